From an optimization exercise on the open Yosys and OpenROAD flow, aimed at small area, a short achievable clock period and few clock cycles per item; shortcuts taken in it are not production practice. RTL that was checked went through simulation tests only; none was proved equivalent to the original. The runs stand in the order in which they began. Some may have run side by side, so a run need not build on the results above it, and the first need not be the original design. Not every run is shown, and edits may drop behaviour that the tests do not exercise. No functional check of the RTL was part of run 2.

## design/flow/config.mk

```make
export PLATFORM = sky130hd
export DESIGN_NAME = ozhan_arith
export DESIGN_NICKNAME = ozhan_arith
export VERILOG_FILES = /design/flow/design.v
export SDC_FILE = /design/flow/constraint.sdc
export NUM_CORES = 4
export LEC_CHECK = 0
export CAP_MARGIN = 20
export CORE_MARGIN = 2
export CORE_UTILIZATION = 30
export PLACE_DENSITY = 0.5
export SLEW_MARGIN = 20
```

## design/flow/constraint.sdc

```tcl
create_clock -name core_clock -period 11.5 [get_ports {clk}]
set_input_delay 2.3000 -clock core_clock [delete_from_list [all_inputs] [get_ports {clk}]]
set_output_delay 2.3000 -clock core_clock [all_outputs]
set_load 0.01 [all_outputs]
```

## design/flow/design.v

```verilog
module ozhan_arith (
    input  wire        clk,
    input  wire        rst,         
    input  wire        in_valid,
    output wire        in_ready,
    input  wire [4:0]  op,
    input  wire [31:0] a,
    input  wire [3:0]  a_tag,
    input  wire [31:0] b,
    input  wire [3:0]  b_tag,
    output reg         out_valid,
    output reg  [31:0] r,           
    output reg  [3:0]  r_tag,
    output reg  [31:0] r2,          
    output reg  [3:0]  r2_tag,
    output reg         ov,
    output reg         sat,
    output reg         dz,
    output reg         tag_fault
);
    localparam OP_ADD  = 5'd0,  OP_SUB  = 5'd1,  OP_ADDS = 5'd2,  OP_SUBS = 5'd3;
    localparam OP_AND  = 5'd4,  OP_OR   = 5'd5,  OP_XOR  = 5'd6,  OP_SHL  = 5'd7;
    localparam OP_SHR  = 5'd8,  OP_SAR  = 5'd9,  OP_ROL  = 5'd10, OP_MIN  = 5'd11;
    localparam OP_MAX  = 5'd12, OP_CEQ  = 5'd13, OP_CLT  = 5'd14, OP_CLTU = 5'd15;
    localparam OP_TSET = 5'd16, OP_TCHK = 5'd17, OP_MULS = 5'd18, OP_MULU = 5'd19;
    localparam OP_DIVS = 5'd20, OP_DIVU = 5'd21;
    localparam T_RAW = 4'd0,  T_COUNT = 4'd1, T_TEMP = 4'd2,  T_PRES  = 4'd3;
    localparam T_FLOW = 4'd4, T_VOL   = 4'd5, T_TIME = 4'd6,  T_POWER = 4'd7;
    localparam T_ENERGY = 4'd8, T_FRAC = 4'd9, T_COND = 4'd10, T_STATE = 4'd11;
    localparam T_HANDLE = 4'd12, T_CURR = 4'd13, T_14 = 4'd14, T_POISON = 4'd15;
    localparam [31:0] MIN = 32'h8000_0000;
    localparam [31:0] MAX = 32'h7FFF_FFFF;
    function is_scalar(input [3:0] t);
        is_scalar = (t == T_COUNT) || (t == T_FRAC);
    endfunction
    function is_dim(input [3:0] t);
        is_dim = (t >= T_TEMP && t <= T_ENERGY) || (t == T_COND) || (t == T_CURR);
    endfunction
    function [4:0] tag_alu(input [3:0] ta, input [3:0] tb, input cmp);
        if (ta == T_POISON || tb == T_POISON)      tag_alu = {1'b0, T_POISON};
        else if (ta == T_14 || tb == T_14)         tag_alu = {1'b1, T_POISON};
        else if (ta == tb || ta == T_RAW || tb == T_RAW)
            tag_alu = {1'b0, cmp ? T_RAW : (ta == T_RAW ? tb : ta)};
        else                                        tag_alu = {1'b1, T_POISON};
    endfunction
    function [4:0] tag_shift(input [3:0] ta, input [3:0] tb);
        if (ta == T_POISON || tb == T_POISON)      tag_shift = {1'b0, T_POISON};
        else if (ta == T_14 || (tb != T_RAW && tb != T_COUNT))
                                                    tag_shift = {1'b1, T_POISON};
        else                                        tag_shift = {1'b0, ta};
    endfunction
    function [4:0] tag_mul(input [3:0] ta, input [3:0] tb);
        if (ta == T_POISON || tb == T_POISON)      tag_mul = {1'b0, T_POISON};
        else if (ta == T_14 || tb == T_14)         tag_mul = {1'b1, T_POISON};
        else if (ta == T_RAW)                      tag_mul = {1'b0, tb};
        else if (tb == T_RAW)                      tag_mul = {1'b0, ta};
        else if (is_scalar(ta) && is_scalar(tb))
            tag_mul = {1'b0, (ta == T_FRAC && tb == T_FRAC) ? T_FRAC : T_COUNT};
        else if (is_scalar(ta) && is_dim(tb))      tag_mul = {1'b0, tb};
        else if (is_scalar(tb) && is_dim(ta))      tag_mul = {1'b0, ta};
        else if ((ta == T_FLOW && tb == T_TIME) || (ta == T_TIME && tb == T_FLOW))
                                                    tag_mul = {1'b0, T_VOL};
        else if ((ta == T_POWER && tb == T_TIME) || (ta == T_TIME && tb == T_POWER))
                                                    tag_mul = {1'b0, T_ENERGY};
        else                                        tag_mul = {1'b1, T_POISON};
    endfunction
    function [4:0] tag_div(input [3:0] ta, input [3:0] tb);
        if (ta == T_POISON || tb == T_POISON)      tag_div = {1'b0, T_POISON};
        else if (ta == T_14 || tb == T_14)         tag_div = {1'b1, T_POISON};
        else if (ta == T_RAW)                      tag_div = {1'b0, tb};
        else if (tb == T_RAW)                      tag_div = {1'b0, ta};
        else if (ta == tb && (is_scalar(ta) || is_dim(ta)))
                                                    tag_div = {1'b0, T_FRAC};
        else if ((is_scalar(ta) || is_dim(ta)) && is_scalar(tb))
                                                    tag_div = {1'b0, ta};
        else if (ta == T_VOL && tb == T_TIME)      tag_div = {1'b0, T_FLOW};
        else if (ta == T_VOL && tb == T_FLOW)      tag_div = {1'b0, T_TIME};
        else if (ta == T_ENERGY && tb == T_TIME)   tag_div = {1'b0, T_POWER};
        else if (ta == T_ENERGY && tb == T_POWER)  tag_div = {1'b0, T_TIME};
        else                                        tag_div = {1'b1, T_POISON};
    endfunction
    localparam S_IDLE = 2'd0, S_DIV = 2'd1, S_DFIN = 2'd2;
    reg [1:0] state;
    reg [5:0] count;
    assign in_ready = (state == S_IDLE);
    wire accept = in_valid && in_ready;
    wire is_div = (op == OP_DIVS) || (op == OP_DIVU);
    wire signed [31:0] sa = a;
    wire signed [31:0] sb = b;
    wire [7:0]  sh = b[7:0];
    wire [31:0] sar_d = sa >>> sh[4:0];
    wire [32:0] sum  = {a[31], a} + {b[31], b};
    wire [32:0] diff = {a[31], a} - {b[31], b};
    wire sum_ovf  = sum[32]  != sum[31];
    wire diff_ovf = diff[32] != diff[31];
    reg  [31:0] alu_d;
    reg         alu_ov, alu_sat;
    reg  [4:0]  alu_t;
    always @(*) begin
        alu_d   = 32'd0;
        alu_ov  = 1'b0;
        alu_sat = 1'b0;
        case (op)
            OP_ADD:  begin alu_d = sum[31:0];  alu_ov = sum_ovf;  end
            OP_SUB:  begin alu_d = diff[31:0]; alu_ov = diff_ovf; end
            OP_ADDS: begin
                alu_d   = sum_ovf ? (sum[32] ? MIN : MAX) : sum[31:0];
                alu_sat = sum_ovf;
            end
            OP_SUBS: begin
                alu_d   = diff_ovf ? (diff[32] ? MIN : MAX) : diff[31:0];
                alu_sat = diff_ovf;
            end
            OP_AND:  alu_d = a & b;
            OP_OR:   alu_d = a | b;
            OP_XOR:  alu_d = a ^ b;
            OP_SHL:  alu_d = (sh < 8'd32) ? (a << sh[4:0]) : 32'd0;
            OP_SHR:  alu_d = (sh < 8'd32) ? (a >> sh[4:0]) : 32'd0;
            OP_SAR:  alu_d = (sh < 8'd32) ? sar_d : {32{a[31]}};
            OP_ROL:  alu_d = (a << sh[4:0]) | (a >> (6'd32 - {1'b0, sh[4:0]}));
            OP_MIN:  alu_d = (sa < sb) ? a : b;
            OP_MAX:  alu_d = (sa > sb) ? a : b;
            OP_CEQ:  alu_d = {31'd0, a == b};
            OP_CLT:  alu_d = {31'd0, sa < sb};
            OP_CLTU: alu_d = {31'd0, a < b};
            OP_TSET: alu_d = a;
            OP_TCHK: alu_d = a;
            default: alu_d = 32'd0;
        endcase
    end
    always @(*) begin
        case (op)
            OP_SHL, OP_SHR, OP_SAR, OP_ROL:
                alu_t = tag_shift(a_tag, b_tag);
            OP_CEQ, OP_CLT, OP_CLTU:
                alu_t = tag_alu(a_tag, b_tag, 1'b1);
            OP_TSET:    
                if (a_tag == T_POISON || b_tag == T_POISON || b[3:0] == T_POISON)
                    alu_t = {1'b0, T_POISON};
                else if (b[3:0] == T_14)
                    alu_t = {1'b1, T_POISON};
                else
                    alu_t = {1'b0, b[3:0]};
            OP_TCHK:
                if (a_tag == T_POISON || b_tag == T_POISON)
                    alu_t = {1'b0, T_POISON};
                else if (a_tag == T_14 || b[3:0] == T_14)
                    alu_t = {1'b1, T_POISON};
                else if (a_tag == b[3:0] || a_tag == T_RAW)
                    alu_t = {1'b0, a_tag};
                else
                    alu_t = {1'b1, T_POISON};
            default:
                alu_t = tag_alu(a_tag, b_tag, 1'b0);
        endcase
    end
    wire        mul_signed = (op == OP_MULS);
    wire signed [32:0] ma = {mul_signed & a[31], a};
    wire signed [32:0] mb = {mul_signed & b[31], b};
    wire signed [65:0] prod = ma * mb;
    wire [4:0]  mul_t = tag_mul(a_tag, b_tag);
    reg         d_signed;
    reg         d_neg_q, d_neg_r;
    reg  [31:0] d_a;           
    reg  [31:0] d_div;         
    reg  [31:0] d_quo;         
    reg  [32:0] d_rem;
    reg  [4:0]  d_qtag;        
    reg  [3:0]  d_rtag;
    wire [31:0] abs_a = (op == OP_DIVS && a[31]) ? (~a + 32'd1) : a;
    wire [31:0] abs_b = (op == OP_DIVS && b[31]) ? (~b + 32'd1) : b;
    wire [32:0] rem_sh  = {d_rem[31:0], d_quo[31]};
    wire [32:0] rem_sub = rem_sh - {1'b0, d_div};
    wire        d_zero   = (d_div == 32'd0);
    wire [31:0] q_fix    = d_neg_q ? (~d_quo + 32'd1) : d_quo;
    wire [31:0] r_fix    = d_neg_r ? (~d_rem[31:0] + 32'd1) : d_rem[31:0];
    wire        d_minus1 = d_signed && (d_a == MIN) && (d_div == 32'd1) && !d_neg_q;
    always @(posedge clk) begin
        if (rst) begin
            state     <= S_IDLE;
            out_valid <= 1'b0;
        end else begin
            out_valid <= 1'b0;
            case (state)
                S_IDLE: if (accept) begin
                    if (is_div) begin
                        state    <= S_DIV;
                        count    <= 6'd32;
                        d_signed <= (op == OP_DIVS);
                        d_neg_q  <= (op == OP_DIVS) && (a[31] != b[31]);
                        d_neg_r  <= (op == OP_DIVS) && a[31];
                        d_a      <= a;
                        d_div    <= abs_b;
                        d_quo    <= abs_a;
                        d_rem    <= 33'd0;
                        d_qtag   <= tag_div(a_tag, b_tag);
                        d_rtag   <= a_tag;
                    end else begin
                        out_valid <= 1'b1;
                        dz        <= 1'b0;
                        if (op == OP_MULS || op == OP_MULU) begin
                            ov        <= 1'b0;
                            sat       <= 1'b0;
                            tag_fault <= mul_t[4];
                            if (mul_t[3:0] == T_POISON) begin
                                r  <= 32'd0; r_tag  <= T_POISON;
                                r2 <= 32'd0; r2_tag <= T_POISON;
                            end else begin
                                r  <= prod[31:0];  r_tag  <= mul_t[3:0];
                                r2 <= prod[63:32]; r2_tag <= T_RAW;
                            end
                        end else begin
                            tag_fault <= alu_t[4];
                            r2        <= 32'd0;
                            r2_tag    <= T_RAW;
                            if (alu_t[3:0] == T_POISON) begin
                                r   <= 32'd0; r_tag <= T_POISON;
                                ov  <= 1'b0;
                                sat <= 1'b0;
                            end else begin
                                r   <= alu_d; r_tag <= alu_t[3:0];
                                ov  <= alu_ov;
                                sat <= alu_sat;
                            end
                        end
                    end
                end
                S_DIV: begin
                    if (!rem_sub[32]) begin
                        d_rem <= rem_sub;
                        d_quo <= {d_quo[30:0], 1'b1};
                    end else begin
                        d_rem <= rem_sh;
                        d_quo <= {d_quo[30:0], 1'b0};
                    end
                    count <= count - 6'd1;
                    if (count == 6'd1)
                        state <= S_DFIN;
                end
                S_DFIN: begin
                    state     <= S_IDLE;
                    out_valid <= 1'b1;
                    sat       <= 1'b0;
                    tag_fault <= d_qtag[4];
                    if (d_qtag[3:0] == T_POISON) begin
                        r  <= 32'd0; r_tag  <= T_POISON;
                        r2 <= 32'd0; r2_tag <= T_POISON;
                        ov <= 1'b0;
                        dz <= 1'b0;
                    end else if (d_zero) begin
                        r  <= !d_signed ? 32'hFFFF_FFFF : (d_a[31] ? MIN : MAX);
                        r_tag  <= d_qtag[3:0];
                        r2 <= d_a; r2_tag <= d_rtag;
                        ov <= 1'b0;
                        dz <= 1'b1;
                    end else begin
                        r  <= q_fix;  r_tag  <= d_qtag[3:0];
                        r2 <= r_fix;  r2_tag <= d_rtag;
                        ov <= d_minus1;
                        dz <= 1'b0;
                    end
                end
                default: state <= S_IDLE;
            endcase
        end
    end
endmodule
```

## design/flow/run.sh

```bash
#!/bin/bash
# synth_recipe.tcl (not shown) runs the flow's synth.tcl, then flattens the netlist and writes it again
# the make line also repeats each setting of config.mk as NAME=value (left out here)
make -C /OpenROAD-flow-scripts/flow DESIGN_CONFIG=/design/flow/config.mk WORK_HOME=/design/flow/orfs CLKGATE_MAP_FILE= SYNTH_SCRIPT=/design/flow/synth_recipe.tcl finish
```

==> results of run 1 <==
area by class of cell:
class | instances | area [um2]
fill | 22383 | 140700
inverter | 1319 | 4951
clock buffer | 25 | 625.6
sequential | 225 | 6726
multi-input combinational | 5537 | 50590
tap | 2821 | 3530
clock inverter | 20 | 311.5
timing repair buffer | 589 | 4818
antenna | 25 | 62.56
stage by stage:
stage               worst slack [ns]  hold slack [ns]  TNS (ns)  util [%]
finish                        0.4377           0.5638         0     33.73
global route                 0.01584           0.5909         0     33.71
CTS                           0.5671           0.5649         0     33.70
detailed placement          -0.07212           0.5542   -0.1311     33.26
global placement            -0.02687           0.5378  -0.03514     33.26
floorplan                     0.3296           0.5099         0         -
placed cells by master (no fill, tap or decap), types with 27 or more instances in the layout:
master,n
sky130_fd_sc_hd__inv_1,1300
sky130_fd_sc_hd__fa_1,1128
sky130_fd_sc_hd__nand2_1,1093
sky130_fd_sc_hd__nor2_1,676
sky130_fd_sc_hd__buf_4,413
sky130_fd_sc_hd__a21oi_1,364
sky130_fd_sc_hd__ha_1,349
sky130_fd_sc_hd__o21ai_0,253
sky130_fd_sc_hd__edfxtp_1,222
sky130_fd_sc_hd__xnor2_1,200
sky130_fd_sc_hd__mux2i_1,126
sky130_fd_sc_hd__nor3_1,103
sky130_fd_sc_hd__clkdlybuf4s50_1,100
sky130_fd_sc_hd__xor2_1,84
sky130_fd_sc_hd__nand3_1,81
sky130_fd_sc_hd__a21o_1,71
sky130_fd_sc_hd__a211oi_1,60
sky130_fd_sc_hd__o211ai_1,59
sky130_fd_sc_hd__a31oi_1,59
sky130_fd_sc_hd__nor4_1,58
sky130_fd_sc_hd__mux4_2,54
sky130_fd_sc_hd__buf_2,53
sky130_fd_sc_hd__o22ai_1,51
sky130_fd_sc_hd__o31ai_1,42
sky130_fd_sc_hd__nand2b_1,38
sky130_fd_sc_hd__nand4_1,35
sky130_fd_sc_hd__or3_1,34
sky130_fd_sc_hd__a22oi_1,33
sky130_fd_sc_hd__o21a_1,31
sky130_fd_sc_hd__a221oi_1,27
state kept, by name, indices dropped and copies added (netlist names), 2 cells and up:
register  count
r2           32
r            32
d_a          32
count         6
d_div        32
d_rem        32
d_quo        32
state         2
r2_tag        4
r_tag         4
d_rtag        4
d_qtag        5
cell usage after synthesis (43+ instances only):
| master | n | area [um2] |
|---|---|---|
| sky130_fd_sc_hd__o22ai_1 | 51 | 319.1 |
| sky130_fd_sc_hd__a211oi_1 | 62 | 465.5 |
| sky130_fd_sc_hd__buf_2 | 45 | 225.2 |
| sky130_fd_sc_hd__nor3_1 | 108 | 540.5 |
| sky130_fd_sc_hd__fa_1 | 1128 | 22580 |
| sky130_fd_sc_hd__inv_1 | 1301 | 4883 |
| sky130_fd_sc_hd__a21oi_1 | 365 | 1827 |
| sky130_fd_sc_hd__nor2_1 | 680 | 2552 |
| sky130_fd_sc_hd__ha_1 | 350 | 4379 |
| sky130_fd_sc_hd__nand2_1 | 1093 | 4103 |
| sky130_fd_sc_hd__edfxtp_1 | 222 | 6666 |
| sky130_fd_sc_hd__a21o_1 | 71 | 533.0 |
| sky130_fd_sc_hd__o31ai_1 | 43 | 322.8 |
| sky130_fd_sc_hd__nor4_1 | 60 | 375.4 |
| sky130_fd_sc_hd__xnor2_1 | 202 | 1769 |
| sky130_fd_sc_hd__xor2_1 | 85 | 744.5 |
| sky130_fd_sc_hd__o21ai_0 | 253 | 1266 |
| sky130_fd_sc_hd__buf_1 | 119 | 446.7 |
| sky130_fd_sc_hd__o211ai_1 | 59 | 442.9 |
| sky130_fd_sc_hd__mux4_2 | 54 | 1216 |
| sky130_fd_sc_hd__clkbuf_1 | 345 | 1295 |
| sky130_fd_sc_hd__mux2i_1 | 126 | 1261 |
| sky130_fd_sc_hd__nand3_1 | 82 | 410.4 |
| sky130_fd_sc_hd__a31oi_1 | 59 | 369.1 |
final timing paths:
kind | end | slack (ns) | depth (start not counted)
hold / removal | r2_tag[3] | 0.56 | 2
hold reg to reg | r2_tag[3] | 0.56 | 2
setup / recovery | r2[30] | 0.44 | 33
setup reg to reg | r[28] | 6.68 | 11
critical path: cells and delay by family:
family,cells,cell delay [ns]
adder cells (fa/ha/maj),9,4.29
AND/OR/NAND/NOR,9,2.35
buffers and inverters,10,1.84
AO/OA/AOI/OAI,5,0.68
logic make-up after synthesis:
| logic type | after synthesis | share of synthesized area [%] |
|---|---|---|
| buf+inv | 1836 | 10.89 |
| simple gates | 2268 | 15.15 |
| flops | 225 | 10.49 |
| compound gates | 1302 | 13.27 |
| xor+xnor | 287 | 3.919 |
| mux | 202 | 4.249 |
| fa+ha+maj | 1478 | 42.04 |
routing by layer:
metal	part of all wire [%]	up-vias	track usage, %
met2	42	3661	47.85
met5	0.039	-	0
li1	-	24685	-
met3	11	937	9.402
met4	7.6	20	20.56
met1	40	31328	42.22
==> results.txt, run 1 <==
Timing
Setup repair after global routing left no endpoint under its margin. The time the final worst path needs with I/O delays and setup is ~11 ns. Setup violations remaining at the end of the flow were counted as 0. The final hold violation count was 0. The final max-slew violation count is 0.

In this run the tightest slew margin relative to its limit is 12.27%. Dividing the final minimum period by the clock period gives 96.19%. Static timing analysis puts the maximum clock frequency at approximately 90 MHz.

At the pin with the least slew margin, the transition time is around 1.3 ns. The maximum clock skew at final layout is about 0.034 ns.

Synth
The total number of yosys warnings is 1. The number of synthesized flops with an enable pin is between 200 and 250. The top flip-flop cell by instance count after synthesis is sky130_fd_sc_hd__edfxtp_1. The post-synth design cell area is 64140 um2. The number of nets produced by synthesis is about 9200. The async set-reset flop share out of synthesis is 0%. The mean area per synthesized cell is roughly 8.4 um2. The register area share after synthesis is between 10% and 20%. The register bit total from synthesis is between 200 and 250. The number of different library cells in the post-synthesis netlist is 115. The number of instances in the synthesized netlist is 7598.

Setup path
The setup path with the least slack is of type in -> reg. Along the worst path, the maximum fanout reaches 5. In this run the worst setup path begins at op[1]. In this run the critical register-to-register path is launched from d_quo[2]. The worst setup path is launched from a primary input. The most frequent cell on the critical path is sky130_fd_sc_hd__fa_1.

The master of the slowest instance on the critical path is sky130_fd_sc_hd__fa_1. STA classifies the critical path endpoint as a flop. STA puts the critical path data arrival time at roughly 12 ns. On the worst path, the slowest cell contributes a delay of approximately 0.63 ns.

At the worst endpoint, the required time is 11.96 ns.

GRT
The wire length of the first global-routing pass is ~500 mm. Global routing used about a third of the available tracks across all layers. The via count of the first global-routing pass is between 60000 and 70000. After global routing the overflow that remains totals 0. Entering global routing, the biggest net connects slightly above 70 pins.

The initial antenna violation count came to 42.

Final layout
Compared with the post-synthesis result, the final layout area differs by 11.67%. The summed area of non-filler cells in the final layout is approximately 72000 um2. At the end of the flow, the number of nets in the layout was 9255. In the final layout, the share of cells above drive strength 1 is a little under a tenth. Once layout is complete, the cells apart from fillers number roughly 11000.

CTS
The number of clock sinks is ~230. The count of buffers added by post-CTS timing repair for setup is 0. The tree is rooted in a sky130_fd_sc_hd__clkbuf_16. The number of hold buffers added after CTS was 0. The number of gates resized after CTS was 0. The clock insertion delay at the later pin of the skew report is about 0.62 ns.

TritonCTS built the clock tree. The CTS buffer count is 25. The clock passes through at most 3 buffers. In this run the number of H-tree levels came out at 1. After clock tree synthesis, the clock-pin slew on the worst setup and hold paths is about 0.07 ns.

Floorplan
The height of the die is ~470 um. The I/O pin count is 158. The initial cell density of the core is between 30% and 40%. The core region is 212300 um2.

The floorplan die area is between 200000 and 250000 um2. The initialized floorplan defines ~170 standard-cell rows. The chip width is 466.4 um.

Place
Detailed placement ended at an HPWL of around 290 mm. The congestion estimate from routability-driven global placement came to 1.064. After detailed placement, the total cell area comes to 70610 um2.

The count of port buffers added during placement is 157. The number of placed instances, taps included, is ~10000.

Drt
After detailed routing, the number of remaining DRC violations is 0. The DRC violation total after the first TritonRoute iteration is just under 8000. The final route contains just over 60000 vias. After detailed routing, the average wire length per cell comes to about 34 um.

The final antenna-violating net count is 0. The average vias per placed instance is 5.741. The total length of routed wires is 360.9 mm. The pre-antenna-repair detailed-routing pass consisted of 7 iterations.

Run status
The flow ran to the end and the layout has no timing, DRC or antenna violations.

Worst hold path
The tightest min-delay check is of the reg -> reg type. In this run the most critical hold path is launched from d_rtag[3].

Run
Across the run, the number of max-cap violations was 0.
Testbench counts, summed over its fixed seeds: cycles 58,889, items 24,000.
Power of run 1 is left out: the tool's default activity adds up to more than one toggle a clock period on the data nets, which glitch-free logic cannot reach.
==> run 2: changes to the inputs <==
==> design/flow/design.v (replaced) <==
module ozhan_arith (
    input  wire        clk,
    input  wire        rst,         
    input  wire        in_valid,
    output wire        in_ready,
    input  wire [4:0]  op,
    input  wire [31:0] a,
    input  wire [3:0]  a_tag,
    input  wire [31:0] b,
    input  wire [3:0]  b_tag,
    output reg         out_valid,
    output reg  [31:0] r,           
    output reg  [3:0]  r_tag,
    output reg  [31:0] r2,          
    output reg  [3:0]  r2_tag,
    output reg         ov,
    output reg         sat,
    output reg         dz,
    output reg         tag_fault
);
    localparam OP_ADD  = 5'd0,  OP_SUB  = 5'd1,  OP_ADDS = 5'd2,  OP_SUBS = 5'd3;
    localparam OP_AND  = 5'd4,  OP_OR   = 5'd5,  OP_XOR  = 5'd6,  OP_SHL  = 5'd7;
    localparam OP_SHR  = 5'd8,  OP_SAR  = 5'd9,  OP_ROL  = 5'd10, OP_MIN  = 5'd11;
    localparam OP_MAX  = 5'd12, OP_CEQ  = 5'd13, OP_CLT  = 5'd14, OP_CLTU = 5'd15;
    localparam OP_TSET = 5'd16, OP_TCHK = 5'd17, OP_MULS = 5'd18, OP_MULU = 5'd19;
    localparam OP_DIVS = 5'd20, OP_DIVU = 5'd21;
    localparam T_RAW = 4'd0,  T_COUNT = 4'd1, T_TEMP = 4'd2,  T_PRES  = 4'd3;
    localparam T_FLOW = 4'd4, T_VOL   = 4'd5, T_TIME = 4'd6,  T_POWER = 4'd7;
    localparam T_ENERGY = 4'd8, T_FRAC = 4'd9, T_COND = 4'd10, T_STATE = 4'd11;
    localparam T_HANDLE = 4'd12, T_CURR = 4'd13, T_14 = 4'd14, T_POISON = 4'd15;
    localparam [31:0] MIN = 32'h8000_0000;
    localparam [31:0] MAX = 32'h7FFF_FFFF;
    function is_scalar(input [3:0] t);
        is_scalar = (t == T_COUNT) || (t == T_FRAC);
    endfunction
    function is_dim(input [3:0] t);
        is_dim = (t >= T_TEMP && t <= T_ENERGY) || (t == T_COND) || (t == T_CURR);
    endfunction
    function [4:0] tag_alu(input [3:0] ta, input [3:0] tb, input cmp);
        if (ta == T_POISON || tb == T_POISON)      tag_alu = {1'b0, T_POISON};
        else if (ta == T_14 || tb == T_14)         tag_alu = {1'b1, T_POISON};
        else if (ta == tb || ta == T_RAW || tb == T_RAW)
            tag_alu = {1'b0, cmp ? T_RAW : (ta == T_RAW ? tb : ta)};
        else                                        tag_alu = {1'b1, T_POISON};
    endfunction
    function [4:0] tag_shift(input [3:0] ta, input [3:0] tb);
        if (ta == T_POISON || tb == T_POISON)      tag_shift = {1'b0, T_POISON};
        else if (ta == T_14 || (tb != T_RAW && tb != T_COUNT))
                                                    tag_shift = {1'b1, T_POISON};
        else                                        tag_shift = {1'b0, ta};
    endfunction
    function [4:0] tag_mul(input [3:0] ta, input [3:0] tb);
        if (ta == T_POISON || tb == T_POISON)      tag_mul = {1'b0, T_POISON};
        else if (ta == T_14 || tb == T_14)         tag_mul = {1'b1, T_POISON};
        else if (ta == T_RAW)                      tag_mul = {1'b0, tb};
        else if (tb == T_RAW)                      tag_mul = {1'b0, ta};
        else if (is_scalar(ta) && is_scalar(tb))
            tag_mul = {1'b0, (ta == T_FRAC && tb == T_FRAC) ? T_FRAC : T_COUNT};
        else if (is_scalar(ta) && is_dim(tb))      tag_mul = {1'b0, tb};
        else if (is_scalar(tb) && is_dim(ta))      tag_mul = {1'b0, ta};
        else if ((ta == T_FLOW && tb == T_TIME) || (ta == T_TIME && tb == T_FLOW))
                                                    tag_mul = {1'b0, T_VOL};
        else if ((ta == T_POWER && tb == T_TIME) || (ta == T_TIME && tb == T_POWER))
                                                    tag_mul = {1'b0, T_ENERGY};
        else                                        tag_mul = {1'b1, T_POISON};
    endfunction
    function [4:0] tag_div(input [3:0] ta, input [3:0] tb);
        if (ta == T_POISON || tb == T_POISON)      tag_div = {1'b0, T_POISON};
        else if (ta == T_14 || tb == T_14)         tag_div = {1'b1, T_POISON};
        else if (ta == T_RAW)                      tag_div = {1'b0, tb};
        else if (tb == T_RAW)                      tag_div = {1'b0, ta};
        else if (ta == tb && (is_scalar(ta) || is_dim(ta)))
                                                    tag_div = {1'b0, T_FRAC};
        else if ((is_scalar(ta) || is_dim(ta)) && is_scalar(tb))
                                                    tag_div = {1'b0, ta};
        else if (ta == T_VOL && tb == T_TIME)      tag_div = {1'b0, T_FLOW};
        else if (ta == T_VOL && tb == T_FLOW)      tag_div = {1'b0, T_TIME};
        else if (ta == T_ENERGY && tb == T_TIME)   tag_div = {1'b0, T_POWER};
        else if (ta == T_ENERGY && tb == T_POWER)  tag_div = {1'b0, T_TIME};
        else                                        tag_div = {1'b1, T_POISON};
    endfunction
    function [1:0] mul_len(input [31:0] x, input sg);
        if (sg ? (&x[31:7]  || ~|x[31:7])  : ~|x[31:8])  mul_len = 2'd0;
        else if (sg ? (&x[31:15] || ~|x[31:15]) : ~|x[31:16]) mul_len = 2'd1;
        else if (sg ? (&x[31:23] || ~|x[31:23]) : ~|x[31:24]) mul_len = 2'd2;
        else                                                 mul_len = 2'd3;
    endfunction
    function [5:0] bit_len(input [31:0] x);
        integer i;
        begin
            bit_len = 6'd0;
            for (i = 0; i < 32; i = i + 1)
                if (x[i]) bit_len = i + 1;
        end
    endfunction
    reg        busy;            
    reg        iv;              
    reg [4:0]  q_op;
    reg [31:0] qa, qb;
    reg [3:0]  qta, qtb;
    reg        q_swap;          
    reg [1:0]  q_k;             
    assign in_ready = !busy;
    wire accept = in_valid && !busy;
    wire       in_muls = (op == OP_MULS);
    wire       in_mul  = (op == OP_MULS) || (op == OP_MULU);
    wire       in_div  = (op == OP_DIVS) || (op == OP_DIVU);
    wire [1:0] len_a   = mul_len(a, in_muls);
    wire [1:0] len_b   = mul_len(b, in_muls);
    wire       in_swap = len_a < len_b;
    wire [1:0] in_k    = in_swap ? len_a : len_b;
    wire [4:0] in_mt   = tag_mul(a_tag, b_tag);
    wire [4:0] in_dt   = tag_div(a_tag, b_tag);
    wire       in_multi = (in_mul && in_k != 2'd0 && in_mt[3:0] != T_POISON) ||
                          (in_div && in_dt[3:0] != T_POISON);
    localparam PH_FIRST = 3'd0, PH_MUL = 3'd1, PH_DNORM = 3'd2,
               PH_DITER = 3'd3, PH_DFIN = 3'd4;
    reg  [2:0] phase;
    reg  [5:0] cnt;             
    reg        dneg_q, dneg_r, dov;
    wire x_mul  = (q_op == OP_MULS) || (q_op == OP_MULU);
    wire x_muls = (q_op == OP_MULS);
    wire x_div  = (q_op == OP_DIVS) || (q_op == OP_DIVU);
    wire x_divs = (q_op == OP_DIVS);
    wire first  = (phase == PH_FIRST);
    wire [4:0] mul_t = tag_mul(qta, qtb);
    wire [4:0] div_t = tag_div(qta, qtb);
    wire a_sub = (q_op == OP_SUB) || (q_op == OP_SUBS) || (q_op == OP_MIN) ||
                 (q_op == OP_MAX) || (q_op == OP_CEQ) || (q_op == OP_CLT) ||
                 (q_op == OP_CLTU);
    wire a_ext = (q_op != OP_CLTU);
    wire [32:0] ax  = {a_ext & qa[31], qa};
    wire [32:0] bx  = {a_ext & qb[31], qb} ^ {33{a_sub}};
    wire [32:0] s33 = ax + bx + {32'd0, a_sub};
    wire s_ovf = s33[32] != s33[31];
    wire s_lt  = s33[32];
    wire s_eq  = (s33[31:0] == 32'd0);
    wire        d_norm = x_div && ((first && !(x_divs && (qa[31] || qb[31]))) ||
                                   (phase == PH_DNORM));
    wire [5:0]  la  = bit_len(qa);
    wire [5:0]  lb  = bit_len(qb);
    wire [6:0]  nd  = {1'b0, la} - {1'b0, lb} + 7'd1;
    wire [5:0]  n_eff = (lb == 6'd0 || nd[6] || nd == 7'd0) ? 6'd0 : nd[5:0];
    wire [4:0]  sh  = qb[4:0];
    wire        sh_left = (q_op == OP_SHL) || (q_op == OP_ROL);
    wire [4:0]  rot_amt = d_norm ? n_eff[4:0] : (sh_left ? (5'd0 - sh) : sh);
    wire [5:0]  msk_amt = d_norm ? n_eff : {1'b0, sh};
    wire [63:0] rot2 = {qa, qa} >> rot_amt;
    wire [31:0] rot  = rot2[31:0];
    wire [31:0] mrt  = 32'hFFFF_FFFF >> msk_amt;        
    wire [31:0] mlt;                                     
    genvar gi;
    generate for (gi = 0; gi < 32; gi = gi + 1) begin : g_ml
        assign mlt[gi] = mrt[31 - gi];
    end endgenerate
    wire sh_big = |qb[7:5];
    reg [31:0] alu_d;
    reg        alu_ov, alu_sat;
    always @(*) begin
        alu_d   = 32'd0;
        alu_ov  = 1'b0;
        alu_sat = 1'b0;
        case (q_op)
            OP_ADD, OP_SUB: begin alu_d = s33[31:0]; alu_ov = s_ovf; end
            OP_ADDS, OP_SUBS: begin
                alu_d   = s_ovf ? (s33[32] ? MIN : MAX) : s33[31:0];
                alu_sat = s_ovf;
            end
            OP_AND:  alu_d = qa & qb;
            OP_OR:   alu_d = qa | qb;
            OP_XOR:  alu_d = qa ^ qb;
            OP_SHL:  alu_d = sh_big ? 32'd0 : (rot & mlt);
            OP_SHR:  alu_d = sh_big ? 32'd0 : (rot & mrt);
            OP_SAR:  alu_d = sh_big ? {32{qa[31]}} : ((rot & mrt) | ({32{qa[31]}} & ~mrt));
            OP_ROL:  alu_d = rot;
            OP_MIN:  alu_d = s_lt ? qa : qb;
            OP_MAX:  alu_d = s_lt ? qb : qa;
            OP_CEQ:  alu_d = {31'd0, s_eq};
            OP_CLT, OP_CLTU: alu_d = {31'd0, s_lt};
            OP_TSET, OP_TCHK: alu_d = qa;
            default: alu_d = 32'd0;
        endcase
    end
    reg [4:0] alu_t;
    always @(*) begin
        case (q_op)
            OP_SHL, OP_SHR, OP_SAR, OP_ROL:
                alu_t = tag_shift(qta, qtb);
            OP_CEQ, OP_CLT, OP_CLTU:
                alu_t = tag_alu(qta, qtb, 1'b1);
            OP_TSET:
                if (qta == T_POISON || qtb == T_POISON || qb[3:0] == T_POISON)
                    alu_t = {1'b0, T_POISON};
                else if (qb[3:0] == T_14)
                    alu_t = {1'b1, T_POISON};
                else
                    alu_t = {1'b0, qb[3:0]};
            OP_TCHK:
                if (qta == T_POISON || qtb == T_POISON)
                    alu_t = {1'b0, T_POISON};
                else if (qta == T_14 || qb[3:0] == T_14)
                    alu_t = {1'b1, T_POISON};
                else if (qta == qb[3:0] || qta == T_RAW)
                    alu_t = {1'b0, qta};
                else
                    alu_t = {1'b1, T_POISON};
            default:
                alu_t = tag_alu(qta, qtb, 1'b0);
        endcase
    end
    wire [31:0] m_cand = q_swap ? qb : qa;
    wire [31:0] m_plier = q_swap ? qa : qb;
    wire [1:0]  m_idx  = first ? q_k : cnt[1:0];
    reg  [7:0]  m_chunk;
    always @(*) begin
        case (m_idx)
            2'd0: m_chunk = m_plier[7:0];
            2'd1: m_chunk = m_plier[15:8];
            2'd2: m_chunk = m_plier[23:16];
            default: m_chunk = m_plier[31:24];
        endcase
    end
    wire signed [32:0] m_c33 = {x_muls & m_cand[31], m_cand};
    wire signed [8:0]  m_ch9 = {first & x_muls & m_chunk[7], m_chunk};
    wire signed [63:0] m_acc = first ? 64'sd0 : $signed({r2[23:0], r, 8'd0});
    wire signed [63:0] m_sum = m_acc + m_c33 * m_ch9;
    wire        need_neg = x_divs && (qa[31] || qb[31]);
    wire [31:0] neg_a = 32'd0 - qa;
    wire [31:0] neg_r = 32'd0 - r2;
    wire [31:0] mag_b = qb[31] ? (32'd0 - qb) : qb;
    wire [32:0] d_sh  = {r2, qa[31]};
    wire [32:0] d_sub = d_sh - {1'b0, qb};
    wire        d_q   = !d_sub[32];
    wire [31:0] d_rem = d_q ? d_sub[31:0] : d_sh[31:0];
    wire [31:0] d_quo = {qa[30:0], d_q};
    wire        d_z   = (qb == 32'd0);
    always @(posedge clk) begin
        if (rst) begin
            busy      <= 1'b0;
            iv        <= 1'b0;
            phase     <= PH_FIRST;
            out_valid <= 1'b0;
        end else begin
            out_valid <= 1'b0;
            if (iv) begin
                case (phase)
                PH_FIRST: begin
                    if (x_mul) begin
                        if (mul_t[3:0] == T_POISON) begin
                            out_valid <= 1'b1;
                            iv <= 1'b0;
                            r <= 32'd0; r_tag <= T_POISON;
                            r2 <= 32'd0; r2_tag <= T_POISON;
                            ov <= 1'b0; sat <= 1'b0; dz <= 1'b0;
                            tag_fault <= mul_t[4];
                        end else begin
                            {r2, r} <= m_sum;
                            if (q_k == 2'd0) begin
                                out_valid <= 1'b1;
                                iv <= 1'b0;
                                r_tag <= mul_t[3:0]; r2_tag <= T_RAW;
                                ov <= 1'b0; sat <= 1'b0; dz <= 1'b0;
                                tag_fault <= 1'b0;
                            end else begin
                                phase <= PH_MUL;
                                cnt   <= {4'd0, q_k - 2'd1};
                                busy  <= (q_k != 2'd1);
                            end
                        end
                    end else if (x_div) begin
                        if (div_t[3:0] == T_POISON) begin
                            out_valid <= 1'b1;
                            iv <= 1'b0;
                            r <= 32'd0; r_tag <= T_POISON;
                            r2 <= 32'd0; r2_tag <= T_POISON;
                            ov <= 1'b0; sat <= 1'b0; dz <= 1'b0;
                            tag_fault <= div_t[4];
                        end else begin
                            dneg_q <= need_neg && (qa[31] != qb[31]);
                            dneg_r <= need_neg && qa[31];
                            dov    <= need_neg && (qa == MIN) && (qb == 32'hFFFF_FFFF);
                            if (need_neg) begin
                                qa <= qa[31] ? neg_a : qa;
                                qb <= mag_b;
                                phase <= PH_DNORM;
                            end else begin
                                r2 <= rot & mrt;
                                qa <= rot & ~mrt;
                                cnt <= n_eff;
                                if (n_eff == 6'd0) begin
                                    phase <= PH_DFIN;
                                    busy  <= 1'b0;
                                end else begin
                                    phase <= PH_DITER;
                                    busy  <= (n_eff != 6'd1);
                                end
                            end
                        end
                    end else begin
                        out_valid <= 1'b1;
                        iv <= 1'b0;
                        tag_fault <= alu_t[4];
                        r2 <= 32'd0; r2_tag <= T_RAW;
                        dz <= 1'b0;
                        if (alu_t[3:0] == T_POISON) begin
                            r <= 32'd0; r_tag <= T_POISON;
                            ov <= 1'b0; sat <= 1'b0;
                        end else begin
                            r <= alu_d; r_tag <= alu_t[3:0];
                            ov <= alu_ov; sat <= alu_sat;
                        end
                    end
                end
                PH_MUL: begin
                    {r2, r} <= m_sum;
                    cnt <= cnt - 6'd1;
                    busy <= (cnt[1:0] != 2'd1) && (cnt[1:0] != 2'd0);
                    if (cnt[1:0] == 2'd0) begin
                        out_valid <= 1'b1;
                        iv <= 1'b0;
                        phase <= PH_FIRST;
                        r_tag <= mul_t[3:0]; r2_tag <= T_RAW;
                        ov <= 1'b0; sat <= 1'b0; dz <= 1'b0;
                        tag_fault <= 1'b0;
                    end
                end
                PH_DNORM: begin
                    r2 <= rot & mrt;
                    qa <= rot & ~mrt;
                    cnt <= n_eff;
                    busy <= 1'b1;
                    if (n_eff == 6'd0) begin
                        phase <= PH_DFIN;
                        busy  <= 1'b0;
                    end else
                        phase <= PH_DITER;
                end
                PH_DITER: begin
                    r2  <= d_rem;
                    qa  <= d_quo;
                    cnt <= cnt - 6'd1;
                    if (dneg_q || dneg_r) begin
                        busy <= (cnt != 6'd1);
                        if (cnt == 6'd1) phase <= PH_DFIN;
                    end else begin
                        busy <= (cnt != 6'd2) && (cnt != 6'd1);
                        if (cnt == 6'd1) begin
                            phase <= PH_FIRST;
                            out_valid <= 1'b1;
                            iv <= 1'b0;
                            r <= d_quo; r_tag <= div_t[3:0];
                            r2_tag <= qta;
                            ov <= 1'b0; sat <= 1'b0; dz <= 1'b0;
                            tag_fault <= 1'b0;
                        end
                    end
                end
                default: begin  
                    phase <= PH_FIRST;
                    out_valid <= 1'b1;
                    iv <= 1'b0;
                    r <= d_z ? (!x_divs ? 32'hFFFF_FFFF : (dneg_r ? MIN : MAX))
                             : (dneg_q ? neg_a : qa);
                    r2 <= dneg_r ? neg_r : r2;
                    r_tag <= div_t[3:0];
                    r2_tag <= qta;
                    ov <= dov; sat <= 1'b0; dz <= d_z;
                    tag_fault <= 1'b0;
                end
                endcase
            end
            if (accept) begin
                iv     <= 1'b1;
                busy   <= in_multi;
                phase  <= PH_FIRST;
                q_op   <= op;
                qa     <= a;
                qb     <= b;
                qta    <= a_tag;
                qtb    <= b_tag;
                q_swap <= in_swap;
                q_k    <= in_k;
            end
        end
    end
endmodule
==> run 2 against run 1 <==
  * Still clean
  * Design area decreased by 37%
  * Non-clock buffer count decreased by 196
  * Sequential share of layout area increased by 1.9 points
  * Core utilization increased by 0.47 points
  * Global-route usage increased by 1.7 points
  * Register-to-register slack got worse by 6.1 ns
  * Count of clock-buffer cells in the layout decreased by 6
  * Maximum frequency increased by 1.7%
  * First-iteration DRC count decreased by 22%
  * Setup slack improved by 0.19 ns
  * Hold slack got worse by 0.032 ns
  * Sequential cell count decreased by 54
  * Largest cell class unchanged
==> results.txt, run 2 <==
GRT
The overall overflow remaining after global route is 0 (unchanged). The via count of the first global-routing pass is 41399 (-32%). The pin count of the biggest net entering global routing came to 54 (-24%). The wire length of the first global-routing pass is 331.2 mm (-33%). The initial antenna violation count is 32 (-24%). The total global routing track utilization was 34.41% (+1.7 points).

Setup path
The master of the slowest instance on the critical path is sky130_fd_sc_hd__fa_1. STA classifies the critical path endpoint as a flop. STA classifies the critical path startpoint as a flop. The highest cell delay on the worst timing path is 0.70 ns (+0.07 ns). The maximum fanout along the worst path came to 25 (+20). The arrival time at the worst endpoint is 11.21 ns (-0.31 ns).

The most frequent cell on the critical path is sky130_fd_sc_hd__fa_1. The data required time of the worst path was 11.83 ns (-0.13 ns). By startpoint and endpoint, the worst setup path is classified as reg -> reg.

Drt
The number of optimization iterations in the first detailed-route pass is 6 (-1). The average vias per placed instance is 6.349 (+11%). The DRC violation total after the first TritonRoute iteration is 5979 (-22%). The total number of vias is 44168 (-27%). The detailed-routing wirelength on met1 is 95.47 mm (-33%). The final antenna-violating net count is 0 (unchanged). The wire length on met2 is 96.74 mm (-36%).

The final routed DRC violation total came to 0 (unchanged). The wire length on met3 is 28.00 mm (-29%). The detailed router used layers up to and including met5. The total length of routed wires is 239.9 mm (-34%).

The average wire length per cell after detail routing is 34.49 um (+0.93%).

Final layout
The number of inserted filler cells in the final layout is 14137 (-37%). The layout net count came to 5860 (-37%). The library cells used most frequently in the layout, excluding fill and tap cells, are sky130_fd_sc_hd__nand2_1, sky130_fd_sc_hd__inv_1, sky130_fd_sc_hd__nor2_1. The area growth from synthesis to layout is 13.00%.

The fraction of layout cells with a size suffix above 1 is 8.096% (-0.96 points). The library cell used most frequently in the layout, excluding fill and tap cells, is sky130_fd_sc_hd__nand2_1.

CTS
The clock tree from TritonCTS is done. The CTS buffer count is 17 (-32%). The clock transition at the registers of the reported paths came to 0.10 ns (+0.03 ns).

The number of clock sinks is 171 (-24%). The clock insertion delay at the later pin of the skew report is 0.58 ns (-0.04 ns). The buffer levels on the longest clock path is 2 (-1). The number of H-tree branching levels is 4 (+3). The hold buffer count at cts came to 0 (unchanged).

CTS placed an instance of sky130_fd_sc_hd__clkbuf_16 at the clock tree root.

Floorplan
The height of the die is 368.7 um (-21%). The floorplan core area is 131800 um2 (-38%). The floorplan die area is 135900 um2 (-38%).

The I/O pin count is 158 (unchanged). The initial cell density of the core came to 30.27% (+0.061 points). The number of placement rows was 133 (-21%). The chip width is 368.7 um (-21%).

Synth
The register area share after synthesis is 12.72% (+2.2 points). The commonest cells after synthesis are sky130_fd_sc_hd__nand2_1, sky130_fd_sc_hd__inv_1, sky130_fd_sc_hd__nor2_1. The portion of synthesized cell area occupied by the leading cell type came to 16.06% (-19 points).

The post-synth design cell area is 39900 um2 (-38%). The number of instances in the synthesized netlist was 5092 (-33%). The register bit total from synthesis is 171 (-24%).

The xor/xnor share of the synthesized area is 5.529% (+1.6 points). The top flip-flop cell by instance count after synthesis is sky130_fd_sc_hd__edfxtp_1. The dominant cell type by area after synthesis is sky130_fd_sc_hd__fa_1. Ranked by total cell area, the synthesized netlist is headed by sky130_fd_sc_hd__fa_1, sky130_fd_sc_hd__edfxtp_1, sky130_fd_sc_hd__ha_1. The multiplexer share of the synthesized area is 5.034% (+0.78 points). The mean area per synthesized cell was 7.835 um2 (-7.2%). The library cell with the highest instance count after synthesis is sky130_fd_sc_hd__nand2_1. The total number of yosys warnings is 1 (unchanged).

The number of different library cells in the post-synthesis netlist is 104 (-9.6%). The number of synthesized flops with an enable pin is 165 (-26%). After synthesis, the largest family of logic cells by area is compound AO/OA/AOI/OAI gates.

The adder and majority gate portion of the synthesized area is 25.05% (-17 points). The complex-gate fraction of the synthesized area is 25.20% (+12 points). The async set-reset flop share out of synthesis is 0% (unchanged). The number of nets produced by synthesis was 5777 (-37%). The area fraction in and, or, nand and nor cells after synthesis is 19.16% (+4.0 points).

Timing
The relative max-transition margin was 5.979% (-6.3 points). The post-route fraction of the period consumed by the critical path is 94.57% (-1.6 points). The final max-slew violation count was 0 (unchanged). The total negative slack for setup checks is 0 ns (unchanged). The slew at the pin closest to its max-slew limit is 1.410 ns (+0.1064 ns). The maximum clock skew at final layout came to 0.02649 ns (-0.007835 ns). The final-report setup violation count is 0 (unchanged). The time the final worst path needs with I/O delays and setup is 10.88 ns (-0.1872 ns).

Setup repair after global routing left no endpoint under its margin. The final hold violation count is 0 (unchanged). The achievable clock frequency is 91.95 MHz (+1.7%).

Run status
The flow ran to the end and the layout has no timing, DRC or antenna violations.

Place
The detailed-placement wirelength estimate is 188.3 mm (-36%). The count of port buffers added during placement is 157 (unchanged). The routability-driven placement congestion ratio is 1.117 (+5.0%).

Run
The number of maximum-capacitance violations is 0 (unchanged).

Worst hold path
The min-delay analysis places its worst path in the category reg -> reg.
run 2: cell types whose count changed after synthesis, sizes merged, moves of 39 or more:
cell    change
a21boi     +39
a21oi      -85
and2       +64
buf       -118
clkbuf     -70
edfxtp     -57
fa        -808
ha         -65
inv       -900
mux4       -51
nand2     -498
nor2      -292
o21ai     +120
run 2: layout make-up:
| type | instances | area (um2) | area share [%] |
|---|---|---|---|
| Sequential cell | 171 | 5076 | 11.26 |
| Inverter | 424 | 1592 | 3.530 |
| Multi-Input combinational cell | 4168 | 32210 | 71.46 |
| Clock inverter | 13 | 178.9 | 0.3969 |
| Tap cell | 1755 | 2196 | 4.871 |
| Antenna cell | 14 | 35.03 | 0.07771 |
| Clock buffer | 19 | 432.9 | 0.9603 |
| Timing Repair Buffer | 393 | 3356 | 7.444 |
run 2: final timing paths:
path / cells after the start / startpoint / slack, ns / endpoint
min: 2 / busy / 0.53 / busy
min reg2reg: 2 / busy / 0.53 / busy
max: 30 / phase[1] / 0.62 / r2[27]
max reg2reg: 30 / phase[1] / 0.62 / r2[27]
run 2: critical path, delay by kind of cell (launching register included):
kind | cells | cell delay (ns)
AOI/OAI and AO/OA | 13 | 4.10
adders and majority gates | 6 | 3.02
and+or+nand+nor | 5 | 1.24
buffers and inverters | 4 | 0.70
DFF | 1 | 0.68
muxes | 1 | 0.68
xor gates and xnor gates | 1 | 0.15
run 2: through the flow:
stage | setup slack, ns | instances | area, um2 | utilization [%] | hold WS, ns
after detailed placement | 0.6391 | 6910 | 44410 | 33.70 | 0.5194
after CTS | 0.6308 | 6942 | 45020 | 34.16 | 0.5316
after global placement | 0.7810 | 6910 | 44400 | 33.69 | 0.5158
final | 0.6249 | 6957 | 45080 | 34.20 | 0.5315
after floorplan | 2.402 | 5092 | 39900 | - | 0.4634
after global routing | 0.01755 | 6944 | 45050 | 34.18 | 0.5597
run 2: logic make-up after synthesis:
family,count (synthesis)
buffers and inverters,753
AO/OA/AOI/OAI,1492
flip-flops,171
XOR/XNOR,251
multiplexers,192
AND/OR/NAND/NOR,1626
adder cells (fa/ha/maj),607
run 2: repair_timing:
item	in CTS	in global routing
setup endpoints to repair	0	8
setup buffers	0	0
resized for setup	0	1
run 2: layer usage:
layer  vias up  track usage [%]
li1      18506                -
met1     21909            44.10
met2      2955            48.64
met3       774            11.26
met4        24            23.37
met5         -           0.9615
Power of run 2 is not shown: the default activity estimate is doubtful for this run.
==> run 3: changes to the inputs <==
==> design/flow/design.v (replaced) <==
module ozhan_arith (
    input  wire        clk,
    input  wire        rst,         
    input  wire        in_valid,
    output wire        in_ready,
    input  wire [4:0]  op,
    input  wire [31:0] a,
    input  wire [3:0]  a_tag,
    input  wire [31:0] b,
    input  wire [3:0]  b_tag,
    output reg         out_valid,
    output reg  [31:0] r,           
    output reg  [3:0]  r_tag,
    output reg  [31:0] r2,          
    output reg  [3:0]  r2_tag,
    output reg         ov,
    output reg         sat,
    output reg         dz,
    output reg         tag_fault
);
    localparam OP_ADD  = 5'd0,  OP_SUB  = 5'd1,  OP_ADDS = 5'd2,  OP_SUBS = 5'd3;
    localparam OP_AND  = 5'd4,  OP_OR   = 5'd5,  OP_XOR  = 5'd6,  OP_SHL  = 5'd7;
    localparam OP_SHR  = 5'd8,  OP_SAR  = 5'd9,  OP_ROL  = 5'd10, OP_MIN  = 5'd11;
    localparam OP_MAX  = 5'd12, OP_CEQ  = 5'd13, OP_CLT  = 5'd14, OP_CLTU = 5'd15;
    localparam OP_TSET = 5'd16, OP_TCHK = 5'd17, OP_MULS = 5'd18, OP_MULU = 5'd19;
    localparam OP_DIVS = 5'd20, OP_DIVU = 5'd21;
    localparam T_RAW = 4'd0,  T_COUNT = 4'd1, T_TEMP = 4'd2,  T_PRES  = 4'd3;
    localparam T_FLOW = 4'd4, T_VOL   = 4'd5, T_TIME = 4'd6,  T_POWER = 4'd7;
    localparam T_ENERGY = 4'd8, T_FRAC = 4'd9, T_COND = 4'd10, T_STATE = 4'd11;
    localparam T_HANDLE = 4'd12, T_CURR = 4'd13, T_14 = 4'd14, T_POISON = 4'd15;
    localparam [31:0] MIN = 32'h8000_0000;
    localparam [31:0] MAX = 32'h7FFF_FFFF;
    function is_scalar(input [3:0] t);
        is_scalar = (t == T_COUNT) || (t == T_FRAC);
    endfunction
    function is_dim(input [3:0] t);
        is_dim = (t >= T_TEMP && t <= T_ENERGY) || (t == T_COND) || (t == T_CURR);
    endfunction
    function [4:0] tag_alu(input [3:0] ta, input [3:0] tb, input cmp);
        if (ta == T_POISON || tb == T_POISON)      tag_alu = {1'b0, T_POISON};
        else if (ta == T_14 || tb == T_14)         tag_alu = {1'b1, T_POISON};
        else if (ta == tb || ta == T_RAW || tb == T_RAW)
            tag_alu = {1'b0, cmp ? T_RAW : (ta == T_RAW ? tb : ta)};
        else                                        tag_alu = {1'b1, T_POISON};
    endfunction
    function [4:0] tag_shift(input [3:0] ta, input [3:0] tb);
        if (ta == T_POISON || tb == T_POISON)      tag_shift = {1'b0, T_POISON};
        else if (ta == T_14 || (tb != T_RAW && tb != T_COUNT))
                                                    tag_shift = {1'b1, T_POISON};
        else                                        tag_shift = {1'b0, ta};
    endfunction
    function [4:0] tag_mul(input [3:0] ta, input [3:0] tb);
        if (ta == T_POISON || tb == T_POISON)      tag_mul = {1'b0, T_POISON};
        else if (ta == T_14 || tb == T_14)         tag_mul = {1'b1, T_POISON};
        else if (ta == T_RAW)                      tag_mul = {1'b0, tb};
        else if (tb == T_RAW)                      tag_mul = {1'b0, ta};
        else if (is_scalar(ta) && is_scalar(tb))
            tag_mul = {1'b0, (ta == T_FRAC && tb == T_FRAC) ? T_FRAC : T_COUNT};
        else if (is_scalar(ta) && is_dim(tb))      tag_mul = {1'b0, tb};
        else if (is_scalar(tb) && is_dim(ta))      tag_mul = {1'b0, ta};
        else if ((ta == T_FLOW && tb == T_TIME) || (ta == T_TIME && tb == T_FLOW))
                                                    tag_mul = {1'b0, T_VOL};
        else if ((ta == T_POWER && tb == T_TIME) || (ta == T_TIME && tb == T_POWER))
                                                    tag_mul = {1'b0, T_ENERGY};
        else                                        tag_mul = {1'b1, T_POISON};
    endfunction
    function [4:0] tag_div(input [3:0] ta, input [3:0] tb);
        if (ta == T_POISON || tb == T_POISON)      tag_div = {1'b0, T_POISON};
        else if (ta == T_14 || tb == T_14)         tag_div = {1'b1, T_POISON};
        else if (ta == T_RAW)                      tag_div = {1'b0, tb};
        else if (tb == T_RAW)                      tag_div = {1'b0, ta};
        else if (ta == tb && (is_scalar(ta) || is_dim(ta)))
                                                    tag_div = {1'b0, T_FRAC};
        else if ((is_scalar(ta) || is_dim(ta)) && is_scalar(tb))
                                                    tag_div = {1'b0, ta};
        else if (ta == T_VOL && tb == T_TIME)      tag_div = {1'b0, T_FLOW};
        else if (ta == T_VOL && tb == T_FLOW)      tag_div = {1'b0, T_TIME};
        else if (ta == T_ENERGY && tb == T_TIME)   tag_div = {1'b0, T_POWER};
        else if (ta == T_ENERGY && tb == T_POWER)  tag_div = {1'b0, T_TIME};
        else                                        tag_div = {1'b1, T_POISON};
    endfunction
    function [1:0] mul_len(input [31:0] x, input sg);
        if (sg ? (&x[31:7]  || ~|x[31:7])  : ~|x[31:8])  mul_len = 2'd0;
        else if (sg ? (&x[31:15] || ~|x[31:15]) : ~|x[31:16]) mul_len = 2'd1;
        else if (sg ? (&x[31:23] || ~|x[31:23]) : ~|x[31:24]) mul_len = 2'd2;
        else                                                 mul_len = 2'd3;
    endfunction
    function [5:0] lead1(input [31:0] x);
        reg [15:0] v1, p1;
        reg [7:0]  v2;
        reg [15:0] p2;
        reg [3:0]  v3;
        reg [11:0] p3;
        reg [1:0]  v4;
        reg [7:0]  p4;
        integer i;
        begin
            for (i = 0; i < 16; i = i + 1) begin
                v1[i] = x[2*i+1] | x[2*i];
                p1[i] = x[2*i+1];
            end
            for (i = 0; i < 8; i = i + 1) begin
                v2[i] = v1[2*i+1] | v1[2*i];
                p2[2*i +: 2] = v1[2*i+1] ? {1'b1, p1[2*i+1]} : {1'b0, p1[2*i]};
            end
            for (i = 0; i < 4; i = i + 1) begin
                v3[i] = v2[2*i+1] | v2[2*i];
                p3[3*i +: 3] = v2[2*i+1] ? {1'b1, p2[2*(2*i+1) +: 2]} : {1'b0, p2[2*(2*i) +: 2]};
            end
            for (i = 0; i < 2; i = i + 1) begin
                v4[i] = v3[2*i+1] | v3[2*i];
                p4[4*i +: 4] = v3[2*i+1] ? {1'b1, p3[3*(2*i+1) +: 3]} : {1'b0, p3[3*(2*i) +: 3]};
            end
            lead1 = {v4[1] | v4[0], v4[1] ? {1'b1, p4[7:4]} : {1'b0, p4[3:0]}};
        end
    endfunction
    function [14:0] booth(input [7:0] c, input ext);
        reg [9:0] y;
        reg b2, b1, b0;
        integer j;
        begin
            y = {ext, ext, c};
            for (j = 0; j < 5; j = j + 1) begin
                b2 = y[2*j+1];
                b1 = y[2*j];
                b0 = (j == 0) ? 1'b0 : y[2*j-1];
                booth[j]      = b1 ^ b0;                                 
                booth[5 + j]  = (b2 & !b1 & !b0) | (!b2 & b1 & b0);      
                booth[10 + j] = b2 & !(b1 & b0);                         
            end
        end
    endfunction
    function [7:0] chunk_of(input [31:0] x, input [1:0] i);
        case (i)
            2'd0: chunk_of = x[7:0];
            2'd1: chunk_of = x[15:8];
            2'd2: chunk_of = x[23:16];
            default: chunk_of = x[31:24];
        endcase
    endfunction
    function [8:0] tag_op(input [4:0] o, input [3:0] ta, input [3:0] tb, input [3:0] bl);
        reg [4:0] t;
        begin
            case (o)
                OP_SHL, OP_SHR, OP_SAR, OP_ROL: t = tag_shift(ta, tb);
                OP_CEQ, OP_CLT, OP_CLTU:        t = tag_alu(ta, tb, 1'b1);
                OP_TSET:
                    if (ta == T_POISON || tb == T_POISON || bl == T_POISON)
                        t = {1'b0, T_POISON};
                    else if (bl == T_14)
                        t = {1'b1, T_POISON};
                    else
                        t = {1'b0, bl};
                OP_TCHK:
                    if (ta == T_POISON || tb == T_POISON)
                        t = {1'b0, T_POISON};
                    else if (ta == T_14 || bl == T_14)
                        t = {1'b1, T_POISON};
                    else if (ta == bl || ta == T_RAW)
                        t = {1'b0, ta};
                    else
                        t = {1'b1, T_POISON};
                OP_MULS, OP_MULU: t = tag_mul(ta, tb);
                OP_DIVS, OP_DIVU: t = tag_div(ta, tb);
                default:          t = tag_alu(ta, tb, 1'b0);
            endcase
            if (t[3:0] == T_POISON && (o == OP_MULS || o == OP_MULU || o == OP_DIVS || o == OP_DIVU))
                tag_op = {T_POISON, t};
            else if (o == OP_DIVS || o == OP_DIVU)
                tag_op = {ta, t};
            else
                tag_op = {T_RAW, t};
        end
    endfunction
    localparam [6:0] RST_WAIT = 7'd100;   
    reg        busy;            
    reg  [6:0] rwait;           
    reg        iv;              
    reg [4:0]  q_op;
    reg [31:0] qa, qb;          
    reg [3:0]  q_rt, q_r2t;     
    reg        q_tf;            
    reg        q_p;             
    reg        q_nn;            
    assign in_ready = !busy;
    wire accept = in_valid && !busy;
    wire       in_muls = (op == OP_MULS);
    wire       in_mul  = (op == OP_MULS) || (op == OP_MULU);
    wire       in_div  = (op == OP_DIVS) || (op == OP_DIVU);
    wire [1:0] len_a   = mul_len(a, in_muls);
    wire [1:0] len_b   = mul_len(b, in_muls);
    wire       a_short = (len_a < len_b);
    wire       in_swap = in_mul && a_short;
    wire [1:0] in_k    = a_short ? len_a : len_b;
    wire [7:0] in_ch   = chunk_of(a_short ? a : b, in_k);
    wire [14:0] in_bth = booth(in_ch, in_muls & in_ch[7]);
    wire [8:0] in_t    = tag_op(op, a_tag, b_tag, b[3:0]);
    wire       in_p    = (in_t[3:0] == T_POISON);
    wire       in_multi = !in_p && ((in_mul && in_k != 2'd0) || in_div);
    wire       in_nn   = (op == OP_DIVS) && (a[31] || b[31]) && !in_p;
    reg        s_first;         
    reg        s_mul;           
    reg        s_dnorm;         
    reg        s_diter;         
    reg        s_dfin;          
    reg        s_neg;           
    reg  [1:0] m_idx;           
    reg [14:0] m_bth;           
    reg  [4:0] cnt;             
    reg  [1:0] b3h;             
    reg        dneg_q, dneg_r, dov;
    wire x_mul  = (q_op == OP_MULS) || (q_op == OP_MULU);
    wire x_muls = (q_op == OP_MULS);
    wire x_div  = (q_op == OP_DIVS) || (q_op == OP_DIVU);
    wire x_divs = (q_op == OP_DIVS);
    wire d_neg    = s_first && q_nn;                        
    wire d_ld     = x_div && !q_p && ((s_first && !q_nn) || s_dnorm);    
    wire [33:0] d_r4  = {r2, qa[31:30]};
    wire a_sub = (q_op == OP_SUB) || (q_op == OP_SUBS) || (q_op == OP_MIN) ||
                 (q_op == OP_MAX) || (q_op == OP_CEQ) || (q_op == OP_CLT) ||
                 (q_op == OP_CLTU);
    wire a_ext = (q_op != OP_CLTU);
    wire       sa  = a_ext & qa[31];
    wire       sb  = a_ext & qb[31];
    wire [34:0] x1  = s_neg ? 35'd0 : s_diter ? {1'b0, d_r4} : {sa, sa, sa, qa};
    wire [34:0] y1  = s_neg ? {3'd0, qa} : s_diter ? {3'd0, qb} : {sb, sb, sb, qb};
    wire        i1  = a_sub || s_neg || s_diter;
    wire [34:0] s1  = x1 + (y1 ^ {35{i1}}) + {34'd0, i1};
    wire s_ovf = s1[32] != s1[31];
    wire s_lt  = s1[32];
    wire s_eq  = (s1[31:0] == 32'd0);
    wire [34:0] x2  = s_neg ? 35'd0 : s_diter ? {1'b0, d_r4} : {1'b0, qb, 2'b00};
    wire [34:0] y2  = s_diter ? {1'b0, b3h, r} : {3'd0, (s_dfin ? r2 : qb)};
    wire [34:0] s2  = x2 + ~y2 + 35'd1;
    wire [34:0] s3  = {1'b0, d_r4} - {2'b00, qb, 1'b0};
    wire        d_g3 = !s2[34];
    wire        d_g2 = !s3[34];
    wire        d_g1 = !s1[34];
    wire [31:0] d_rem = d_g3 ? s2[31:0] : d_g2 ? s3[31:0] : d_g1 ? s1[31:0] : d_r4[31:0];
    wire [1:0]  d_dig = {d_g3 | d_g2, d_g3 | (!d_g2 & d_g1)};
    wire [31:0] d_quo = {qa[29:0], d_dig};
    wire        d_z   = (qb == 32'd0);
    wire [5:0]  la  = lead1(qa);
    wire [5:0]  lb  = lead1(qb);
    wire [5:0]  nd  = {1'b0, la[4:0]} - {1'b0, lb[4:0]};
    wire        nz  = !la[5] || !lb[5] || nd[5];
    wire [4:0]  nh  = {1'b0, nd[4:1]} + 5'd1;
    wire [5:0]  n2  = nz ? 6'd0 : {nh, 1'b0};
    wire [4:0]  sh  = qb[4:0];
    wire        sh_left = (q_op == OP_SHL) || (q_op == OP_ROL);
    wire [4:0]  rot_amt = x_div ? n2[4:0] : (sh_left ? (5'd0 - sh) : sh);
    wire [5:0]  msk_amt = x_div ? n2 : {1'b0, sh};
    wire [63:0] rot2 = {qa, qa} >> rot_amt;
    wire [31:0] rot  = rot2[31:0];
    wire [31:0] mrt  = 32'hFFFF_FFFF >> msk_amt;        
    wire [31:0] mlt;                                     
    genvar gi;
    generate for (gi = 0; gi < 32; gi = gi + 1) begin : g_ml
        assign mlt[gi] = mrt[31 - gi];
    end endgenerate
    wire op_shl = (q_op == OP_SHL), op_shr = (q_op == OP_SHR);
    wire op_sar = (q_op == OP_SAR), op_rol = (q_op == OP_ROL);
    wire sh_big = |qb[7:5] && !op_rol;
    wire sh_fill = op_sar && qa[31];
    wire [31:0] sh_mask = op_shl ? mlt : op_rol ? 32'hFFFF_FFFF : mrt;
    wire [31:0] sh_res  = sh_big ? {32{sh_fill}} : ((rot & sh_mask) | ({32{sh_fill}} & ~sh_mask));
    wire op_and = (q_op == OP_AND), op_or = (q_op == OP_OR), op_xor = (q_op == OP_XOR);
    wire [31:0] lg_res = ({32{op_and}} & (qa & qb)) | ({32{op_or}} & (qa | qb)) |
                         ({32{op_xor}} & (qa ^ qb));
    wire op_mm  = (q_op == OP_MIN) || (q_op == OP_MAX) || (q_op == OP_TSET) || (q_op == OP_TCHK);
    wire pick_a = (q_op == OP_TSET) || (q_op == OP_TCHK) || (s_lt ^ (q_op == OP_MAX));
    wire [31:0] mm_res = pick_a ? qa : qb;
    wire op_as  = (q_op == OP_ADD) || (q_op == OP_SUB);
    wire op_sat = (q_op == OP_ADDS) || (q_op == OP_SUBS);
    wire op_cmp = (q_op == OP_CEQ) || (q_op == OP_CLT) || (q_op == OP_CLTU);
    wire cmp_bit = (q_op == OP_CEQ) ? s_eq : s_lt;
    wire sat_hit = op_sat && s_ovf;
    wire [31:0] alu_d =
        ({32{op_as || (op_sat && !s_ovf)}} & s1[31:0]) |
        ({32{sat_hit}} & (s1[32] ? MIN : MAX)) |
        ({32{op_shl || op_shr || op_sar || op_rol}} & sh_res) |
        lg_res |
        ({32{op_mm}} & mm_res) |
        {31'd0, op_cmp && cmp_bit};
    wire [32:0] m_x  = {x_muls & qa[31], qa};            
    wire [34:0] m_xs = {{2{m_x[32]}}, m_x};
    wire [63:0] m_row [0:4];
    genvar gj;
    generate for (gj = 0; gj < 5; gj = gj + 1) begin : g_booth
        wire [34:0] sel = ({35{m_bth[gj]}} & m_xs) | ({35{m_bth[5+gj]}} & {m_xs[33:0], 1'b0});
        wire [34:0] rw  = sel ^ {35{m_bth[10+gj]}};
        assign m_row[gj] = {29'd0, ~rw[34], rw[33:0]} << (2 * gj);
    end endgenerate
    wire [4:0]  m_neg = m_bth[14:10];
    localparam [63:0] M_K = 64'd0 - (64'd1 << 34) - (64'd1 << 36) - (64'd1 << 38)
                                  - (64'd1 << 40) - (64'd1 << 42);
    wire [63:0] m_e   = M_K | {55'd0, m_neg[4], 1'b0, m_neg[3], 1'b0, m_neg[2],
                                1'b0, m_neg[1], 1'b0, m_neg[0]};
    wire [63:0] m_acc = s_first ? 64'd0 : {r2[23:0], r, 8'd0};
    wire [63:0] c1s = m_acc ^ m_row[0] ^ m_row[1];
    wire [63:0] c1c = {(m_acc & m_row[0]) | (m_acc & m_row[1]) | (m_row[0] & m_row[1]), 1'b0};
    wire [63:0] c2s = m_row[2] ^ m_row[3] ^ m_row[4];
    wire [63:0] c2c = {(m_row[2] & m_row[3]) | (m_row[2] & m_row[4]) | (m_row[3] & m_row[4]), 1'b0};
    wire [63:0] c3s = c1s ^ c1c ^ c2s;
    wire [63:0] c3c = {(c1s & c1c) | (c1s & c2s) | (c1c & c2s), 1'b0};
    wire [63:0] c4s = c3s ^ c3c ^ c2c;
    wire [63:0] c4c = {(c3s & c3c) | (c3s & c2c) | (c3c & c2c), 1'b0};
    wire [63:0] c5s = c4s ^ c4c ^ m_e;
    wire [63:0] c5c = {(c4s & c4c) | (c4s & m_e) | (c4c & m_e), 1'b0};
    wire [63:0] m_sum = c5s + c5c;
    wire        m_last = (m_idx == 2'd0);
    wire [14:0] m_nbth = booth(chunk_of(qb, m_idx - 2'd1), 1'b0);
    wire fin_one  = s_first && (q_p || !(x_mul || x_div) || (x_mul && m_last));
    wire fin_mul  = s_mul && m_last;
    wire fin_dit  = s_diter && !dneg_q && !dneg_r && (cnt == 5'd1);
    wire fin      = iv && (fin_one || fin_mul || fin_dit || s_dfin);
    always @(posedge clk) begin
        if (q_p) begin
            r  <= 32'd0;
            r2 <= 32'd0;
        end else if (x_mul) begin
            {r2, r} <= m_sum;
        end else if (s_diter) begin
            if (cnt == 5'd1) r <= d_quo;
            r2 <= d_rem;
        end else if (s_dfin) begin
            r  <= d_z ? (!x_divs ? 32'hFFFF_FFFF : (dneg_r ? MIN : MAX))
                      : (dneg_q ? s1[31:0] : qa);
            r2 <= dneg_r ? s2[31:0] : r2;
        end else if (x_div) begin
            r  <= s2[31:0];
            r2 <= rot & mrt;
        end else begin
            r  <= alu_d;
            r2 <= 32'd0;
        end
        b3h       <= s_diter ? b3h : s2[33:32];
        r_tag     <= q_rt;
        r2_tag    <= q_r2t;
        tag_fault <= q_tf;
        ov  <= !q_p && (x_div ? dov : (op_as && s_ovf));
        sat <= !q_p && sat_hit;
        dz  <= !q_p && s_dfin && d_z;
    end
    always @(posedge clk) begin
        if (rst) begin
            busy      <= 1'b1;
            rwait     <= RST_WAIT;
            iv        <= 1'b0;
            s_first   <= 1'b0;
            s_mul     <= 1'b0;
            s_dnorm   <= 1'b0;
            s_diter   <= 1'b0;
            s_dfin    <= 1'b0;
            s_neg     <= 1'b0;
            out_valid <= 1'b0;
        end else begin
            out_valid <= fin;
            s_neg     <= 1'b0;
            if (rwait != 7'd0) begin
                rwait <= rwait - 7'd1;
                busy  <= (rwait != 7'd1);
            end
            if (fin) begin
                iv      <= 1'b0;
                s_first <= 1'b0;
                s_mul   <= 1'b0;
                s_dnorm <= 1'b0;
                s_diter <= 1'b0;
                s_dfin  <= 1'b0;
            end else if (iv) begin
                if (x_mul) begin
                    s_first <= 1'b0;
                    s_mul   <= 1'b1;
                    m_idx   <= m_idx - 2'd1;
                    m_bth   <= m_nbth;
                    busy    <= (m_idx != 2'd1);
                end
                if (d_neg) begin
                    if (qa[31]) qa <= s1[31:0];
                    if (qb[31]) qb <= s2[31:0];
                    dneg_q <= qa[31] != qb[31];
                    dneg_r <= qa[31];
                    dov    <= (qa == MIN) && (qb == 32'hFFFF_FFFF);
                    s_first <= 1'b0;
                    s_dnorm <= 1'b1;
                end
                if (d_ld) begin
                    qa <= rot & ~mrt;
                    cnt <= nh;
                    s_first <= 1'b0;
                    s_dnorm <= 1'b0;
                    if (s_first) begin
                        dneg_q <= 1'b0;
                        dneg_r <= 1'b0;
                        dov    <= 1'b0;
                    end
                    if (nz) begin
                        s_dfin <= 1'b1;
                        s_neg  <= 1'b1;
                        busy   <= 1'b0;
                    end else begin
                        s_diter <= 1'b1;
                        busy    <= s_dnorm || (n2 != 6'd2);
                    end
                end
                if (s_diter) begin
                    qa  <= d_quo;
                    cnt <= cnt - 5'd1;
                    if (!dneg_q && !dneg_r)
                        busy <= (cnt != 5'd2) && (cnt != 5'd1);
                    else begin
                        busy <= (cnt != 5'd1);
                        if (cnt == 5'd1) begin
                            s_diter <= 1'b0;
                            s_dfin  <= 1'b1;
                            s_neg   <= 1'b1;
                        end
                    end
                end
            end
            if (accept) begin
                iv      <= 1'b1;
                busy    <= in_multi;
                s_first <= 1'b1;
                q_op    <= op;
                qa      <= in_swap ? b : a;
                qb      <= in_swap ? a : b;
                q_rt    <= in_t[3:0];
                q_tf    <= in_t[4];
                q_r2t   <= in_t[8:5];
                q_p     <= in_p;
                q_nn    <= in_nn;
                s_neg   <= in_nn;
                m_idx   <= in_k;
                m_bth   <= in_bth;
            end
        end
    end
endmodule
--- a/design/flow/config.mk
+++ b/design/flow/config.mk
@@ -7,6 +7,7 @@
 export LEC_CHECK = 0
 export CAP_MARGIN = 20
 export CORE_MARGIN = 2
-export CORE_UTILIZATION = 30
-export PLACE_DENSITY = 0.5
+export CORE_UTILIZATION = 55
+export PLACE_DENSITY = 0.75
+export SETUP_SLACK_MARGIN = 4
 export SLEW_MARGIN = 20
==> run 3 against run 2 <==
  * Sequential share of layout area rose by 0.58 points
  * Critical endpoint is now r2[30]
  * Design area decreased by 5.7%
  * Synthesized cell count is 1.9% higher
  * Clock skew down 0.0088 ns
  * Via count rose by 3.6%
  * Still clean on timing, DRC and antenna
  * Non-clock buffer count fell by 59
  * Routed wire length decreased by 11%
==> results.txt, run 3 <==
Run status
The flow ran to the end and the layout has no timing, DRC or antenna violations.

Floorplan
The I/O pin count is 158 (unchanged). The height of the die was 270.8 um (-27%). The floorplan core area was 70270 um2 (-47%). The number of placement rows is 97 (-27%). The floorplan die area came to 73320 um2 (-46%). The initial cell density of the core was 55.71% (+25 points). The chip width is 270.8 um (-27%).

Synth
After synthesis, the cell types taking the most area are sky130_fd_sc_hd__ha_1, sky130_fd_sc_hd__edfxtp_1, sky130_fd_sc_hd__mux2i_1. The xor/xnor share of the synthesized area is 8.099% (+2.6 points). The most common cell in the synthesized netlist is sky130_fd_sc_hd__nand2_1. The adder and majority gate portion of the synthesized area is 16.81% (-8.2 points). The number of nets produced by synthesis is 5713 (-1.1%).

The number of different library cells in the post-synthesis netlist is 102 (-1.9%). After synthesis, the most frequently instantiated cells are sky130_fd_sc_hd__nand2_1, sky130_fd_sc_hd__a21oi_1, sky130_fd_sc_hd__inv_1. The dominant cell type by area after synthesis is sky130_fd_sc_hd__ha_1.

The register area share after synthesis is 12.84% (+0.12 points). The total number of yosys warnings is 1 (unchanged). The area fraction in and, or, nand and nor cells after synthesis is 17.16% (-2.0 points). Among all flip-flop cells after synthesis, the most frequent one is sky130_fd_sc_hd__edfxtp_1. The number of instances in the synthesized netlist is 5187 (+1.9%).

The multiplexer share of the synthesized area is 10.12% (+5.1 points). The register bit total from synthesis is 198 (+16%). The post-synth design cell area is 39150 um2 (-1.9%). The mean area per synthesized cell came to 7.547 um2 (-3.7%). The complex-gate fraction of the synthesized area was 26.64% (+1.4 points).

The async set-reset flop share out of synthesis is 0% (unchanged). The number of synthesized flops with an enable pin is 106 (-36%). The portion of synthesized cell area occupied by the leading cell type is 10.00% (-6.1 points).

The largest family of logic cells by synthesized area is compound AO/OA/AOI/OAI gates.

GRT
The via count of the first global-routing pass came to 42262 (+2.1%). The wire length of the first global-routing pass is 300.7 mm (-9.2%). The overall overflow remaining after global route is 0 (unchanged). The total global routing track utilization is 56.46% (+22 points). The initial antenna violation count came to 22 (-31%).

The pin count of the biggest net entering global routing is 96 (+78%).

Setup path
The number of buffers and inverters on the critical path is 2 (-2). The worst setup path is captured at a flop. The data required time of the worst path was 11.90 ns (+0.07 ns). Traced cell by cell, the critical path runs through nor4_1, nand4_1, inv_1, o21a_2, or2_1, nand2_1, fa_1, ha_1, nand2_1, a2bb2oi_4, buf_4, o21ai_0, o21ai_0, mux2i_1, nand2_1, nand2_1, a221oi_1, nor3_1. The type of element launching the critical path is a flop.

The highest cell delay on the worst timing path came to 0.88 ns (+0.18 ns). The most frequent cell on the critical path is sky130_fd_sc_hd__nand2_1. The kind of critical path is reg -> reg.

On the critical path, the stage with the largest delay is an instance of sky130_fd_sc_hd__a221oi_1. The kind of cell with the highest combined delay along the critical path is simple AND/OR/NAND/NOR gates. The arrival time at the worst endpoint was 8.05 ns (-3.16 ns). The maximum fanout along the worst path is 32 (+28%).

Final layout
The synthesis-to-finish area growth is 8.611%. The commonest non-fill, non-tap cell in the layout is sky130_fd_sc_hd__nand2_1. The library cells used most frequently in the layout, excluding fill and tap cells, are sky130_fd_sc_hd__nand2_1, sky130_fd_sc_hd__a21oi_1, sky130_fd_sc_hd__inv_1. The fraction of layout cells with a size suffix above 1 is 7.479% (-0.62 points). The number of inserted filler cells in the final layout is 6432 (-55%). The core occupancy in the finished layout is 60.50% (+26 points). The layout net count is 5634 (-3.9%).

Run
The number of maximum-capacitance violations is 0 (unchanged).

Drt
The number of optimization iterations in the first detailed-route pass is 14 (+8). Signal routing reaches up to met5. The detailed-routing wirelength on met1 was 72.19 mm (-24%). The average wire length per cell after detail routing came to 35.16 um (+2.0%). The final routed DRC violation total is 0 (unchanged). The average vias per placed instance is 7.530 (+19%). The DRC violation total after the first TritonRoute iteration is 8387 (+40%). The wire length on met2 is 81.35 mm (-16%). The total length of routed wires was 213.7 mm (-11%). The wire length on met3 is 36.16 mm (+29%). The final antenna-violating net count is 0 (unchanged). The total number of vias is 45757 (+3.6%).

Timing
The relative max-transition margin is 11.61% (+5.6 points). Setup repair after global routing could not meet its margin everywhere. The final max-slew violation count came to 0 (unchanged).

The slew at the pin closest to its max-slew limit is 1.317 ns (-0.09326 ns). The post-route fraction of the period consumed by the critical path is 66.54% (-28 points). The final-report setup violation count is 0 (unchanged). The total negative slack for setup checks is 0 ns (unchanged). The final hold violation count is 0 (unchanged). The time the final worst path needs with I/O delays and setup came to 7.652 ns (-3.224 ns).

The maximum clock skew at final layout is 0.01765 ns (-0.008840 ns). The achievable clock frequency is 130.7 MHz (+42%).

CTS
The clock tree from TritonCTS is done. The clock transition at the registers of the reported paths is 0.10 ns (about the same). The hold buffer count at cts is 0 (unchanged). The clock insertion delay at the later pin of the skew report came to 0.54 ns (-0.04 ns). The number of clock sinks came to 198 (+16%).

The number of H-tree branching levels came to 4 (unchanged). The CTS buffer count was 17 (unchanged). The buffer levels on the longest clock path is 2 (unchanged). The clock root buffer is sky130_fd_sc_hd__clkbuf_16.

Place
The routability-driven placement congestion ratio is 1.179 (+5.5%). The count of port buffers added during placement was 157 (unchanged). The detailed-placement wirelength estimate is 156.9 mm (-17%).

Worst hold path
The tightest min-delay check is of the reg -> reg type.
run 3: cell count changes after synthesis, sizes merged, moves of 36 or more:
cell / delta
xor2: +104
a22oi: +121
o21ai: -140
nand3: -36
o31ai: -57
buf: +78
fa: -187
mux2i: +164
edfxtp: -59
nand2: -91
dfxtp: +86
a21oi: +153
nand2b: +60
and2: -53
run 3: area by class of cell:
cell class	instances	area (um2)	area share, %
antenna	16	40.04	0.09417
multi-input combinational	4182	31300	73.61
clock inverter	14	155.1	0.3649
timing repair buffer	334	2962	6.966
sequential	198	5035	11.84
inverter	375	1413	3.323
clock buffer	18	439.2	1.033
tap	940	1176	2.766
run 3: metal layers:
metal  GRT usage [%]  up-vias
met5          0.9868        -
met4           47.48       10
met3           27.07     1367
met2           77.07     4292
met1           65.94    21498
li1                -    18590
run 3: logic make-up (layout without fill, tap and decap cells):
| family | count (synthesis) | count (layout) |
|---|---|---|
| DFF | 198 | 198 |
| and+or+nand+nor | 1439 | 1439 |
| AOI/OAI and AO/OA | 1564 | 1565 |
| muxes | 369 | 369 |
| adders and majority gates | 446 | 446 |
| other | 1 | 17 |
| buffers and inverters | 808 | 741 |
| xor gates and xnor gates | 362 | 362 |
run 3: timing repair:
action	in CTS	in global routing
cloned	1	0
setup endpoints to repair	45	96
pin swaps	0	2
gates resized for setup	11	44
setup buffers	2	14
endpoints found under the hold margin	0	0
run 3: worst paths after layout:
check        startpoint       end  slack, ns  cells past startpoint
max              qb[23]    r2[30]       3.85                     18
min             q_rt[3]  r_tag[3]       0.35                      0
max reg2reg      qb[23]    r2[30]       3.85                     18
min reg2reg     q_rt[3]  r_tag[3]       0.35                      0
run 3: through the flow:
stage          cell area, um2  hold slack [ns]  worst slack [ns]  std cells
5_1_grt                 42480           0.3547             3.952       6062
4_1_cts                 42110           0.3489             4.011       6047
6_report                42520           0.3480             3.848       6077
2_1_floorplan           39150           0.3233             5.165       5187
3_5_place_dp            41430           0.3278             3.567       6012
3_3_place_gp            41410           0.3263             3.351       6011
Testbench counts for the RTL of run 3, summed over its fixed seeds: cycles 31,909, items 24,000.
Power of run 3 is not shown: the default activity estimate is doubtful for this run.
==> run 4: changes to the inputs <==
--- a/design/flow/config.mk
+++ b/design/flow/config.mk
@@ -7,7 +7,8 @@
 export LEC_CHECK = 0
 export CAP_MARGIN = 20
 export CORE_MARGIN = 2
-export CORE_UTILIZATION = 55
-export PLACE_DENSITY = 0.75
-export SETUP_SLACK_MARGIN = 4
+export CORE_UTILIZATION = 65
+export GPL_TIMING_DRIVEN = 1
+export PLACE_DENSITY = 0.85
+export SETUP_SLACK_MARGIN = 5
 export SLEW_MARGIN = 20
==> run 4 against run 3 <==
  * The run now fails in 5_1_grt
  * Area after synthesis stayed put
  * Synthesized cell count stayed put
==> results.txt, run 4 <==
Synth
The post-synth design cell area is 39150 um2 (unchanged). The number of different library cells in the post-synthesis netlist is 102 (unchanged). The portion of synthesized cell area occupied by the leading cell type is 10.00% (unchanged).

By area the synthesized netlist is led by sky130_fd_sc_hd__ha_1, sky130_fd_sc_hd__edfxtp_1, sky130_fd_sc_hd__mux2i_1. The number of synthesized flops with an enable pin is 106 (unchanged). Summed over all instances, the cell type with the most area after synthesis is sky130_fd_sc_hd__ha_1. The register area share after synthesis was 12.84% (unchanged). The mean area per synthesized cell was 7.547 um2 (unchanged). The top flip-flop cell by instance count after synthesis is sky130_fd_sc_hd__edfxtp_1. sky130_fd_sc_hd__nand2_1 is the most common cell in the netlist. The number of instances in the synthesized netlist is 5187 (unchanged). The total number of yosys warnings is 1 (unchanged). The number of nets produced by synthesis is 5713 (unchanged). The register bit total from synthesis is 198 (unchanged). The async set-reset flop share out of synthesis is 0% (unchanged).

Sorting the synthesized cells by how often they occur yields sky130_fd_sc_hd__nand2_1, sky130_fd_sc_hd__a21oi_1, sky130_fd_sc_hd__inv_1.

Floorplan
The chip width came to 249.4 um (-7.9%). The height of the die is 249.4 um (-7.9%). The I/O pin count is 158 (unchanged). The initial cell density of the core is 66.08% (+10 points). The number of placement rows came to 89 (-8.2%).

Run status
The first error in the log reads "[ERROR GRT-0232] Routing congestion too high. Check the congestion heatmap in the GUI". It got as far as 5_1_grt and failed there. The flow did not finish.

Timing
Once global-route timing repair stopped, the endpoint with the least setup slack was r2[25]$_SDFFE_PP0P_/D. After the last repair the worst path ends at a sequential cell input.

CTS
CTS placed an instance of sky130_fd_sc_hd__clkbuf_16 at the clock tree root. The number of clock sinks is 198 (unchanged). The buffer levels on the longest clock path is 2 (unchanged). The number of H-tree branching levels is 4 (unchanged). The CTS buffer count is 17 (unchanged).

Place
The count of port buffers added during placement is 157 (unchanged). The routability-driven placement congestion ratio is 1.221 (+3.6%). The detailed-placement wirelength estimate was 150.0 mm (-4.4%).

GRT
Summed over all layers, the global routing overflow is 73. The total global routing track utilization is between 80% and 90%. Entering global routing, the biggest net connects ~130 pins.
## run 4: cell counts after synthesis
No cell type changed its count.
## run 4: routing by layer
metal / overflow / track usage (%)
met2: 32 / 92.91
met5: 0 / 51.51
met1: 3 / 82.79
met3: 4 / 70.01
met4: 34 / 74.56
## run 4: kinds of logic after synthesis
group | count (synthesis) | share of synthesized area [%]
AO/OA/AOI/OAI | 1564 | 26.64
AND/OR/NAND/NOR | 1439 | 17.16
buffers and inverters | 808 | 8.320
adder cells (fa/ha/maj) | 446 | 16.81
multiplexers | 369 | 10.12
XOR/XNOR | 362 | 8.099
flip-flops | 198 | 12.84
other | 1 | 0.009580
## run 4: worst max-delay path by stage
| stage | from | depth (start not counted) | to |
|---|---|---|---|
| after global placement | m_bth[8] | 23 | r2[28] |
| after floorplan | qa[5] | 25 | r2[28] |
| after CTS | m_bth[3] | 28 | r2[30] |
| after detailed placement | m_bth[13] | 24 | r2[30] |
## run 4: through the flow
step                      setup WS, ns  util [%]  instance area, um2  hold slack (ns)  std cells
after floorplan                  5.165         -               39150           0.3233       5187
after global placement           3.837     69.33               41070           0.3261       5829
after detailed placement         3.696     69.40               41110           0.3301       5831
after CTS                        4.895     72.31               42840           0.3490       5908
## run 4: what timing repair did
action / CTS
pin swaps: 20
hold buffers: 0
setup buffers: 45
setup endpoints to repair: 114
resized for setup: 154
==> run 5: changes to the inputs <==
--- a/design/flow/design.v
+++ b/design/flow/design.v
@@ -182,6 +182,7 @@
     reg        q_tf;            
     reg        q_p;             
     reg        q_nn;            
+    reg [5:0]  q_la, q_lb;      
     assign in_ready = !busy;
     wire accept = in_valid && !busy;
     wire       in_muls = (op == OP_MULS);
@@ -198,6 +199,12 @@
     wire       in_p    = (in_t[3:0] == T_POISON);
     wire       in_multi = !in_p && ((in_mul && in_k != 2'd0) || in_div);
     wire       in_nn   = (op == OP_DIVS) && (a[31] || b[31]) && !in_p;
+    wire       in_na   = (op == OP_DIVS) && a[31];
+    wire       in_nb   = (op == OP_DIVS) && b[31];
+    wire [5:0] in_pa   = lead1(in_na ? ~a : a);
+    wire [5:0] in_pb   = lead1(in_nb ? ~b : b);
+    wire [5:0] in_la   = (in_pa[5] ? {1'b0, in_pa[4:0]} + 6'd1 : 6'd0) + {5'd0, in_na};
+    wire [5:0] in_lb   = in_pb[5] ? {1'b0, in_pb[4:0]} + 6'd1 : {5'd0, in_nb};
     reg        s_first;         
     reg        s_mul;           
     reg        s_dnorm;         
@@ -209,17 +216,10 @@
     reg  [4:0] cnt;             
     reg  [1:0] b3h;             
     reg        dneg_q, dneg_r, dov;
-    wire x_mul  = (q_op == OP_MULS) || (q_op == OP_MULU);
-    wire x_muls = (q_op == OP_MULS);
-    wire x_div  = (q_op == OP_DIVS) || (q_op == OP_DIVU);
-    wire x_divs = (q_op == OP_DIVS);
+    reg  x_mul, x_div, x_divs, m_sg, a_sub, a_ext, sh_left;
     wire d_neg    = s_first && q_nn;                        
     wire d_ld     = x_div && !q_p && ((s_first && !q_nn) || s_dnorm);    
     wire [33:0] d_r4  = {r2, qa[31:30]};
-    wire a_sub = (q_op == OP_SUB) || (q_op == OP_SUBS) || (q_op == OP_MIN) ||
-                 (q_op == OP_MAX) || (q_op == OP_CEQ) || (q_op == OP_CLT) ||
-                 (q_op == OP_CLTU);
-    wire a_ext = (q_op != OP_CLTU);
     wire       sa  = a_ext & qa[31];
     wire       sb  = a_ext & qb[31];
     wire [34:0] x1  = s_neg ? 35'd0 : s_diter ? {1'b0, d_r4} : {sa, sa, sa, qa};
@@ -240,14 +240,11 @@
     wire [1:0]  d_dig = {d_g3 | d_g2, d_g3 | (!d_g2 & d_g1)};
     wire [31:0] d_quo = {qa[29:0], d_dig};
     wire        d_z   = (qb == 32'd0);
-    wire [5:0]  la  = lead1(qa);
-    wire [5:0]  lb  = lead1(qb);
-    wire [5:0]  nd  = {1'b0, la[4:0]} - {1'b0, lb[4:0]};
-    wire        nz  = !la[5] || !lb[5] || nd[5];
-    wire [4:0]  nh  = {1'b0, nd[4:1]} + 5'd1;
+    wire [6:0]  nd  = {1'b0, q_la} - {1'b0, q_lb} + 7'd1;
+    wire        nz  = (q_lb == 6'd0) || nd[6] || (nd == 7'd0);
+    wire [4:0]  nh  = nd[5:1] + {4'd0, nd[0]};
     wire [5:0]  n2  = nz ? 6'd0 : {nh, 1'b0};
     wire [4:0]  sh  = qb[4:0];
-    wire        sh_left = (q_op == OP_SHL) || (q_op == OP_ROL);
     wire [4:0]  rot_amt = x_div ? n2[4:0] : (sh_left ? (5'd0 - sh) : sh);
     wire [5:0]  msk_amt = x_div ? n2 : {1'b0, sh};
     wire [63:0] rot2 = {qa, qa} >> rot_amt;
@@ -282,7 +279,7 @@
         lg_res |
         ({32{op_mm}} & mm_res) |
         {31'd0, op_cmp && cmp_bit};
-    wire [32:0] m_x  = {x_muls & qa[31], qa};            
+    wire [32:0] m_x  = {m_sg, qa};                       
     wire [34:0] m_xs = {{2{m_x[32]}}, m_x};
     wire [63:0] m_row [0:4];
     genvar gj;
@@ -424,6 +421,15 @@
                 busy    <= in_multi;
                 s_first <= 1'b1;
                 q_op    <= op;
+                x_mul   <= in_mul;
+                x_div   <= in_div;
+                x_divs  <= (op == OP_DIVS);
+                m_sg    <= in_muls && (in_swap ? b[31] : a[31]);
+                a_sub   <= (op == OP_SUB) || (op == OP_SUBS) || (op == OP_MIN) ||
+                           (op == OP_MAX) || (op == OP_CEQ) || (op == OP_CLT) ||
+                           (op == OP_CLTU);
+                a_ext   <= (op != OP_CLTU);
+                sh_left <= (op == OP_SHL) || (op == OP_ROL);
                 qa      <= in_swap ? b : a;
                 qb      <= in_swap ? a : b;
                 q_rt    <= in_t[3:0];
@@ -431,6 +437,8 @@
                 q_r2t   <= in_t[8:5];
                 q_p     <= in_p;
                 q_nn    <= in_nn;
+                q_la    <= in_la;
+                q_lb    <= in_lb;
                 s_neg   <= in_nn;
                 m_idx   <= in_k;
                 m_bth   <= in_bth;
--- a/design/flow/config.mk
+++ b/design/flow/config.mk
@@ -7,8 +7,9 @@
 export LEC_CHECK = 0
 export CAP_MARGIN = 20
 export CORE_MARGIN = 2
-export CORE_UTILIZATION = 65
+export CORE_UTILIZATION = 55
 export GPL_TIMING_DRIVEN = 1
-export PLACE_DENSITY = 0.85
+export PLACE_DENSITY = 0.75
 export SETUP_SLACK_MARGIN = 5
 export SLEW_MARGIN = 20
+export TNS_END_PERCENT = 0
==> run 5 against run 4 <==
  * Now clean on timing, DRC and antenna
  * Area after synthesis grew 7.0%
  * Synthesized cell count increased by 8.7%
==> results.txt, run 5 <==
CTS
The number of H-tree branching levels is 1 (-3). The clock insertion delay at the later pin of the skew report is about 0.65 ns. The number of clock sinks is 217 (+9.6%). The CTS buffer count was 29 (+12).

The clock tree from TritonCTS is done. The clock root buffer is sky130_fd_sc_hd__clkbuf_16. The hold buffer count at cts is 0 (unchanged).

After clock tree synthesis, the clock-pin slew on the worst setup and hold paths is around 0.070 ns. The buffer levels on the longest clock path was 3 (+1).

Drt
The DRC violation total after the first TritonRoute iteration is about 10000. Before antenna repair, the detailed router went through 15 iterations. In the routed design, unresolved DRC markers number 0. The average wire length per cell after detail routing is 37.18 um. The total number of vias is 51556. The average vias per placed instance is 7.841.

Summed over all layers, the routed wires come to 244.5 mm. Once detail routing completed, the nets flagged for antenna violations numbered 0.

Setup path
The arrival time at the worst endpoint is 7.23 ns. The critical path is of the reg -> reg type. In this design, the largest share of critical-path delay is due to compound AO/OA/AOI/OAI gates.

The type of element launching the critical path is a flop. Counting cells, the worst reg-to-reg path comes to 16. The endpoint kind of the worst setup timing path is a flop. On the critical path, the stage with the largest delay is an instance of sky130_fd_sc_hd__a32oi_1. The highest cell delay on the worst timing path is between 0.8 and 0.9 ns. The data required time of the worst path is approximately 12 ns. In this run the number of cells on the critical path is 16. The signal on the critical path passes through ha_1, inv_1, ha_1, fa_1, xor2_1, nor3b_1, o221a_2, o31a_1, buf_4, mux2i_1, a21oi_1, a32oi_1, mux2i_1, nor3_1, nor3_1, a2111oi_1. Of all nets on the critical path, the largest fanout is 30. Together, buffers and inverters on the worst path number 2.

Timing
The final max-slew violation count is 0. The final-report setup violation count is 0. The slew at the pin closest to its max-slew limit is around 1.3 ns.

In this run the tightest slew margin relative to its limit is 7.964%. The final hold violation count was 0. Based on the critical path, the design can be clocked at up to roughly 150 MHz. In the finished design, the share of the clock period the worst path needs comes to 58.66%. The total negative slack for setup checks is 0 ns. Setup repair after global routing could not meet its margin everywhere. The maximum clock skew at final layout is 0.04715 ns. The routed design could run at a clock period as short as approximately 6.7 ns.

Final layout
The synthesis-to-finish area growth is 9.533%. Leaving out fill and tap cells, the most frequent cell in the layout is sky130_fd_sc_hd__nand2_1. In the layout the commonest cells are sky130_fd_sc_hd__nand2_1, sky130_fd_sc_hd__a21oi_1, sky130_fd_sc_hd__nor2_1. The summed area of non-filler cells in the final layout is roughly 46000 um2.

In the final design database the tool counted just over 6000 nets. The post-route netlist has under 10% of its cells at a drive strength greater than 1.

Place
The placement-stage cell area was 44180 um2 (+7.5%). The count of port buffers added during placement is 157 (unchanged). The routability-driven placement congestion ratio is 1.209 (-1.0%).

The detailed-placement wirelength estimate is 182.2 mm (+22%).

Run
The number of maximum-capacitance violations is 0.

Synth
The dominant cell type by area after synthesis is sky130_fd_sc_hd__ha_1. The total number of yosys warnings was 1 (unchanged). The number of instances in the synthesized netlist is 5640 (+8.7%). The register bit total from synthesis came to 217 (+9.6%).

The post-synth design cell area came to 41900 um2 (+7.0%). Ranked by total cell area, the synthesized netlist is headed by sky130_fd_sc_hd__ha_1, sky130_fd_sc_hd__edfxtp_1, sky130_fd_sc_hd__mux2i_1. By count the netlist is led by sky130_fd_sc_hd__nand2_1, sky130_fd_sc_hd__a21oi_1, sky130_fd_sc_hd__nor2_1. The mean area per synthesized cell was 7.428 um2 (-1.6%). The number of nets produced by synthesis is 6179 (+8.2%). The top flip-flop cell by instance count after synthesis is sky130_fd_sc_hd__edfxtp_1. The async set-reset flop share out of synthesis is 0% (unchanged). The most common cell in the synthesized netlist is sky130_fd_sc_hd__nand2_1. The number of different library cells in the post-synthesis netlist is 115 (+13%). The number of synthesized flops with an enable pin came to 125 (+18%).

The register area share after synthesis was 13.36% (+0.52 points). The portion of synthesized cell area occupied by the leading cell type is 9.736% (-0.27 points).

Worst hold path
The min-delay analysis places its worst path in the category reg -> reg. The worst hold path passes through 0 cells.

Floorplan
The initial cell density of the core is 55.35% (-11 points). The chip width came to 280 um (+12%). The I/O pin count was 158 (unchanged). The number of placement rows is 101 (+13%). The height of the die is 280 um (+12%). The core region is 75700 um2. The floorplan die area is between 70000 and 80000 um2.

GRT
The wire length of the first global-routing pass is about 340 mm. The pin count of the biggest net entering global routing is slightly below 70. The overall overflow remaining after global route is 0. The initial antenna violation count came to 32. Global routing used 59.88% of the available tracks across all layers. The via count of the first global-routing pass came to 46568.

Run status
The flow ran to the end and the layout has no timing, DRC or antenna violations.
==> run 5: final timing paths <==
kind / start / to / slack [ns]
setup / recovery: q_lb[1] / r2[5] / 4.75
hold / removal: q_rt[3] / r_tag[3] / 0.34
setup reg to reg: q_lb[1] / r2[5] / 4.75
hold reg to reg: q_rt[3] / r_tag[3] / 0.34
==> run 5: cell families after synthesis <==
family / Yosys count / synth area share (%)
compound gates: 1807 / 28.74
simple gates: 1650 / 18.55
buf+inv: 840 / 8.001
fa+ha+maj: 459 / 16.09
xor+xnor: 358 / 7.553
mux: 308 / 7.702
flops: 217 / 13.36
other cells: 1 / 0.008951
==> run 5: worst register-to-register path: stages (launching register included) <==
cell                        delay, ns
sky130_fd_sc_hd__edfxtp_1        0.46
sky130_fd_sc_hd__ha_1            0.32
sky130_fd_sc_hd__inv_1           0.04
sky130_fd_sc_hd__ha_1            0.22
sky130_fd_sc_hd__fa_1            0.51
sky130_fd_sc_hd__xor2_1          0.23
sky130_fd_sc_hd__nor3b_1         0.26
sky130_fd_sc_hd__o221a_2         0.65
sky130_fd_sc_hd__o31a_1          0.25
sky130_fd_sc_hd__buf_4           0.36
sky130_fd_sc_hd__mux2i_1         0.45
sky130_fd_sc_hd__a21oi_1         0.12
sky130_fd_sc_hd__a32oi_1         0.84
sky130_fd_sc_hd__mux2i_1         0.45
sky130_fd_sc_hd__nor3_1          0.83
sky130_fd_sc_hd__nor3_1          0.23
sky130_fd_sc_hd__a2111oi_1       0.38
==> run 5: final cells by class <==
type,instances,area [um2]
diodes,29,72.57
well taps,978,1224
flip-flops and latches,217,5605
multi-input cells,4583,33440
clock buffers,31,754.5
inverters,351,1328
repair inverters,1,5.005
fillers,6686,29810
clock inverters,23,246.5
repair buffers,362,3219
==> run 5: metrics by stage <==
step	worst slack, ns	hold WS (ns)	utilization (%)	std cells
3_5_place_dp	3.658	0.3269	58.37	6463
2_1_floorplan	5.470	0.3233	-	5640
6_report	4.754	0.3423	60.62	6575
4_1_cts	4.731	0.3419	59.85	6522
3_3_place_gp	3.755	0.3252	58.36	6463
5_1_grt	4.851	0.3557	60.53	6548
==> run 5: what timing repair did <==
item / 4_1_cts / 5_1_grt
cloned: 0 / 1
gates resized for setup: 11 / 54
setup buffers: 5 / 21
setup endpoints to repair: 115 / 115
pin swaps: 0 / 6
hold endpoints to repair: 0 / 0
==> run 5: per-layer routing <==
metal / track usage, % / wire length [um] / up-vias
li1: - / - / 20457
met1: 66.89 / 78880 / 23845
met2: 80.57 / 91780 / 5300
met3: 31.80 / 42180 / 1929
met4: 55.71 / 31300 / 25
met5: 1.751 / 339 / -
Testbench counts for the RTL of run 5, summed over its fixed seeds: cycles 31,931, items 24,000.
Power of run 5 is not shown: the default activity estimate is doubtful for this run.
==> run 6: changes to the inputs <==
--- a/design/flow/design.v
+++ b/design/flow/design.v
@@ -282,18 +282,30 @@
     wire [32:0] m_x  = {m_sg, qa};                       
     wire [34:0] m_xs = {{2{m_x[32]}}, m_x};
     wire [63:0] m_row [0:4];
+    wire [4:0]  m_one = m_bth[4:0];
+    wire [4:0]  m_two = {1'b0, m_bth[8:5]};
+    wire [4:0]  m_neg = {1'b0, m_bth[13:10]};
     genvar gj;
     generate for (gj = 0; gj < 5; gj = gj + 1) begin : g_booth
-        wire [34:0] sel = ({35{m_bth[gj]}} & m_xs) | ({35{m_bth[5+gj]}} & {m_xs[33:0], 1'b0});
-        wire [34:0] rw  = sel ^ {35{m_bth[10+gj]}};
-        assign m_row[gj] = {29'd0, ~rw[34], rw[33:0]} << (2 * gj);
+        wire [34:0] sel = ({35{m_one[gj]}} & m_xs) | ({35{m_two[gj]}} & {m_xs[33:0], 1'b0});
+        wire [34:0] rw  = sel ^ {35{m_neg[gj]}};
+        if (gj == 0) begin : g_r0
+            assign m_row[gj] = {29'd0, ~rw[34], rw[33:0]};
+        end else begin : g_rn
+            assign m_row[gj] = ({29'd0, ~rw[34], rw[33:0]} << (2 * gj)) |
+                               ({63'd0, m_neg[gj-1]} << (2 * gj - 2));
+        end
     end endgenerate
-    wire [4:0]  m_neg = m_bth[14:10];
-    localparam [63:0] M_K = 64'd0 - (64'd1 << 34) - (64'd1 << 36) - (64'd1 << 38)
-                                  - (64'd1 << 40) - (64'd1 << 42);
-    wire [63:0] m_e   = M_K | {55'd0, m_neg[4], 1'b0, m_neg[3], 1'b0, m_neg[2],
-                                1'b0, m_neg[1], 1'b0, m_neg[0]};
-    wire [63:0] m_acc = s_first ? 64'd0 : {r2[23:0], r, 8'd0};
+    reg  [63:0] m_k0;
+    always @(*) begin
+        case (m_idx)
+            2'd0: m_k0 = 64'hFFFF_FAAC_0000_0000;
+            2'd1: m_k0 = 64'hFFFF_FAA6_AC00_0000;
+            2'd2: m_k0 = 64'hFFFF_FAA6_A6AC_0000;
+            default: m_k0 = 64'hFFFF_FAA6_A6A6_AC00;
+        endcase
+    end
+    wire [63:0] m_acc = s_first ? m_k0 : {r2[23:0], r, 8'd0};
     wire [63:0] c1s = m_acc ^ m_row[0] ^ m_row[1];
     wire [63:0] c1c = {(m_acc & m_row[0]) | (m_acc & m_row[1]) | (m_row[0] & m_row[1]), 1'b0};
     wire [63:0] c2s = m_row[2] ^ m_row[3] ^ m_row[4];
@@ -302,9 +314,7 @@
     wire [63:0] c3c = {(c1s & c1c) | (c1s & c2s) | (c1c & c2s), 1'b0};
     wire [63:0] c4s = c3s ^ c3c ^ c2c;
     wire [63:0] c4c = {(c3s & c3c) | (c3s & c2c) | (c3c & c2c), 1'b0};
-    wire [63:0] c5s = c4s ^ c4c ^ m_e;
-    wire [63:0] c5c = {(c4s & c4c) | (c4s & m_e) | (c4c & m_e), 1'b0};
-    wire [63:0] m_sum = c5s + c5c;
+    wire [63:0] m_sum = c4s + c4c;
     wire        m_last = (m_idx == 2'd0);
     wire [14:0] m_nbth = booth(chunk_of(qb, m_idx - 2'd1), 1'b0);
     wire fin_one  = s_first && (q_p || !(x_mul || x_div) || (x_mul && m_last));
==> design/flow/config.mk (replaced) <==
export PLATFORM = sky130hd
export DESIGN_NAME = ozhan_arith
export DESIGN_NICKNAME = ozhan_arith
export VERILOG_FILES = /design/flow/design.v
export SDC_FILE = /design/flow/constraint.sdc
export NUM_CORES = 4
export LEC_CHECK = 0
export CAP_MARGIN = 30
export CORE_MARGIN = 2
export CORE_UTILIZATION = 45
export GPL_TIMING_DRIVEN = 1
export PLACE_DENSITY = 0.65
export SETUP_SLACK_MARGIN = 5
export SLEW_MARGIN = 20
export TNS_END_PERCENT = 0
==> run 6 against run 5 <==
  * Routed wire length is 16% higher
  * Synthesized cell count fell by 3.0%
  * Maximum frequency shrank 3.2%
  * Register-to-register slack got worse by 0.22 ns
  * Area after synthesis down 1.9%
  * Setup slack worse by 0.22 ns
  * First-iteration DRC count increased by 1.7%
  * Count of clock-buffer cells in the layout increased by 10
  * Design area is 0.20% higher
  * Via count increased by 1.2%
  * Final cell count up 1.6%
  * Still clean on timing, DRC and antenna
==> results.txt, run 6 <==
CTS
The number of H-tree branching levels is 2 (+1). The buffer levels on the longest clock path is 3 (unchanged). The CTS buffer count is 34 (+17%). The clock tree from TritonCTS is done. The clock insertion delay at the later pin of the skew report is 0.65 ns (about the same). The hold buffer count at cts is 0 (unchanged). The number of clock sinks is 216 (-0.46%). The clock root buffer is sky130_fd_sc_hd__clkbuf_16. The clock transition at the registers of the reported paths is 0.07 ns (about the same).

Final layout
The synthesis-to-finish area growth is 11.89%. The fraction of layout cells with a size suffix above 1 was 9.083% (+1.4 points). The top cell types in the final layout, fill and taps aside, are sky130_fd_sc_hd__nand2_1, sky130_fd_sc_hd__a21oi_1, sky130_fd_sc_hd__nor2_1. Leaving out fill and tap cells, the most frequent cell in the layout is sky130_fd_sc_hd__nand2_1. The summed area of non-filler cells in the final layout is 45980 um2 (+0.20%). The layout net count is 5898 (-3.1%).

Place
The post-placement setup slack came to 4.117 ns (+0.4589 ns). The routability-driven placement congestion ratio is 1.232 (+2.0%). The placement-stage cell area was 44030 um2 (-0.34%). The detailed-placement wirelength estimate is 209.2 mm (+15%).

The count of port buffers added during placement was 157 (unchanged).

Synth
The mean area per synthesized cell is 7.513 um2 (+1.1%). The multiplexer share of the synthesized area is 9.524% (+1.8 points). The number of different library cells in the post-synthesis netlist is 95 (-17%).

The register bit total from synthesis came to 216 (-0.46%). The portion of synthesized cell area occupied by the leading cell type is 9.061% (-0.67 points). The xor/xnor share of the synthesized area is 6.452% (-1.1 points). The dominant cell type by area after synthesis is sky130_fd_sc_hd__edfxtp_1. The number of instances in the synthesized netlist is 5470 (-3.0%). The number of synthesized flops with an enable pin is 124 (-0.80%).

The largest family of logic cells by synthesized area is compound AO/OA/AOI/OAI gates. Ranked by total cell area, the synthesized netlist is headed by sky130_fd_sc_hd__edfxtp_1, sky130_fd_sc_hd__ha_1, sky130_fd_sc_hd__mux2i_1. The number of nets produced by synthesis came to 5955 (-3.6%). By count the netlist is led by sky130_fd_sc_hd__nand2_1, sky130_fd_sc_hd__a21oi_1, sky130_fd_sc_hd__clkbuf_1.

The adder and majority gate portion of the synthesized area came to 14.76% (-1.3 points). The complex-gate fraction of the synthesized area is 29.63% (+0.89 points). The async set-reset flop share out of synthesis came to 0% (unchanged). Among all cell types in the netlist, the one instantiated most often is sky130_fd_sc_hd__nand2_1. The register area share after synthesis is 13.54% (+0.19 points). The post-synth design cell area is 41090 um2 (-1.9%). In the synthesized netlist the dominant register cell turns out to be sky130_fd_sc_hd__edfxtp_1. The area fraction in and, or, nand and nor cells after synthesis is 18.01% (-0.54 points). The total number of yosys warnings is 1 (unchanged).

Floorplan
The number of placement rows is 110 (+8.9%). The chip width was 306.2 um (+9.4%). The initial cell density of the core is 45.52% (-9.8 points). The height of the die came to 306.2 um (+9.4%). The floorplan core area is 90290 um2 (+19%).

The I/O pin count is 158 (unchanged). The floorplan die area is 93760 um2 (+20%).

GRT
The total global routing track utilization is 58.08% (-1.8 points). The initial antenna violation count is 75 (+130%). The pin count of the biggest net entering global routing is 88 (+29%).

The via count of the first global-routing pass is 45619 (-2.0%). The wire length of the first global-routing pass was 379.0 mm (+12%). The overall overflow remaining after global route is 0 (unchanged).

Setup path
The setup slack of the worst register-to-register path was 4.53 ns (-0.22 ns). The kind of critical path is reg -> reg. The largest individual stage delay along the critical path comes from the cell sky130_fd_sc_hd__a311oi_1. The data required time of the worst path was 11.95 ns (-0.04 ns). Walking the worst path, the cells encountered are inv_6, clkbuf_8, nand2_1, a21oi_2, ha_1, and2_1, a2111oi_1, nor4_1, a311oi_1, o211ai_1, a32o_1, nor2_4, buf_4, mux2i_1, a22o_1, o31a_1. The worst-case reg-to-reg path depth is 16 (unchanged). The highest cell delay on the worst timing path is 0.66 ns (-0.18 ns). The type of element launching the critical path is a flop. The critical register-to-register path endpoint is r[4]. The worst register-to-register path begins at s_diter. The endpoint kind of the worst setup timing path is a flop.

The arrival time at the worst endpoint is 7.42 ns (+0.19 ns). The maximum fanout along the worst path was 50 (+67%).

Worst hold path
The worst hold path begins at q_r2t[0]. The end point of the most critical hold path is r2_tag[0]. The cell count of the worst hold path was 0 (unchanged). The classification of the worst-slack hold path is reg -> reg.

Timing
The time the final worst path needs with I/O delays and setup was 6.969 ns (+0.2225 ns). Setup repair after global routing could not meet its margin everywhere. The slew at the pin closest to its max-slew limit is 1.356 ns (+0.01388 ns). The maximum clock skew at final layout came to 0.04860 ns (+0.001443 ns). The achievable clock frequency is 143.5 MHz (-3.2%). The total negative slack for setup checks is 0 ns (unchanged). The post-layout worst setup margin was 4.531 ns (-0.2225 ns). The post-route fraction of the period consumed by the critical path is 60.60% (+1.9 points).

The final-report setup violation count is 0 (unchanged). The relative max-transition margin is 9.201% (+1.2 points). The final max-slew violation count is 0 (unchanged). The final hold violation count came to 0 (unchanged).

Drt
The final routed DRC violation total is 0 (unchanged). The average vias per placed instance is 7.806 (-0.45%). The number of optimization iterations in the first detailed-route pass is 15 (unchanged).

The DRC violation total after the first TritonRoute iteration was 9901 (+1.7%). The total length of routed wires is 282.9 mm (+16%). The final antenna-violating net count was 0 (unchanged). The total number of vias was 52158 (+1.2%). The average wire length per cell after detail routing is 42.34 um (+14%).

Run status
The run finished with no timing, DRC or antenna violations.

Run
The number of maximum-capacitance violations is 0 (unchanged).
[run 6: worst max-delay path by stage]
stage / to / slack, ns / start
after CTS: m_bth[2] / 4.75 / op[2]
after floorplan: r2[21] / 5.34 / s_first
final: r[4] / 4.53 / s_diter
after detailed placement: m_bth[2] / 4.12 / op[2]
after global placement: qa[31] / 4.28 / op[2]
after global routing: r2[17] / 4.88 / s_neg
[run 6: cell families (layout without fill, tap and decap cells)]
family	Yosys count	count (layout)
compound gates	1809	1809
xor+xnor	301	301
fa+ha+maj	405	405
buf+inv	836	805
flops	216	216
mux	363	363
other cells	0	67
simple gates	1540	1540
[run 6: metrics by stage]
| stage | cells | utilization [%] | hold WS [ns] |
|---|---|---|---|
| CTS | 6582 | 50.12 | 0.3400 |
| floorplan | 5470 | - | 0.3233 |
| global route | 6637 | 50.80 | 0.3440 |
| finish | 6682 | 50.93 | 0.3362 |
| global placement | 6504 | 48.55 | 0.3249 |
| detailed placement | 6520 | 48.77 | 0.3269 |
[run 6: cell type report]
cell class / count / area [um2]
antenna: 67 / 167.7
clock buffer: 41 / 917.1
clock inverter: 21 / 289.0
fill: 8869 / 44310
inverter: 318 / 1199
multi-input combinational: 4418 / 32570
sequential: 216 / 5577
tap: 1176 / 1471
timing repair buffer: 425 / 3795
[run 6: worst max-delay path: cells and delay by family, from the launching register on]
kind | cells | cell delay, ns
buffers and inverters | 3 | 1.47
AND/OR/NAND/NOR | 4 | 0.65
multiplexers | 1 | 0.26
flip-flops | 1 | 0.49
adder cells (fa/ha/maj) | 1 | 0.44
AO/OA/AOI/OAI | 7 | 3.32
[run 6: timing repair]
action,CTS,global route
endpoints found under the hold margin,0,0
setup buffers,0,11
endpoints found under the setup margin,70,78
gates resized for setup,3,31
pin swaps,0,1
[run 6: metal layers]
layer | global-route usage [%] | share of wire [%] | vias to the layer above
met5 | 10.18 | 0.48 | -
met4 | 49.61 | 11 | 62
met3 | 34.77 | 17 | 1806
met2 | 74.96 | 36 | 5542
met1 | 66.03 | 34 | 24565
li1 | - | - | 20183
Testbench counts for the RTL of run 6, summed over its fixed seeds: cycles 31,931, items 24,000.
Power of run 6 is not shown: the default activity estimate is doubtful for this run.

==> static timing again, ports no longer ideal <==
No port has a modelled driver above. Below, the same layouts with a new extraction and two added sets of constraints. Step 1 sets driving cells, clkbuf_16 on the clock port and buf_2 on the other inputs (assumed; they add their load-dependent delay and slew). Step 2 moves the port delays by t, midway between the first and last clock arrival at a register: inputs arrive t later, outputs are due t later. That takes back most of the time a late clock gives input paths. Slacks: ideal ports / drivers / drivers and shift; pairs: ideal ports / drivers.
run | t, ns | setup slack, ns | worst setup path after step 2 | slew at the worst register clock pin (ns) | pins driven straight from the clock port
run 1 | 0.682 | 0.438 / 0.487 / -0.195 | input to register | 0.08 / 0.08 | 1
run 2 | 0.639 | 0.625 / 0.625 / 0.625 | register to register | 0.10 / 0.10 | 1
run 3 | 0.603 | 3.848 / 3.848 / 3.744 | input to register | 0.10 / 0.10 | 1
run 5 | 0.696 | 4.754 / 4.754 / 4.457 | input to register | 0.08 / 0.08 | 1
run 6 | 0.691 | 4.531 / 4.531 / 4.477 | input to register | 0.07 / 0.07 | 1
With both steps, setup timing fails in run 1, where it was met with ideal ports. For run 1, which loses most, drivers alone change the setup slack by +0.049 ns; drivers and shift together by -0.633 ns.
